Context: an optimization exercise on an open-source flow, tuned for small area and few clock cycles per item. The choices shown serve that exercise and are no tape-out recipe.
In this exercise RTL edits were held to simulation tests only and were not proved equivalent to the original.
Runs are listed by start time; runs that overlapped did not see each other's results, and the first one shown may already differ from the original design.
Not every run is shown, and edits may drop behaviour that the tests do not exercise.
Power is estimated from default activity; no workload was simulated.

File: flow/config.mk
export PLATFORM = sky130hd
export DESIGN_NAME = krc_coder
export DESIGN_NICKNAME = krc_coder
export VERILOG_FILES = /design/flow/design.v
export SDC_FILE = /design/flow/constraint.sdc
export NUM_CORES = 4
export LEC_CHECK = 0
export CAP_MARGIN = 20
export CORE_MARGIN = 2
export CORE_UTILIZATION = 30
export PLACE_DENSITY = 0.4
export SLEW_MARGIN = 20
File: flow/constraint.sdc
create_clock -name core_clock -period 60.0 [get_ports {clk}]
set_input_delay 12.0000 -clock core_clock [delete_from_list [all_inputs] [get_ports {clk}]]
set_output_delay 12.0000 -clock core_clock [all_outputs]
set_load 0.01 [all_outputs]
File: flow/design.v
module krc_coder (
    input             clk,
    input             rst,           
    input             in_valid,
    output            in_ready,
    input             in_first,      
    input             in_last,       
    input             in_nb,         
    input      [1:0]  in_qsel,       
    input      [15:0] in_kinit,      
    input      [1:0]  in_col,
    input      [15:0] in_v,
    input      [15:0] in_p,
    input      [17:0] in_g,
    output reg        rec_valid,
    output reg [15:0] rec_data,
    output reg        out_valid,
    output reg [31:0] out_data,
    output reg [2:0]  out_nbytes,
    output reg        out_last
);
    localparam BUFW = 96;            
    localparam MAXC = 41;            
    reg        nb_r;
    reg [2:0]  q_r;
    reg [5:0]  ctx_n [0:63];
    reg [23:0] ctx_a [0:63];
    reg [BUFW-1:0] bbuf;             
    reg [6:0]      nbits;
    reg            flush;            
    assign in_ready = !flush && (nbits <= BUFW - MAXC + 32);
    wire take = in_valid && in_ready;
    wire       nb  = in_first ? in_nb : nb_r;
    wire [2:0] q   = in_first ? ({1'b0, in_qsel} + 3'd2) : q_r;
    wire signed [17:0] e_full = $signed({2'b00, in_v}) - $signed({2'b00, in_p});
    wire        [16:0] e_abs  = e_full[17] ? -e_full[16:0] : e_full[16:0];
    wire        [16:0] qa     = (e_abs + {15'd0, q[2:1]}) / {14'd0, q};
    wire signed [17:0] qe     = e_full[17] ? -$signed({1'b0, qa}) : $signed({1'b0, qa});
    wire signed [20:0] rq     = $signed({5'd0, in_p}) + qe * $signed({1'b0, q});
    wire        [15:0] rec_nb = rq[20] ? 16'd0 : (rq > 21'sd65535) ? 16'hffff : rq[15:0];
    wire signed [15:0] e_ll   = in_v - in_p;
    reg [16:0] m;
    always @(*) begin
        if (nb)
            m = qe[17] ? (-{qe[16:0], 1'b0} - 17'd1) : {qe[15:0], 1'b0};
        else
            m = e_ll[15] ? ({~e_ll, 1'b1} & 17'h1ffff) : {e_ll, 1'b0};
    end
    reg [3:0] cls;
    always @(*) begin
        cls = 4'd0;
        if (in_g >= 18'd2)   cls = cls + 4'd1;
        if (in_g >= 18'd4)   cls = cls + 4'd1;
        if (in_g >= 18'd6)   cls = cls + 4'd1;
        if (in_g >= 18'd8)   cls = cls + 4'd1;
        if (in_g >= 18'd12)  cls = cls + 4'd1;
        if (in_g >= 18'd16)  cls = cls + 4'd1;
        if (in_g >= 18'd24)  cls = cls + 4'd1;
        if (in_g >= 18'd32)  cls = cls + 4'd1;
        if (in_g >= 18'd48)  cls = cls + 4'd1;
        if (in_g >= 18'd64)  cls = cls + 4'd1;
        if (in_g >= 18'd96)  cls = cls + 4'd1;
        if (in_g >= 18'd128) cls = cls + 4'd1;
        if (in_g >= 18'd192) cls = cls + 4'd1;
        if (in_g >= 18'd256) cls = cls + 4'd1;
        if (in_g >= 18'd512) cls = cls + 4'd1;
    end
    wire [5:0] ctx = {in_col, cls};
    wire [3:0]  kin_col = in_kinit[4*in_col +: 4];
    wire [5:0]  cur_n   = in_first ? 6'd1 : ctx_n[ctx];
    wire [23:0] cur_a   = in_first ? (24'd1 << kin_col) : ctx_a[ctx];
    reg [4:0] k;
    integer i;
    always @(*) begin
        k = 5'd0;
        for (i = 0; i < 16; i = i + 1)
            if (({18'd0, cur_n} << i) < cur_a)
                k = k + 5'd1;
    end
    wire [23:0] sum_a = cur_a + {7'd0, m};
    wire [5:0]  new_n = (cur_n == 6'd63) ? 6'd32 : cur_n + 6'd1;
    wire [23:0] new_a = (cur_n == 6'd63) ? ((sum_a + 24'd1) >> 1) : sum_a;
    wire [16:0] u = m >> k;
    reg  [40:0] code;                
    reg  [5:0]  clen;
    always @(*) begin
        if (u < 17'd24) begin
            code = ({24'd0, m} & ((41'd1 << k) - 41'd1)) | (41'd1 << k);
            clen = u[5:0] + 6'd1 + {1'b0, k};
        end else begin
            code = {24'd0, m};
            clen = 6'd41;
        end
    end
    wire           emit_full = flush ? (nbits > 7'd32) : (nbits >= 7'd32);
    wire           emit_last = flush && (nbits <= 7'd32);
    wire [BUFW-1:0] buf_sh   = (emit_full || emit_last) ? (bbuf << 32) : bbuf;
    wire [6:0]      nbits_sh = emit_last ? 7'd0 : emit_full ? (nbits - 7'd32) : nbits;
    wire [BUFW-1:0] code_al  = {code, {(BUFW-MAXC){1'b0}}} << (7'd41 - {1'b0, clen});
    integer c;
    always @(posedge clk) begin
        if (rst) begin
            bbuf       <= {BUFW{1'b0}};
            nbits      <= 7'd0;
            flush      <= 1'b0;
            nb_r       <= 1'b0;
            q_r        <= 3'd2;
            rec_valid  <= 1'b0;
            rec_data   <= 16'd0;
            out_valid  <= 1'b0;
            out_data   <= 32'd0;
            out_nbytes <= 3'd0;
            out_last   <= 1'b0;
        end else begin
            out_valid  <= emit_full || emit_last;
            out_data   <= bbuf[BUFW-1 -: 32];
            out_nbytes <= emit_last ? ((nbits + 7'd7) >> 3) : 3'd4;
            out_last   <= emit_last;
            if (emit_last)
                flush <= 1'b0;
            rec_valid <= take;
            if (take) begin
                rec_data <= nb ? rec_nb : in_v;
                bbuf     <= buf_sh | (code_al >> nbits_sh);
                nbits    <= nbits_sh + {1'b0, clen};
                flush    <= in_last;
                if (in_first) begin
                    nb_r <= in_nb;
                    q_r  <= {1'b0, in_qsel} + 3'd2;
                end
            end else begin
                bbuf  <= buf_sh;
                nbits <= nbits_sh;
            end
        end
    end
    always @(posedge clk) begin
        if (take) begin
            for (c = 0; c < 64; c = c + 1) begin
                if (c[5:0] == ctx) begin
                    ctx_n[c] <= new_n;
                    ctx_a[c] <= new_a;
                end else if (in_first) begin
                    ctx_n[c] <= 6'd1;
                    ctx_a[c] <= 24'd1 << in_kinit[4*(c/16) +: 4];
                end
            end
        end
    end
endmodule
File: flow/run.sh
#!/bin/bash
# synth_recipe.tcl (not shown) runs the flow's synth.tcl, then flattens the netlist and writes it again
# the make line also repeats each setting of config.mk as NAME=value (left out here)
make -C /OpenROAD-flow-scripts/flow DESIGN_CONFIG=/design/flow/config.mk WORK_HOME=/design/flow/orfs CLKGATE_MAP_FILE= SYNTH_SCRIPT=/design/flow/synth_recipe.tcl finish
==> summary.md, run 1 <==
| Metric | Value |
|---|---|
| Number of core rows | `between 200 and 250` |
| Worst slew pin tran | `1.37 ns` |
| IO Pins | `around 130` |
| Ys flop type | `edfxtp_1` |
| Starting Density | `between 30% and 40%` |
| Clock tree buffer depth | `4` |
| Worst skew pair latency | `between 0.9 and 1 ns` |
| Mux cell area share after synthesis | `under 10%` |
| Clock Skews | `around 0.12 ns` |
| Pin count of the biggest net entering global routing | `96` |
| Metal2 WL | `between 300000 and 400000 um` |
| CP most frequent cell | `ha_1` |
| Setup TNS | `0 ns` |
| Non-Filler Instances | `18500` |
| Mapped Cells | `~13000` |
| Die height | `641 um` |
| Vias per inst | `~6.6` |
| Max-capacitance violation count | `0` |
| All-layer global routing usage | `approximately 37%` |
| Ys async rst share | `0%` |
| Slowest stage delay, CP | `roughly 0.7 ns` |
| CP arrival | `approximately 57 ns` |
| Vias | `between 100k and 150k` |
| RSZ-0062 raised after global routing | `no` |
| Synth unique cells | `about 130` |
| Final Hold Fails | `0` |
| Post-route worst setup slack | `3.66 ns` |
| Clk slew on worst S/H paths | `0.06 ns` |
| Post-synthesis simple-gate area fraction | `between 10% and 20%` |
| Max-slew headroom | `~8.3%` |
| Crit Reg-Reg Startpoint | `q_r[1]` |
| Post-Place Worst Slack | `1.26 ns` |
| Routed Antenna Nets | `0` |
| CP startpoint kind | `input port` |
| Status | `no timing/DRC/antenna violations` |
| H-tree depth | `5` |
| Clock root buffer | `clkbuf_16` |
| First-pass GRT wire length | `slightly above 1000000 um` |
| Vias in the first global route | `between 100k and 150k` |
| F_max | `17.7 MHz` |
| DRC | `0` |
| Setup violations, final | `0` |
| Syn Nets | `around 13000` |
| #FFs+latches synth | `approximately 2100` |
| Clock sinks | `roughly 2100` |
| Pre-antenna DRT Iters | `7` |
| Core ar. | `403000 um^2` |
| Critical path class | `in -> reg` |
| Most frequent cells in the layout | `edfxtp_1 (1920), nand2_1 (1895), nor2_1 (1443)` |
| Fin. max-slew vios | `0` |
| Commonest non-fill, non-tap cell in the layout | `edfxtp_1` |
| Fin crit share | `roughly 94%` |
| YS warnings | `3` |
| Post-synthesis sequential area ratio | `50.0%` |
| Grt total ovfl | `0` |
| # nets final | `about 13000` |
| Port Buffers | `approximately 130` |
| Worst Path Max Fanout | `18` |
| Met3 Wirelength | `99600 um` |
| Post-synthesis area per instance | `about 9.4 um^2` |
| Reg2reg setup slack | `16.52 ns` |
| Mapped Area | `approximately 120000 um^2` |
| Hold wc startpoint | `bbuf[88]` |
| Routed WL | `between 700000 and 800000 um` |
| Worst R2R End | `bbuf[2]` |
| DRT met1 WL | `a little under 300000 um` |
| Initial antenna violation count | `93` |
| Hold Path Sink | `out_data[24]` |
| Die width | `641 um` |
| CP startpoint | `in_v[0]` |
| Die area | `between 400000 and 500000 um^2` |
| Cells after DPL | `around 18000` |
| Largest family of logic cells by synthesized area | `compound AO/OA/AOI/OAI gates` |
| Area grow syn2layout | `15.6%` |
| CTS Buf Count | `264` |
| Compound-Gate Fraction of Synth Area | `a little over a fifth` |
| Post-detail-place hpwl | `around 500000 um` |
| Share of cells above drive strength 1 | `11.4%` |
| Post-synth EDFFs | `between 1500 and 2000` |
| Critical Path RT | `just over 60 ns` |
| Adder and majority gate portion of the synthesized area | `under 10%` |
| Routed WL per cell | `about 43 um` |
| Xor/xnor share of the synthesized area | `around 1.8%` |
| Slowest CP cell | `or4_1` |
| Final Critical Period | `roughly 56 ns` |
| Setup crit end kind | `register` |
| HP Class | `reg -> reg` |
| Top Layer Used | `met5` |
| Final GP Congestion | `~0.95` |
| CTS tree | `built` |
| DRT iter0 DRCs | `~22000` |
| Hold path depth | `1` |
| R2R cell count | `172` |
-- worst max-delay path, delay by kind of cell --
family                   cells  cell delay [ns]
buffers and inverters       14             2.63
multiplexers                11             3.80
AO/OA/AOI/OAI               70            14.74
adder cells (fa/ha/maj)     24             7.51
AND/OR/NAND/NOR             57            15.92
XOR/XNOR                     1             0.41
-- synthesized netlist by cell type (all sizes together) (170+ instances only) --
library cell	count	area share (%)
inv	242	0.75
ha	274	2.8
nand2	1936	6.0
o21ai	1390	5.7
a21oi	453	1.9
edfxtp	1920	47
clkbuf	957	3.0
xnor2	170	1.2
a31oi	190	0.99
nor2	1511	4.7
nand3	362	1.5
a22oi	328	2.0
buf	171	0.59
nor3	287	1.2
-- kinds of logic after synthesis --
| family | after synthesis |
|---|---|
| buf+inv | 1375 |
| mux | 219 |
| simple gates | 4806 |
| compound gates | 3870 |
| flops | 2082 |
| fa+ha+maj | 312 |
| xor+xnor | 247 |
-- through the flow --
step / instance area, um^2 / utilization, % / hold WS, ns
global placement: 132000 / 32.7 / 0.445
finish: 141000 / 34.9 / 0.463
detailed placement: 132000 / 32.8 / 0.456
floorplan: 122000 / - / 0.432
CTS: 140000 / 34.8 / 0.466
global route: 141000 / 34.9 / 0.476
-- sequential cells by signal (all words and copies together) (netlist names), 3 cells and up --
name and flops:
rec_data 16, ctx_n 384, ctx_a 1536, q_r 3, out_nbytes 3, out_data 32, nbits 7, bbuf 96
-- worst max path at each step --
stage | end | slack (ns) | depth (start not counted)
2_1_floorplan | bbuf[6] | 7.09 | 190
3_3_place_gp | bbuf[70] | 1.54 | 178
3_5_place_dp | bbuf[6] | 1.26 | 178
4_1_cts | bbuf[6] | 2.02 | 178
5_1_grt | bbuf[9] | 0.005 | 179
6_report | bbuf[2] | 3.66 | 177
-- layer usage --
layer / up-vias / GRT usage (%)
met3: 2389 / 10.1
met4: 24 / 23.5
met2: 10200 / 56.1
met5: - / 0
met1: 61100 / 46.8
li1: 47900 / -
-- cell type report --
type,count,area [um^2]
timing repair buffer,755,6260
antenna,49,123
sequential,2082,60900
multi-input combinational,9454,57500
clock buffer,332,7120
tap,5405,6760
clock inverter,135,1150
inverter,247,930
fill,41100,263000
-- timing repair --
item | CTS | global route
setup endpoints to repair | 0 | 340
setup buffers | 0 | 3
gates resized for setup | 0 | 23
endpoints found under the hold margin | 0 | 0
hold buffers | 0 | 0
Testbench counts, summed over its fixed seeds: cycles 139,320, items 139,264.
Power of run 1 is left out: the tool's default activity adds up to more than one toggle a clock period on the data nets, which glitch-free logic cannot reach.
==> run 2, diff against run 1 <==
==> flow/design.v (replaced) <==
module krc_coder (
    input             clk,
    input             rst,           
    input             in_valid,
    output            in_ready,
    input             in_first,      
    input             in_last,       
    input             in_nb,         
    input      [1:0]  in_qsel,       
    input      [15:0] in_kinit,      
    input      [1:0]  in_col,
    input      [15:0] in_v,
    input      [15:0] in_p,
    input      [17:0] in_g,
    output reg        rec_valid,
    output reg [15:0] rec_data,
    output            out_valid,
    output     [31:0] out_data,
    output     [2:0]  out_nbytes,
    output            out_last
);
    localparam BUFW = 72;            
    reg        nb_r;
    reg [1:0]  qsel_r;
    reg [15:0] kinit_r;
    reg [5:0]  ctx_n [0:63];
    reg [21:0] ctx_a [0:63];         
    reg [63:0] ctx_ok;               
    reg [BUFW-1:0] bbuf;             
    reg [6:0]      nbits;
    reg            flush;            
    wire emit_full = flush ? (nbits > 7'd32) : (nbits >= 7'd32);
    wire emit_last = flush && (nbits <= 7'd32);
    wire emit      = emit_full || emit_last;
    assign out_valid  = emit;
    assign out_data   = bbuf[BUFW-1 -: 32];
    assign out_nbytes = emit_last ? ((nbits[5:0] + 6'd7) >> 3) : 3'd4;
    assign out_last   = emit_last;
    assign in_ready = !flush && (nbits < 7'd64);
    wire take = in_valid && in_ready;
    wire        nb    = in_first ? in_nb    : nb_r;
    wire [1:0]  qsel  = in_first ? in_qsel  : qsel_r;
    wire [15:0] kinit = in_first ? in_kinit : kinit_r;
    wire [16:0] e17 = {1'b0, in_v} - {1'b0, in_p};       
    wire        s   = e17[16];                           
    wire        s_ll = e17[15];
    wire [16:0] m_ll = {1'b0, e17[14:0] ^ {15{s_ll}}, s_ll};
    wire [2:0]  q   = {1'b0, qsel} + 3'd2;
    wire [16:0] ex  = e17 ^ {17{s}};
    wire [16:0] dvd = ex + {15'd0, qsel[1] | s, ~(qsel[1] ^ s)} ;    
    reg  [16:0] qa;
    reg  [2:0]  rem;
    reg  [3:0]  t;
    integer j;
    always @(*) begin
        rem = 3'd0;
        for (j = 16; j >= 0; j = j - 1) begin
            t = {rem, dvd[j]};
            qa[j] = (t >= {1'b0, q});
            rem = qa[j] ? (t[2:0] - q) : t[2:0];
        end
    end
    wire        qnz  = |qa;
    wire [16:0] m_nb = (s && qnz) ? {qa[15:0] - 16'd1, 1'b1} : {qa[15:0], 1'b0};
    wire [2:0]  h    = {1'b0, qsel[1], ~qsel[1]};
    wire [3:0]  d    = s ? ({1'b0, rem} - {1'b0, h}) : ({1'b0, h} - {1'b0, rem});
    wire [17:0] r18  = {2'b00, in_v} + {{14{d[3]}}, d};
    wire [15:0] rec_nb = r18[17] ? 16'd0 : r18[16] ? 16'hffff : r18[15:0];
    wire [16:0] m = nb ? m_nb : m_ll;
    reg [3:0] cls;
    always @(*) begin
        cls = 4'd0;
        if (in_g >= 18'd2)   cls = cls + 4'd1;
        if (in_g >= 18'd4)   cls = cls + 4'd1;
        if (in_g >= 18'd6)   cls = cls + 4'd1;
        if (in_g >= 18'd8)   cls = cls + 4'd1;
        if (in_g >= 18'd12)  cls = cls + 4'd1;
        if (in_g >= 18'd16)  cls = cls + 4'd1;
        if (in_g >= 18'd24)  cls = cls + 4'd1;
        if (in_g >= 18'd32)  cls = cls + 4'd1;
        if (in_g >= 18'd48)  cls = cls + 4'd1;
        if (in_g >= 18'd64)  cls = cls + 4'd1;
        if (in_g >= 18'd96)  cls = cls + 4'd1;
        if (in_g >= 18'd128) cls = cls + 4'd1;
        if (in_g >= 18'd192) cls = cls + 4'd1;
        if (in_g >= 18'd256) cls = cls + 4'd1;
        if (in_g >= 18'd512) cls = cls + 4'd1;
    end
    wire [5:0]  ctx     = {in_col, cls};
    wire [3:0]  kin_col = kinit[4*in_col +: 4];
    wire        ok      = ctx_ok[ctx] && !in_first;
    wire [5:0]  cur_n   = ok ? ctx_n[ctx] : 6'd1;
    wire [21:0] cur_a   = ok ? ctx_a[ctx] : (22'd1 << kin_col);
    reg [4:0] k;
    integer i;
    always @(*) begin
        k = 5'd0;
        for (i = 0; i < 16; i = i + 1)
            if (({16'd0, cur_n} << i) < cur_a)
                k = k + 5'd1;
    end
    wire [22:0] sum_a = {1'b0, cur_a} + {6'd0, m};
    wire        halve = (cur_n == 6'd63);
    wire [5:0]  new_n = halve ? 6'd32 : cur_n + 6'd1;
    wire [21:0] new_a = halve ? sum_a[22:1] + {21'd0, sum_a[0]} : sum_a[21:0];
    wire [33:0] fun  = {m, 17'd0} >> k;          
    wire [16:0] u    = fun[33:17];
    wire        esc  = (u[16:5] != 12'd0) || (u[4:3] == 2'b11);
    wire [5:0]  clen = esc ? 6'd41 : ({1'b0, u[4:0]} + 6'd1 + {1'b0, k});
    wire [16:0] tail = esc ? m : {1'b1, fun[16:1]};           
    wire [5:0]  tpos = esc ? 6'd24 : {1'b0, u[4:0]};          
    wire [6:0]      nb_sh  = emit_last ? 7'd0 : emit_full ? (nbits - 7'd32) : nbits;    
    wire [BUFW-1:0] buf_sh = emit ? {bbuf[BUFW-33:0], 32'd0} : bbuf;
    wire [5:0]      pos    = nb_sh[5:0] + tpos;
    wire [BUFW-1:0] ins    = {tail, {(BUFW-17){1'b0}}} >> pos;
    always @(posedge clk) begin
        if (rst) begin
            bbuf      <= {BUFW{1'b0}};
            nbits     <= 7'd0;
            flush     <= 1'b0;
            rec_valid <= 1'b0;
        end else begin
            if (emit_last)
                flush <= 1'b0;
            rec_valid <= take;
            if (take) begin
                bbuf  <= buf_sh | ins;
                nbits <= nb_sh + {1'b0, clen};
                flush <= in_last;
            end else begin
                bbuf  <= buf_sh;
                nbits <= nb_sh;
            end
        end
    end
    always @(posedge clk) begin
        rec_data <= nb ? rec_nb : in_v;
        if (take && in_first) begin
            nb_r    <= in_nb;
            qsel_r  <= in_qsel;
            kinit_r <= in_kinit;
        end
    end
    integer c;
    always @(posedge clk) begin
        if (take) begin
            for (c = 0; c < 64; c = c + 1) begin
                if (c[5:0] == ctx) begin
                    ctx_n[c]  <= new_n;
                    ctx_a[c]  <= new_a;
                    ctx_ok[c] <= 1'b1;
                end else if (in_first) begin
                    ctx_ok[c] <= 1'b0;
                end
            end
        end
    end
endmodule
--- a/flow/config.mk
+++ b/flow/config.mk
@@ -6,7 +6,8 @@
 export NUM_CORES = 4
 export LEC_CHECK = 0
+export ABC_AREA = 1
 export CAP_MARGIN = 20
 export CORE_MARGIN = 2
-export CORE_UTILIZATION = 30
-export PLACE_DENSITY = 0.4
+export CORE_UTILIZATION = 60
+export PLACE_DENSITY = 0.7
 export SLEW_MARGIN = 20
==> run 2 against run 1 <==
  * Area after synthesis is 21% lower
  * Register-to-register slack better by 14 ns
  * Critical path depth is 14 lower
  * Cell area is 24% lower
  * Count of clock-buffer cells in the layout is 91 lower
  * Highest routed layer unchanged
  * Cell count is 36% lower
  * Core utilization is 32 points higher
  * Worst setup slack better by 14 ns
  * Critical endpoint is now bbuf[30]
  * Worst hold slack worse by 0.0084 ns
  * Synthesized cell count is 27% lower
  * Sequential share of layout area is 11 points higher
  * Largest cell class unchanged
  * Flip-flop and latch count is 110 lower
==> summary.md, run 2 <==
| Metric | Value |
|---|---|
| Routed WL per cell | `29.2 um` |
| Post-detail-place hpwl | `~210000 um` |
| Final GP Congestion | `just under 1` |
| Non-Filler Instances | `around 12000` |
| Adder and majority gate portion of the synthesized area | `around 3.7%` |
| Most frequent cells in the layout | `edfxtp_1 (1875), nand2_1 (1700), nor2_1 (1446)` |
| Post-synthesis area per instance | `10.2 um^2` |
| Fill cells | `between 10000 and 15000` |
| IO Pins | `about 130` |
| CP startpoint | `in_first` |
| Grt total ovfl | `0` |
| Die area | `around 160000 um^2` |
| Dominant cell type by area after synthesis | `edfxtp_1` |
| HP Class | `reg -> reg` |
| Starting Density | `60.2%` |
| Post-synth top area share | `between 50% and 60%` |
| Max-capacitance violation count | `0` |
| CP most frequent cell | `inv_1` |
| Core ar. | `around 160000 um^2` |
| Clock root buffer | `clkbuf_16` |
| Final core occ | `66.9%` |
| All-layer global routing usage | `a little over two fifths` |
| H-tree depth | `4` |
| Area grow syn2layout | `11.1%` |
| YS warnings | `3` |
| Worst slew pin tran | `roughly 1.2 ns` |
| #FFs+latches synth | `approximately 2000` |
| Fin. max-slew vios | `0` |
| Post-synth EDFFs | `between 1500 and 2000` |
| Clk slew on worst S/H paths | `0.06 ns` |
| Setup TNS | `0 ns` |
| Hold wc startpoint | `bbuf[24]` |
| Ys flop type | `edfxtp_1` |
| Slowest stage delay, CP | `about 0.8 ns` |
| Vias | `around 74000` |
| Critical path class | `in -> reg` |
| Mux cell area share after synthesis | `0.125%` |
| CP arrival | `43.15 ns` |
| CTS tree | `built` |
| DRC | `0` |
| Cells after DPL | `roughly 12000` |
| Worst Path Max Fanout | `85` |
| Final Hold Fails | `0` |
| Post-synthesis sequential area ratio | `60.4%` |
| Initial antenna violation count | `28` |
| Routed WL | `roughly 350000 um` |
| Crit Reg-Reg Startpoint | `qsel_r[1]` |
| Routed Antenna Nets | `0` |
| Post-synthesis simple-gate area fraction | `approximately a fifth` |
| Setup crit end kind | `register` |
| Setup violations, final | `0` |
| RSZ-0062 raised after global routing | `no` |
| Top Registers | `ctx_a: 1408 flops, ctx_n: 384 flops, bbuf: 72 flops` |
| Count leader, synth | `edfxtp_1` |
| Clock tree buffer depth | `3` |
| Largest register FFs | `between 1000 and 1500` |
| Top reg by flops | `ctx_a` |
| CP startpoint kind | `input port` |
| Syn Nets | `about 9800` |
| Share of cells above drive strength 1 | `~11%` |
| Fin crit share | `between 70% and 80%` |
| Die height | `slightly above 400 um` |
| DRT iter0 DRCs | `11100` |
| Critical Path RT | `60.75 ns` |
| Pin count of the biggest net entering global routing | `86` |
| Clock sinks | `approximately 2000` |
| Multi-input gate area | `about 32000 um^2` |
| Area contributors post-synth | `edfxtp_1 (58%), nand2_1 (6.6%), nor2_1 (5.9%)` |
| Compound-Gate Fraction of Synth Area | `5.85%` |
| Number of core rows | `roughly 150` |
| Post-CTS Setup Bufs | `0` |
| Mapped Cells | `around 9400` |
| Mapped Area | `about 96000 um^2` |
| Largest family of logic cells by synthesized area | `simple AND/OR/NAND/NOR gates` |
| Synth unique cells | `a little over 80` |
| CTS Buf Count | `roughly 200` |
| F_max | `about 24 MHz` |
| Final Critical Period | `roughly 42 ns` |
| Port Buffers | `around 130` |
| First-pass GRT wire length | `about 480000 um` |
| Ys async rst share | `0%` |
| Xor/xnor share of the synthesized area | `between 1 and 1.5%` |
| # nets final | `between 9000 and 10000` |
| Vias in the first global route | `roughly 69000` |
| Hold slack | `0.455 ns` |
| Synth top cells by count | `edfxtp_1 (1875), nand2_1 (1707), nor2_1 (1517), inv_1 (1178), nand3_1 (603)` |
| Worst skew pair latency | `around 0.88 ns` |
| Commonest non-fill, non-tap cell in the layout | `edfxtp_1` |
| Max-slew headroom | `about 22%` |
| Hold Buf Count CTS | `0` |
| Clock Skews | `~0.08 ns` |
| Resize count post-CTS | `0` |
| Vias per inst | `a little over 6` |
| Die width | `approximately 400 um` |
| Register area | `58200 um^2` |
| Pre-antenna DRT Iters | `6` |
| Status | `no timing/DRC/antenna violations` |
| Slowest CP cell | `clkdlybuf4s50_1` |
==> run 2: changes by cell type after synthesis, moves of 112 or more <==
cell,change
o21ai_0,-1169
inv_1,+942
clkbuf_1,-895
nand3_1,+244
nand2_1,-229
nor3_1,-228
a31oi_1,-165
mux2i_1,-137
a21oi_1,-136
xnor2_1,-131
a221oi_1,-129
and3_1,-112
==> run 2: through the flow <==
stage	worst slack (ns)	cell area [um^2]
detailed placement	16.93	101000
global route	14.62	107000
global placement	17.34	101000
CTS	17.69	107000
finish	17.60	107000
floorplan	20.42	96400
==> run 2: final cells by class <==
| class | count | share of cell area [%] |
|---|---|---|
| Clock buffer | 241 | 4.84 |
| Sequential cell | 1972 | 54.4 |
| Tap cell | 2086 | 2.44 |
| Timing Repair Buffer | 356 | 2.82 |
| Antenna cell | 26 | 0.0608 |
| Inverter | 1291 | 4.55 |
| Clock inverter | 110 | 1.12 |
| Multi-Input combinational cell | 5821 | 29.8 |
==> run 2: critical path: cells and delay by family <==
family	cells	cell delay, ns
buffers and inverters	39	5.69
AND/OR/NAND/NOR	65	10.40
AO/OA/AOI/OAI	35	7.25
XOR/XNOR	2	0.31
adder cells (fa/ha/maj)	22	7.43
==> run 2: cell families after synthesis <==
logic type | after synthesis
AO/OA/AOI/OAI | 917
XOR/XNOR | 118
adder cells (fa/ha/maj) | 272
buffers and inverters | 1614
flip-flops | 1972
multiplexers | 12
AND/OR/NAND/NOR | 4502
==> run 2: layer usage <==
layer	share of wire (%)	global-route usage, %	wire, um	vias up
met5	0.13	0.743	434	-
met2	43	63.3	149000	5756
met1	33	51.4	116000	34800
li1	-	-	-	32200
met3	16	15.6	54500	1472
met4	7.8	26.3	26900	28
==> run 2: worst paths after layout <==
kind	end	slack, ns	depth (start not counted)
worst max-delay path	bbuf[30]	17.60	163
worst min register to register	bbuf[24]	0.45	2
worst min-delay path	bbuf[24]	0.45	2
worst max register to register	bbuf[30]	30.10	160
Testbench counts for the RTL of run 2, summed over its fixed seeds: cycles 139,408, items 139,264.
Power of run 2 is left out for the same reason.
==> run 3, diff against run 2 <==
==> flow/design.v (replaced) <==
module krc_coder (
    input             clk,
    input             rst,           
    input             in_valid,
    output            in_ready,
    input             in_first,      
    input             in_last,       
    input             in_nb,         
    input      [1:0]  in_qsel,       
    input      [15:0] in_kinit,      
    input      [1:0]  in_col,
    input      [15:0] in_v,
    input      [15:0] in_p,
    input      [17:0] in_g,
    output reg        rec_valid,
    output reg [15:0] rec_data,
    output            out_valid,
    output     [31:0] out_data,
    output     [2:0]  out_nbytes,
    output            out_last
);
    localparam BUFW = 72;            
    reg        nb_r;
    reg [1:0]  qsel_r;
    reg [15:0] kinit_r;
    reg [5:0]  ctx_n [0:63];
    reg [21:0] ctx_b [0:63];         
    reg [63:0] ctx_ok;               
    reg [BUFW-1:0] bbuf;             
    reg [6:0]      nbits;
    reg            flush;            
    wire emit_full = flush ? (nbits > 7'd32) : (nbits >= 7'd32);
    wire emit_last = flush && (nbits <= 7'd32);
    wire emit      = emit_full || emit_last;
    assign out_valid  = emit;
    assign out_data   = bbuf[BUFW-1 -: 32];
    assign out_nbytes = emit_last ? ((nbits[5:0] + 6'd7) >> 3) : 3'd4;
    assign out_last   = emit_last;
    assign in_ready = !flush && (nbits < 7'd64);
    wire take = in_valid && in_ready;
    wire        nb    = in_first ? in_nb    : nb_r;
    wire [1:0]  qsel  = in_first ? in_qsel  : qsel_r;
    wire [15:0] kinit = in_first ? in_kinit : kinit_r;
    wire [16:0] e17;                                     
    radd #(17) u_sub (.a({1'b0, in_v}), .b({1'b1, ~in_p}), .ci(1'b1), .s(e17), .co());
    wire        s    = e17[16];                          
    wire        s_ll = e17[15];
    wire [15:0] x_ll = e17[15:0] ^ {16{s_ll}};
    wire [16:0] x    = e17 ^ {17{s}};
    reg  [2:0]  cadd;                                    
    always @(*) begin
        case ({s, qsel})
            3'b000, 3'b001: cadd = 3'd1;
            3'b010, 3'b011: cadd = 3'd2;
            3'b100:         cadd = 3'd0;
            3'b101, 3'b110: cadd = 3'b111;
            default:        cadd = 3'b110;
        endcase
    end
    wire [16:0] dvd;
    wire        dco;
    radd #(17) u_dvd (.a(x), .b({{14{cadd[2]}}, cadd}), .ci(1'b0), .s(dvd), .co(dco));
    wire        neg  = cadd[2] & ~dco;                   
    reg [16:0] q3, q5, qa;
    reg [1:0]  r3;
    reg [2:0]  r5, rem;
    reg        b;
    integer j;
    always @(*) begin
        r3 = 2'd0;
        r5 = 3'd0;
        for (j = 16; j >= 0; j = j - 1) begin
            b     = dvd[j];
            q3[j] = r3[1] | (r3[0] & b);
            r3    = {(r3[0] & ~b) | (r3[1] & b), (~r3[1] & ~r3[0] & b) | (r3[1] & ~b)};
            q5[j] = r5[2] | (r5[1] & r5[0]) | (r5[1] & b);
            r5    = {(~r5[2] & r5[1] & ~r5[0] & ~b) | (r5[2] & b),
                     (~r5[2] & ~r5[1] & r5[0]) | (r5[1] & r5[0] & b) | (r5[2] & ~b),
                     (~r5[2] & ~r5[1] & b) | (r5[1] & r5[0] & ~b) | (r5[2] & ~b)};
        end
        case (qsel)
            2'd0:    begin qa = {1'b0, dvd[16:1]}; rem = {2'b0, dvd[0]};   end
            2'd1:    begin qa = q3;                rem = {1'b0, r3};       end
            2'd2:    begin qa = {2'b0, dvd[16:2]}; rem = {1'b0, dvd[1:0]}; end
            default: begin qa = q5;                rem = r5;               end
        endcase
    end
    wire [2:0]  h      = {1'b0, qsel[1], ~qsel[1]};
    wire [3:0]  d      = neg ? {2'b00, x[0], ~x[0]}
                       : s   ? ({1'b0, rem} - {1'b0, h}) : ({1'b0, h} - {1'b0, rem});
    wire [16:0] r17;
    wire        rco;
    radd #(17) u_rec (.a({1'b0, in_v}), .b({{13{d[3]}}, d}), .ci(1'b0), .s(r17), .co(rco));
    wire [15:0] rec_nb = (d[3] & ~rco) ? 16'd0 : r17[16] ? 16'hffff : r17[15:0];
    wire [16:0] m = nb ? {(neg ? 16'd0 : qa[15:0]), s & ~neg} : {x_ll, s_ll};
    reg [3:0] cls;
    always @(*) begin
        casez (in_g[8:0])
            9'b1????????: cls = 4'd14;
            9'b01???????: cls = {3'd6, in_g[6]};
            9'b001??????: cls = {3'd5, in_g[5]};
            9'b0001?????: cls = {3'd4, in_g[4]};
            9'b00001????: cls = {3'd3, in_g[3]};
            9'b000001???: cls = {3'd2, in_g[2]};
            9'b0000001??: cls = {3'd1, in_g[1]};
            9'b00000001?: cls = 4'd1;
            default:      cls = 4'd0;
        endcase
        if (|in_g[17:9])
            cls = 4'd15;
    end
    wire [5:0]  ctx     = {in_col, cls};
    wire [3:0]  kin_col = kinit[4*in_col +: 4];
    wire [63:0] sel;
    genvar gi, gj;
    generate
        for (gi = 0; gi < 64; gi = gi + 1) begin : SEL
            assign sel[gi] = (ctx == gi);
        end
    endgenerate
    wire [28:0] rd;
    generate
        for (gj = 0; gj < 29; gj = gj + 1) begin : RD
            wire [65:0] t;
            wire [21:0] n3;
            wire [5:0]  n4;
            for (gi = 0; gi < 66; gi = gi + 1) begin : T
                if (gi < 64)
                    assign t[gi] = sel[gi] & (gj < 6 ? ctx_n[gi][gj % 6] :
                                              gj < 28 ? ctx_b[gi][(gj - 6) % 22] : ctx_ok[gi]);
                else
                    assign t[gi] = 1'b0;
            end
            for (gi = 0; gi < 22; gi = gi + 1) begin : G3
                assign n3[gi] = ~(t[3*gi] | t[3*gi+1] | t[3*gi+2]);
            end
            for (gi = 0; gi < 5; gi = gi + 1) begin : G4
                assign n4[gi] = ~&n3[4*gi +: 4];
            end
            assign n4[5] = ~&n3[21:20];
            assign rd[gj] = |n4;
        end
    endgenerate
    wire        ok      = rd[28] && !in_first;
    wire [5:0]  cur_n   = ok ? rd[5:0] : 6'd1;
    wire [21:0] cur_b   = ok ? rd[27:6] : ~(22'h3fffff << kin_col);
    wire [21:0] bhi;                                     
    assign bhi[21] = cur_b[21];
    generate
        for (gi = 20; gi >= 0; gi = gi - 1) begin : BHI
            assign bhi[gi] = bhi[gi+1] | cur_b[gi];
        end
    endgenerate
    wire [15:0] kc;
    generate
        for (gi = 0; gi < 16; gi = gi + 1) begin : KCMP
            wire [6:0] ge;
            assign ge[0] = 1'b1;
            for (gj = 0; gj < 6; gj = gj + 1) begin : GE
                assign ge[gj+1] = (cur_b[gi+gj] & ~cur_n[gj]) | ((cur_b[gi+gj] | ~cur_n[gj]) & ge[gj]);
            end
            assign kc[gi] = bhi[gi+6] | ge[6];
        end
    endgenerate
    wire [4:0] k;
    assign k[4] = kc[15];
    assign k[3] = kc[7] & ~kc[15];
    assign k[2] = (kc[3] & ~kc[7]) | (kc[11] & ~kc[15]);
    assign k[1] = (kc[1] & ~kc[3]) | (kc[5] & ~kc[7]) | (kc[9] & ~kc[11]) | (kc[13] & ~kc[15]);
    assign k[0] = (kc[0] & ~kc[1]) | (kc[2] & ~kc[3]) | (kc[4] & ~kc[5]) | (kc[6] & ~kc[7]) |
                  (kc[8] & ~kc[9]) | (kc[10] & ~kc[11]) | (kc[12] & ~kc[13]) | (kc[14] & ~kc[15]);
    wire [21:0] sum_b;
    wire        sco;
    radd #(22) u_upd (.a(cur_b), .b({5'd0, m}), .ci(1'b0), .s(sum_b), .co(sco));
    wire        halve = &cur_n;
    wire [5:0]  new_n = halve ? 6'd32 : cur_n + 6'd1;
    wire [21:0] new_b = halve ? {sco, sum_b[21:1]} : sum_b;
    wire [33:0] fun  = {m, 17'd0} >> k;          
    wire [16:0] u    = fun[33:17];
    wire        esc  = (|u[16:5]) || (u[4:3] == 2'b11);
    wire [16:0] tail = esc ? m : {1'b1, fun[16:1]};           
    wire [4:0]  tpos = esc ? 5'd24 : u[4:0];                  
    wire [4:0]  tlen = esc ? 5'd17 : k + 5'd1;                
    wire [6:0]      nb_sh  = emit_last ? 7'd0 : emit_full ? (nbits - 7'd32) : nbits;
    wire [BUFW-1:0] buf_sh = emit ? {bbuf[BUFW-33:0], 32'd0} : bbuf;
    wire [5:0]      pos    = nb_sh[5:0] + {1'b0, tpos};       
    wire [BUFW-1:0] ins    = {tail, {(BUFW-17){1'b0}}} >> pos;
    always @(posedge clk) begin
        if (rst) begin
            bbuf      <= {BUFW{1'b0}};
            nbits     <= 7'd0;
            flush     <= 1'b0;
            rec_valid <= 1'b0;
        end else begin
            if (emit_last)
                flush <= 1'b0;
            rec_valid <= take;
            if (take) begin
                bbuf  <= buf_sh | ins;
                nbits <= {1'b0, pos} + {2'b0, tlen};
                flush <= in_last;
            end else begin
                bbuf  <= buf_sh;
                nbits <= nb_sh;
            end
        end
    end
    always @(posedge clk) begin
        rec_data <= nb ? rec_nb : in_v;
        if (take && in_first) begin
            nb_r    <= in_nb;
            qsel_r  <= in_qsel;
            kinit_r <= in_kinit;
        end
    end
    integer c;
    always @(posedge clk) begin
        if (take) begin
            for (c = 0; c < 64; c = c + 1) begin
                if (c[5:0] == ctx) begin
                    ctx_n[c]  <= new_n;
                    ctx_b[c]  <= new_b;
                    ctx_ok[c] <= 1'b1;
                end else if (in_first) begin
                    ctx_ok[c] <= 1'b0;
                end
            end
        end
    end
endmodule
module radd #(parameter W = 8) (
    input  [W-1:0] a,
    input  [W-1:0] b,
    input          ci,
    output [W-1:0] s,
    output         co
);
    wire [W:0] c;
    assign c[0] = ci;
    genvar i;
    generate
        for (i = 0; i < W; i = i + 1) begin : FA
            assign s[i]   = a[i] ^ b[i] ^ c[i];
            assign c[i+1] = (a[i] & b[i]) | (a[i] & c[i]) | (b[i] & c[i]);
        end
    endgenerate
    assign co = c[W];
endmodule
==> flow/flow/run.sh (new file) <==
#!/bin/bash
# Own layout flow: the standard flow (standard.sh) with these changes:
#  - synthesis maps the logic with an area-oriented ABC script (synth.tcl,
#    area.abc); the registers and their names are those of the standard
#    synthesis, which runs the same Yosys passes up to technology mapping;
#  - ports are buffered with the smallest buffer;
#  - the clock tree uses clkbuf_8 leaf buffers on clusters of up to 14
#    sinks, without dummy loads.
# Each step's full output goes to its own log in this folder (the ORFS logs
# are kept under orfs/logs as usual).
set -uo pipefail
W=$PWD
F=$W/flow
CTS="-sink_clustering_enable -repair_clock_nets -dont_use_dummy_load"
CTS="$CTS -buf_list sky130_fd_sc_hd__clkbuf_8 -sink_clustering_size 14 -sink_clustering_max_diameter 80"
VARS=(SYNTH_SCRIPT=$F/synth.tcl
      "BUFFER_PORTS_ARGS=-buffer_cell sky130_fd_sc_hd__buf_1"
      "CTS_ARGS=$CTS")
bash standard.sh "${VARS[@]}" synth > $W/own_synth.log 2>&1 || exit 1
bash standard.sh "${VARS[@]}" finish > $W/own_layout.log 2>&1 || exit 1
==> flow/flow/area.abc (new file) <==
&get -n
&st
&dch
&nf -R 1000
&put
topo
stime -c
==> flow/flow/synth.tcl (new file) <==
# The standard synthesis (synth_recipe.tcl), with ABC mapping the logic by
# an area-oriented script (area.abc beside this file) instead of ORFS's.
proc synth {args} { yosys synth -nofsm -noshare {*}$args }
set own_abc_script [file join [file dirname [file normalize [info script]]] area.abc]
proc abc {args} {
  global own_abc_script
  set i [lsearch -exact $args -script]
  if { $i >= 0 } {
    set args [lreplace $args [expr { $i + 1 }] [expr { $i + 1 }] $own_abc_script]
  }
  yosys abc {*}$args
}
source $::env(SCRIPTS_DIR)/synth.tcl
# left out here: clear keep_hierarchy, flatten, clean up, hide names made inside functions, write 1_2_yosys.v
==> flow/standard.sh (new file) <==
#!/bin/bash
# synth_recipe.tcl (not shown) runs the flow's synth.tcl, then flattens the netlist and writes it again
# the make line also repeats each setting of config.mk as NAME=value (left out here)
make -C /OpenROAD-flow-scripts/flow DESIGN_CONFIG=/design/flow/config.mk WORK_HOME=/design/flow/orfs CLKGATE_MAP_FILE= SYNTH_SCRIPT=/design/flow/synth_recipe.tcl "${@:-finish}"
--- a/flow/config.mk
+++ b/flow/config.mk
@@ -6,8 +6,7 @@
 export NUM_CORES = 4
 export LEC_CHECK = 0
-export ABC_AREA = 1
 export CAP_MARGIN = 20
 export CORE_MARGIN = 2
-export CORE_UTILIZATION = 60
-export PLACE_DENSITY = 0.7
+export CORE_UTILIZATION = 65
+export PLACE_DENSITY = 0.72
 export SLEW_MARGIN = 20
removed: flow/run.sh
==> run 3 against run 2 <==
  * Sequential share of layout area increased by 15 points
  * Cell area decreased by 21%
  * Core utilization increased by 4.5 points
  * Flip-flop and latch count is the same
  * Still clean on timing, DRC and antenna
  * Worst setup slack better by 0.76 ns
==> summary.md, run 3 <==
| Metric | Value |
|---|---|
| Status | `no timing/DRC/antenna violations` |
| IO Pins | `approximately 130` |
| Routed WL per cell | `between 30 and 40 um` |
| Final core occ | `a little under three quarters` |
| Worst skew pair latency | `roughly 0.97 ns` |
| Die height | `between 300 and 400 um` |
| Worst slew pin tran | `roughly 1.2 ns` |
| Clock sinks | `1972` |
| Switching Fraction | `between 40% and 50%` |
| Synth top cells by count | `edfxtp_1 (1875), a222oi_1 (601), nand2_1 (398), nor2_1 (315), o21ai_0 (193)` |
| Setup TNS | `0 ns` |
| Pre-antenna DRT Iters | `10` |
| Max-capacitance violation count | `0` |
| Clock root buffer | `clkbuf_8` |
| RSZ-0062 raised after global routing | `no` |
| Critical path class | `in -> reg` |
| Post-synth EDFFs | `1875` |
| Critical Path RT | `about 61 ns` |
| DRT iter0 DRCs | `8819` |
| CP startpoint kind | `input port` |
| Most frequent cells in the layout | `edfxtp_1 (1875), a222oi_1 (601), nand2_1 (396)` |
| Clk slew on worst S/H paths | `about 0.1 ns` |
| Port Buffers | `approximately 130` |
| Ys async rst share | `0%` |
| Vias in the first global route | `46300` |
| Fin crit share | `69.4%` |
| Worst Path Max Fanout | `39` |
| Gate power share | `approximately 45%` |
| Number of core rows | `roughly 130` |
| Vias per inst | `7.28` |
| Clock tree buffer depth | `3` |
| # nets final | `about 5300` |
| Max-slew headroom | `between 10% and 20%` |
| CTS tree | `built` |
| Slowest stage delay, CP | `between 0.5 and 0.6 ns` |
| Post-CTS Setup Bufs | `0` |
| Final Hold Fails | `0` |
| CP arrival | `~42 ns` |
| #FFs+latches synth | `1972` |
| Commonest non-fill, non-tap cell in the layout | `edfxtp_1` |
| Slowest CP cell | `fa_1` |
| Mapped Cells | `4739` |
| Top reg by flops | `ctx_b` |
| Fin. max-slew vios | `0` |
| Synth unique cells | `59` |
| Largest register FFs | `around 1400` |
| Vias | `48900` |
| Die area | `122000 um^2` |
| Area contributors post-synth | `edfxtp_1 (73%), a222oi_1 (7.8%), dfxtp_1 (2.5%)` |
| Clock Skews | `0.126 ns` |
| Core ar. | `around 120000 um^2` |
| Count leader, synth | `edfxtp_1` |
| First-pass GRT wire length | `slightly above 300000 um` |
| Clock share of power | `13.8%` |
| Routed WL | `about 220000 um` |
| HP Class | `reg -> reg` |
| DRC | `0` |
| Area grow syn2layout | `8.97%` |
| Ys flop type | `edfxtp_1` |
| Resize count post-CTS | `0` |
| Fill cells | `7600` |
| Setup crit end kind | `register` |
| Worst VDD drop | `161 uV` |
| Hold Buf Count CTS | `0` |
| Grt total ovfl | `0` |
| YS warnings | `3` |
| Pin count of the biggest net entering global routing | `66` |
| Top Registers | `ctx_b: 1408 flops, ctx_n: 384 flops, bbuf: 72 flops` |
| Setup violations, final | `0` |
| Final GP Congestion | `0.967` |
| Post-synthesis area per instance | `16.3 um^2` |
| Internal power | `approximately 0.0028 W` |
| H-tree depth | `4` |
| LEAKAGE | `around 26 nW` |
| All-layer global routing usage | `35.4%` |
| Routed Antenna Nets | `0` |
| Hold slack | `0.461 ns` |
| Post-synthesis sequential area ratio | `about three quarters` |
| Mapped Area | `about 77000 um^2` |
| Post-synth top area share | `roughly 73%` |
| Flop pwr share | `41.6%` |
| Final Critical Period | `41.64 ns` |
| Dominant cell type by area after synthesis | `edfxtp_1` |
| Share of cells above drive strength 1 | `between 9 and 10%` |
| Die width | `between 300 and 400 um` |
| Power per cell area | `around 56 nW/um^2` |
| Initial antenna violation count | `7` |
| Syn Nets | `roughly 4900` |
| F_max | `around 24 MHz` |
| CTS Buf Count | `about 160` |
| Net Switching | `0.00189 W` |
| Post-detail-place hpwl | `between 100000 and 150000 um` |
| CP most frequent cell | `fa_1` |
| Starting Density | `about 66%` |
-- run 3: cell count changes after synthesis, sizes merged, moves of 156 or more --
cell	before	now
nand3	702	23
ha	247	30
a22oi	253	17
nor2	1558	315
a222oi	0	601
nand2	1847	398
inv	1284	0
buf	235	32
clkinv	7	163
-- run 3: final timing paths --
check	start	end	slack (ns)	cells past startpoint
setup reg to reg	qsel_r[1]	ctx_b[33][21]	34.39	88
hold / removal	bbuf[38]	bbuf[70]	0.46	2
hold reg to reg	bbuf[38]	bbuf[70]	0.46	2
setup / recovery	in_v[0]	ctx_b[33][21]	18.36	102
-- run 3: metal layers --
layer	routed length (um)	global-route usage [%]	part of all wire, %
met4	9940	15.5	4.6
met3	28800	8.14	13
met5	27	0	0.013
met1	76600	48.3	36
met2	100000	55.3	46
-- run 3: power groups by stage --
stage          sequential [W]  clock [W]  combinational [W]
2_1_floorplan         0.00202          0            0.00138
3_3_place_gp          0.00198          0            0.00200
3_5_place_dp          0.00198          0            0.00206
4_1_cts               0.00195   0.000651            0.00207
5_1_grt               0.00195   0.000694            0.00231
6_report              0.00195   0.000645            0.00209
-- run 3: cell families after synthesis --
kind of cell	Yosys count	synth area share, %
compound gates	1220	12.6
buf+inv	195	1.10
flops	1972	75.3
fa+ha+maj	119	2.50
simple gates	1072	6.36
mux	104	1.47
xor+xnor	57	0.645
-- run 3: final cells by class --
| type | instances | area, um^2 | area share [%] |
|---|---|---|---|
| diodes | 9 | 22.5 | 0.0267 |
| inverters | 163 | 612 | 0.726 |
| well taps | 1536 | 1920 | 2.28 |
| repair buffers | 293 | 2120 | 2.51 |
| multi-input cells | 2572 | 19100 | 22.7 |
| clock buffers | 162 | 2230 | 2.65 |
| flip-flops and latches | 1972 | 58200 | 69.1 |
-- run 3: through the flow --
step / setup slack, ns / total power, W / std cells / area (um^2)
2_1_floorplan: 18.41 / 0.00340 / 4739 / 77300
3_3_place_gp: 18.14 / 0.00398 / 6515 / 81500
3_5_place_dp: 17.50 / 0.00404 / 6516 / 81500
4_1_cts: 18.54 / 0.00466 / 6678 / 83700
5_1_grt: 16.49 / 0.00496 / 6700 / 84300
6_report: 18.36 / 0.00469 / 6707 / 84300
-- run 3: critical path: cells and delay by family --
family | cells | cell delay (ns)
adders and majority gates | 53 | 19.79
AOI/OAI and AO/OA | 19 | 3.67
and+or+nand+nor | 14 | 3.32
buffers and inverters | 11 | 2.01
muxes | 4 | 1.30
xor gates and xnor gates | 1 | 0.16
Testbench counts for the RTL of run 3, summed over its fixed seeds: cycles 139,408, items 139,264.
==> run 4, diff against run 3 <==
--- a/flow/design.v
+++ b/flow/design.v
@@ -44,16 +44,15 @@
     wire [16:0] e17;                                     
     radd #(17) u_sub (.a({1'b0, in_v}), .b({1'b1, ~in_p}), .ci(1'b1), .s(e17), .co());
-    wire        s    = e17[16];                          
-    wire        s_ll = e17[15];
-    wire [15:0] x_ll = e17[15:0] ^ {16{s_ll}};
+    wire        s    = nb ? e17[16] : e17[15];           
     wire [16:0] x    = e17 ^ {17{s}};
     reg  [2:0]  cadd;                                    
     always @(*) begin
-        case ({s, qsel})
-            3'b000, 3'b001: cadd = 3'd1;
-            3'b010, 3'b011: cadd = 3'd2;
-            3'b100:         cadd = 3'd0;
-            3'b101, 3'b110: cadd = 3'b111;
-            default:        cadd = 3'b110;
+        casez ({nb, s, qsel})
+            4'b0???:          cadd = 3'd0;
+            4'b1000, 4'b1001: cadd = 3'd1;
+            4'b1010, 4'b1011: cadd = 3'd2;
+            4'b1100:          cadd = 3'd0;
+            4'b1101, 4'b1110: cadd = 3'b111;
+            default:          cadd = 3'b110;
         endcase
     end
@@ -79,12 +78,13 @@
                      (~r5[2] & ~r5[1] & b) | (r5[1] & r5[0] & ~b) | (r5[2] & ~b)};
         end
-        case (qsel)
-            2'd0:    begin qa = {1'b0, dvd[16:1]}; rem = {2'b0, dvd[0]};   end
-            2'd1:    begin qa = q3;                rem = {1'b0, r3};       end
-            2'd2:    begin qa = {2'b0, dvd[16:2]}; rem = {1'b0, dvd[1:0]}; end
+        casez ({nb, qsel})
+            3'b0??:  begin qa = dvd;               rem = 3'd0;             end
+            3'b100:  begin qa = {1'b0, dvd[16:1]}; rem = {2'b0, dvd[0]};   end
+            3'b101:  begin qa = q3;                rem = {1'b0, r3};       end
+            3'b110:  begin qa = {2'b0, dvd[16:2]}; rem = {1'b0, dvd[1:0]}; end
             default: begin qa = q5;                rem = r5;               end
         endcase
     end
-    wire [2:0]  h      = {1'b0, qsel[1], ~qsel[1]};
+    wire [2:0]  h      = {1'b0, nb & qsel[1], nb & ~qsel[1]};
     wire [3:0]  d      = neg ? {2'b00, x[0], ~x[0]}
                        : s   ? ({1'b0, rem} - {1'b0, h}) : ({1'b0, h} - {1'b0, rem});
@@ -92,6 +92,6 @@
     wire        rco;
     radd #(17) u_rec (.a({1'b0, in_v}), .b({{13{d[3]}}, d}), .ci(1'b0), .s(r17), .co(rco));
-    wire [15:0] rec_nb = (d[3] & ~rco) ? 16'd0 : r17[16] ? 16'hffff : r17[15:0];
-    wire [16:0] m = nb ? {(neg ? 16'd0 : qa[15:0]), s & ~neg} : {x_ll, s_ll};
+    wire [15:0] rec_v  = (d[3] & ~rco) ? 16'd0 : r17[16] ? 16'hffff : r17[15:0];
+    wire [16:0] m = {(neg ? 16'd0 : qa[15:0]), s & ~neg};
     reg [3:0] cls;
     always @(*) begin
@@ -179,7 +179,7 @@
     wire [16:0] u    = fun[33:17];
     wire        esc  = (|u[16:5]) || (u[4:3] == 2'b11);
-    wire [16:0] tail = esc ? m : {1'b1, fun[16:1]};           
-    wire [4:0]  tpos = esc ? 5'd24 : u[4:0];                  
-    wire [4:0]  tlen = esc ? 5'd17 : k + 5'd1;                
+    wire [16:0] tail = {17{take}} & (esc ? m : {1'b1, fun[16:1]});    
+    wire [4:0]  tpos = {5{take}} & (esc ? 5'd24 : u[4:0]);            
+    wire [4:0]  tlen = {5{take}} & (esc ? 5'd17 : k + 5'd1);          
     wire [6:0]      nb_sh  = emit_last ? 7'd0 : emit_full ? (nbits - 7'd32) : nbits;
     wire [BUFW-1:0] buf_sh = emit ? {bbuf[BUFW-33:0], 32'd0} : bbuf;
@@ -196,16 +196,12 @@
                 flush <= 1'b0;
             rec_valid <= take;
-            if (take) begin
-                bbuf  <= buf_sh | ins;
-                nbits <= {1'b0, pos} + {2'b0, tlen};
+            bbuf      <= buf_sh | ins;
+            nbits     <= {1'b0, pos} + {2'b0, tlen};
+            if (take)
                 flush <= in_last;
-            end else begin
-                bbuf  <= buf_sh;
-                nbits <= nb_sh;
-            end
         end
     end
     always @(posedge clk) begin
-        rec_data <= nb ? rec_nb : in_v;
+        rec_data <= rec_v;
         if (take && in_first) begin
             nb_r    <= in_nb;
--- a/flow/config.mk
+++ b/flow/config.mk
@@ -6,7 +6,7 @@
 export NUM_CORES = 4
 export LEC_CHECK = 0
-export CAP_MARGIN = 20
+export CAP_MARGIN = 10
 export CORE_MARGIN = 2
 export CORE_UTILIZATION = 65
 export PLACE_DENSITY = 0.72
-export SLEW_MARGIN = 20
+export SLEW_MARGIN = 10
==> run 4 against run 3 <==
  * Still clean on timing, DRC and antenna
  * Via count is 1.2% lower
  * Cell count is 1.1% lower
  * Fmax is 2.2% higher
  * Largest cell class unchanged
  * Non-clock buffer count is 13 lower
  * Critical path depth is 11 higher
  * Worst hold slack better by 0.0099 ns
  * Register-to-register slack better by 1.3 ns
==> summary.md, run 4 <==
| Metric | Value |
|---|---|
| Post-Place Worst Slack | `about 19 ns` |
| Post-route worst setup slack | `between 15 and 20 ns` |
| Status | `no timing/DRC/antenna violations` |
| Fill cells | `about 7600` |
| IO Pins | `approximately 130` |
| Clock sinks | `roughly 2000` |
| CTS Buf Count | `160` |
| Final Hold Fails | `0` |
| DRC | `0` |
| Ys async rst share | `0%` |
| Top reg by flops | `ctx_b` |
| Crit Reg-Reg Startpoint | `nb_r` |
| Ys flop type | `edfxtp_1` |
| Pin count of the biggest net entering global routing | `between 60 and 70` |
| Hold Buf Count CTS | `0` |
| Worst Path Max Fanout | `64` |
| Mapped Cells | `about 4700` |
| CP arrival | `between 40 and 50 ns` |
| H-tree depth | `4` |
| Reg2reg setup slack | `35.68 ns` |
| Vias in the first global route | `between 40000 and 50000` |
| Starting Density | `65.4%` |
| Post-synthesis sequential area ratio | `75.6%` |
| Vias per inst | `around 7.3` |
| Synth unique cells | `58` |
| Most frequent cells in the layout | `edfxtp_1 (1875), a222oi_1 (609), nand2_1 (356)` |
| YS warnings | `3` |
| Core ar. | `118000 um^2` |
| Max-slew headroom | `around a fifth` |
| Post-CTS Setup Bufs | `0` |
| Resize count post-CTS | `0` |
| Vias | `slightly below 50000` |
| F_max | `around 25 MHz` |
| Routed Antenna Nets | `0` |
| Port Buffers | `129` |
| Clock root buffer | `clkbuf_8` |
| # nets final | `between 5000 and 6000` |
| Setup crit end kind | `register` |
| DRT met1 WL | `76200 um` |
| Syn Nets | `4847` |
| Clk slew on worst S/H paths | `~0.090 ns` |
| Critical path class | `in -> reg` |
| Largest register FFs | `roughly 1400` |
| Met3 Wirelength | `between 20000 and 30000 um` |
| Worst skew pair latency | `0.90 ns` |
| Clock Skews | `~0.08 ns` |
| Mapped Area | `roughly 77000 um^2` |
| Routed WL per cell | `31.7 um` |
| CP most frequent cell | `fa_1` |
| Metal2 WL | `roughly 97000 um` |
| Post-detail-place hpwl | `approximately 120000 um` |
| Post-synth top area share | `73.1%` |
| Slowest stage delay, CP | `approximately 0.77 ns` |
| Number of core rows | `roughly 130` |
| HP Class | `reg -> reg` |
| CP startpoint kind | `input port` |
| Area contributors post-synth | `edfxtp_1 (73%), a222oi_1 (7.9%), dfxtp_1 (2.5%)` |
| Max-capacitance violation count | `0` |
| R2R cell count | `95` |
| Setup violations, final | `0` |
| Slowest CP cell | `o21a_1` |
| Grt total ovfl | `0` |
| RSZ-0062 raised after global routing | `no` |
| Final core occ | `just over 70%` |
| Final Critical Period | `40.73 ns` |
| Final GP Congestion | `0.934` |
| Die width | `between 300 and 400 um` |
| CP startpoint | `in_v[0]` |
| Worst slew pin tran | `1.20 ns` |
| All-layer global routing usage | `between 30 and 40%` |
| CTS tree | `built` |
| Post-synthesis area per instance | `roughly 16 um^2` |
| Setup TNS | `0 ns` |
| Fin. max-slew vios | `0` |
| Pre-antenna DRT Iters | `13` |
| Synth top cells by count | `edfxtp_1 (1875), a222oi_1 (609), nand2_1 (359), nor2_1 (320), o21ai_0 (184)` |
| First-pass GRT wire length | `302000 um` |
| Post-synth EDFFs | `1875` |
| Count leader, synth | `edfxtp_1` |
| Top Layer Used | `met5` |
| Dominant cell type by area after synthesis | `edfxtp_1` |
| Non-Filler Instances | `6631` |
| Initial antenna violation count | `16` |
| DRT iter0 DRCs | `between 9000 and 10000` |
| Commonest non-fill, non-tap cell in the layout | `edfxtp_1` |
| Critical Path RT | `60.47 ns` |
| Routed WL | `211000 um` |
| Setup crit end | `ctx_b[2][20]` |
| Area grow syn2layout | `8.21%` |
| Die height | `~350 um` |
| Clock tree buffer depth | `3` |
| Top Registers | `ctx_b: 1408 flops, ctx_n: 384 flops, bbuf: 72 flops` |
| #FFs+latches synth | `just under 2000` |
| Fin crit share | `between 60% and 70%` |
| Worst R2R End | `ctx_b[2][20]` |
| Share of cells above drive strength 1 | `9.11%` |
| Cells after DPL | `roughly 6500` |
| Die area | `around 120000 um^2` |
[run 4: cell types whose count changed after synthesis, moves of 7 or more]
cell / previous run / this run
o22a_1: 2 / 9
mux2i_1: 82 / 94
o31ai_1: 20 / 5
a222oi_1: 601 / 609
mux2_1: 16 / 28
a22o_1: 33 / 13
nor3_1: 36 / 45
o221ai_1: 9 / 2
xnor2_1: 23 / 35
xor2_1: 34 / 8
nand2_1: 398 / 359
o21ai_0: 193 / 184
[run 4: worst min-delay path by stage]
stage                  start        to  depth (start not counted)
floorplan            bbuf[2]   bbuf[2]                          2
global placement     bbuf[7]   bbuf[7]                          2
detailed placement  bbuf[22]  bbuf[22]                          2
CTS                 bbuf[22]  bbuf[22]                          2
global route        bbuf[35]  bbuf[35]                          2
finish              bbuf[35]  bbuf[35]                          2
[run 4: critical path, delay by kind of cell]
kind | cells | cell delay, ns
fa+ha+maj | 55 | 18.31
buf+inv | 15 | 1.45
xor+xnor | 2 | 0.44
mux | 1 | 0.27
compound gates | 16 | 3.75
simple gates | 24 | 4.95
[run 4: per-layer routing]
metal	GRT usage (%)	up-vias
li1	-	20600
met1	47.5	23900
met2	53.9	3292
met3	7.66	451
met4	15.2	4
met5	0.520	-
[run 4: area by class of cell]
class / count / area (um^2) / share of cell area (%)
multi-input combinational: 2505 / 18700 / 22.5
antenna: 11 / 27.5 / 0.0330
sequential: 1972 / 58200 / 69.9
inverter: 167 / 627 / 0.752
tap: 1536 / 1920 / 2.30
timing repair buffer: 280 / 1620 / 1.94
clock buffer: 160 / 2200 / 2.64
[run 4: stage by stage]
stage,cell area (um^2),hold WS (ns)
after floorplan,77000,0.425
after global placement,81100,0.434
after detailed placement,81100,0.450
after CTS,83300,0.471
after global routing,83400,0.487
final,83400,0.471
[run 4: logic make-up (layout without fill, tap and decap cells)]
group                    Yosys count  after routing  share of synthesized area, %
adder cells (fa/ha/maj)          112            112                          2.41
XOR/XNOR                          43             43                         0.489
flip-flops                      1972           1972                          75.6
other                              0             11                             0
buffers and inverters            199            607                          1.13
multiplexers                     130            130                          1.86
AO/OA/AOI/OAI                   1186           1186                          12.4
AND/OR/NAND/NOR                 1034           1034                          6.15
Testbench counts for the RTL of run 4, summed over its fixed seeds: cycles 139,408, items 139,264.
Power of run 4 is not shown: the default activity estimate is doubtful for this run.
==> run 5, diff against run 4 <==
--- a/flow/design.v
+++ b/flow/design.v
@@ -41,5 +41,4 @@
     wire        nb    = in_first ? in_nb    : nb_r;
     wire [1:0]  qsel  = in_first ? in_qsel  : qsel_r;
-    wire [15:0] kinit = in_first ? in_kinit : kinit_r;
     wire [16:0] e17;                                     
     radd #(17) u_sub (.a({1'b0, in_v}), .b({1'b1, ~in_p}), .ci(1'b1), .s(e17), .co());
@@ -111,5 +110,5 @@
     end
     wire [5:0]  ctx     = {in_col, cls};
-    wire [3:0]  kin_col = kinit[4*in_col +: 4];
+    wire [3:0]  kin_col = in_first ? in_kinit[4*in_col +: 4] : kinit_r[4*in_col +: 4];
     wire [63:0] sel;
     genvar gi, gj;
@@ -174,5 +173,6 @@
     radd #(22) u_upd (.a(cur_b), .b({5'd0, m}), .ci(1'b0), .s(sum_b), .co(sco));
     wire        halve = &cur_n;
-    wire [5:0]  new_n = halve ? 6'd32 : cur_n + 6'd1;
+    wire [6:0]  n1    = {1'b0, cur_n} + 7'd1;              
+    wire [5:0]  new_n = {n1[6] | n1[5], n1[4:0]};
     wire [21:0] new_b = halve ? {sco, sum_b[21:1]} : sum_b;
     wire [33:0] fun  = {m, 17'd0} >> k;          
--- a/flow/flow/run.sh
+++ b/flow/flow/run.sh
@@ -5,5 +5,5 @@
 #    synthesis, which runs the same Yosys passes up to technology mapping;
 #  - ports are buffered with the smallest buffer;
-#  - the clock tree uses clkbuf_8 leaf buffers on clusters of up to 14
+#  - the clock tree uses clkbuf_8 leaf buffers on clusters of up to 18
 #    sinks, without dummy loads.
 # Each step's full output goes to its own log in this folder (the ORFS logs
@@ -13,5 +13,5 @@
 F=$W/flow
 CTS="-sink_clustering_enable -repair_clock_nets -dont_use_dummy_load"
-CTS="$CTS -buf_list sky130_fd_sc_hd__clkbuf_8 -sink_clustering_size 14 -sink_clustering_max_diameter 80"
+CTS="$CTS -buf_list sky130_fd_sc_hd__clkbuf_8 -sink_clustering_size 18 -sink_clustering_max_diameter 60"
 VARS=(SYNTH_SCRIPT=$F/synth.tcl
       "BUFFER_PORTS_ARGS=-buffer_cell sky130_fd_sc_hd__buf_1"
--- a/flow/config.mk
+++ b/flow/config.mk
@@ -6,7 +6,7 @@
 export NUM_CORES = 4
 export LEC_CHECK = 0
-export CAP_MARGIN = 10
+export CAP_MARGIN = 20
 export CORE_MARGIN = 2
 export CORE_UTILIZATION = 65
 export PLACE_DENSITY = 0.72
-export SLEW_MARGIN = 10
+export SLEW_MARGIN = 20
==> run 5 against run 4 <==
  * Count of clock-buffer cells in the layout down 25
  * Core utilization increased by 0.057 points
  * Die area about the same
  * Worst setup slack worse by 0.27 ns
  * Critical path depth is 3 lower
  * Highest routed layer unchanged
==> summary.md, run 5 <==
| Metric | Value |
|---|---|
| Critical Path RT | `60.52 ns` |
| YS warnings | `3` |
| Multi-input gate area | `between 15000 and 20000 um^2` |
| IO Pins | `roughly 130` |
| Commonest non-fill, non-tap cell in the layout | `edfxtp_1` |
| Starting Density | `65.4%` |
| Number of core rows | `about 130` |
| Synth top cells by count | `edfxtp_1 (1875), a222oi_1 (608), nand2_1 (384), nor2_1 (365), o21ai_0 (206)` |
| Largest register FFs | `approximately 1400` |
| Worst Path Max Fanout | `64` |
| Slowest stage delay, CP | `approximately 0.8 ns` |
| CP startpoint kind | `input port` |
| Setup violations, final | `0` |
| Final Hold Fails | `0` |
| Pin count of the biggest net entering global routing | `65` |
| Vias in the first global route | `between 40000 and 50000` |
| Worst skew pair latency | `~0.90 ns` |
| Clock root buffer | `clkbuf_8` |
| Grt total ovfl | `0` |
| Status | `no timing/DRC/antenna violations` |
| Core ar. | `approximately 120000 um^2` |
| Dominant cell type by area after synthesis | `edfxtp_1` |
| Fin crit share | `slightly below 70%` |
| CP arrival | `roughly 42 ns` |
| Post-synthesis area per instance | `around 16 um^2` |
| Register area | `roughly 58000 um^2` |
| Slowest CP cell | `o21a_1` |
| Synth unique cells | `between 50 and 60` |
| First-pass GRT wire length | `just over 300000 um` |
| Max-slew headroom | `20.8%` |
| DRT iter0 DRCs | `about 10000` |
| Mapped Cells | `4733` |
| Setup TNS | `0 ns` |
| Clock Skews | `between 0.1 and 0.15 ns` |
| Mapped Area | `77100 um^2` |
| Clock tree buffer depth | `3` |
| Pre-antenna DRT Iters | `13` |
| Share of cells above drive strength 1 | `8.97%` |
| CTS tree | `built` |
| # nets final | `about 5300` |
| Top reg by flops | `ctx_b` |
| Port Buffers | `129` |
| Fill cells | `7572` |
| Routed WL | `roughly 210000 um` |
| Ys flop type | `edfxtp_1` |
| F_max | `roughly 24 MHz` |
| CP bufs+invs | `13` |
| Worst slew pin tran | `approximately 1.2 ns` |
| Final GP Congestion | `just over 0.9` |
| Resize count post-CTS | `0` |
| Post-CTS Setup Bufs | `0` |
| #FFs+latches synth | `1972` |
| Setup crit end kind | `register` |
| Ys async rst share | `0%` |
| RSZ-0062 raised after global routing | `no` |
| Syn Nets | `4904` |
| Clock sinks | `approximately 2000` |
| Routed Antenna Nets | `0` |
| Top Registers | `ctx_b: 1408 flops, ctx_n: 384 flops, bbuf: 72 flops` |
| Max-capacitance violation count | `0` |
| HP Class | `reg -> reg` |
| Clk slew on worst S/H paths | `around 0.090 ns` |
| Die width | `between 300 and 400 um` |
| Post-synth top area share | `73.1%` |
| Post-synthesis sequential area ratio | `between 70% and 80%` |
| CP most frequent cell | `fa_1` |
| Die area | `between 100000 and 150000 um^2` |
| Die height | `between 300 and 400 um` |
| Vias | `roughly 49000` |
| Most frequent cells in the layout | `edfxtp_1 (1875), a222oi_1 (608), nand2_1 (381)` |
| Area contributors post-synth | `edfxtp_1 (73%), a222oi_1 (7.9%), dfxtp_1 (2.5%)` |
| Delay-heaviest family, CP | `adder cells` |
| Routed WL per cell | `32.1 um` |
| H-tree depth | `4` |
| Count leader, synth | `edfxtp_1` |
| Post-synth EDFFs | `~1900` |
| Hold Buf Count CTS | `0` |
| Vias per inst | `around 7.3` |
| DRC | `0` |
| Fin. max-slew vios | `0` |
| Final Critical Period | `roughly 41 ns` |
| Initial antenna violation count | `18` |
| Post-detail-place hpwl | `125000 um` |
| CTS Buf Count | `~140` |
| All-layer global routing usage | `a little over a third` |
| Area grow syn2layout | `8.28%` |
| Critical path class | `in -> reg` |
run 5: cell count changes after synthesis, moves of 7 or more:
cell | previous run | this run
nor2_1 | 320 | 365
mux2i_1 | 94 | 61
nand2_1 | 359 | 384
o21ai_0 | 184 | 206
a21oi_1 | 165 | 180
o211ai_1 | 12 | 3
nand4_1 | 136 | 144
nor2b_1 | 23 | 15
nor3_1 | 45 | 37
a22oi_1 | 19 | 12
a31oi_1 | 46 | 39
run 5: kinds of logic after synthesis:
kind of cell / count (synthesis) / share of synthesized area, %
DFF: 1972 / 75.6
buffers and inverters: 195 / 1.11
xor gates and xnor gates: 45 / 0.511
and+or+nand+nor: 1111 / 6.55
adders and majority gates: 116 / 2.46
AOI/OAI and AO/OA: 1197 / 12.4
muxes: 97 / 1.44
run 5: layer usage:
| metal | wire length (um) | GRT usage, % | share of wire, % | vias up |
|---|---|---|---|---|
| met5 | 55 | 0 | 0.026 | - |
| met4 | 9150 | 14.2 | 4.3 | 8 |
| met3 | 30000 | 8.25 | 14 | 448 |
| met2 | 98400 | 54.7 | 46 | 3600 |
| met1 | 76500 | 48.5 | 36 | 24000 |
| li1 | - | - | - | 20700 |
run 5: stage by stage:
step / area (um^2) / hold WS, ns / std cells / util [%] / worst slack [ns]
after floorplan: 77100 / 0.425 / 4733 / - / 20.85
after global placement: 81100 / 0.436 / 6514 / 68.9 / 18.92
after detailed placement: 81100 / 0.443 / 6515 / 68.9 / 18.14
after CTS: 83000 / 0.461 / 6650 / 70.5 / 19.01
after global routing: 83400 / 0.493 / 6668 / 70.8 / 16.96
final: 83400 / 0.461 / 6674 / 70.9 / 18.99
run 5: path summary, 6_finish.rpt:
check / cells after the start / end / slack, ns / from
hold reg to reg: 2 / bbuf[2] / 0.46 / bbuf[2]
setup reg to reg: 92 / ctx_b[34][21] / 35.43 / nb_r
setup / recovery: 110 / ctx_b[34][21] / 18.99 / in_v[0]
hold / removal: 2 / bbuf[2] / 0.46 / bbuf[2]
run 5: worst min-delay path, stage by stage (launching register included):
cell and delay, ns:
dfxtp_1 0.33, nand2_1 0.05, o21ai_0 0.06
run 5: layout make-up:
type	instances	area share, %
flip-flops and latches	1972	69.8
multi-input cells	2566	22.5
repair buffers	294	2.42
well taps	1536	2.30
clock buffers	135	2.23
inverters	163	0.733
diodes	8	0.0240
Testbench counts for the RTL of run 5, summed over its fixed seeds: cycles 139,408, items 139,264.
Power of run 5 is not shown: the default activity estimate is doubtful for this run.
==> run 6, diff against run 5 <==
--- a/flow/design.v
+++ b/flow/design.v
@@ -26,5 +26,4 @@
     reg [5:0]  ctx_n [0:63];
     reg [21:0] ctx_b [0:63];         
-    reg [63:0] ctx_ok;               
     reg [BUFW-1:0] bbuf;             
     reg [6:0]      nbits;
@@ -118,7 +117,7 @@
         end
     endgenerate
-    wire [28:0] rd;
-    generate
-        for (gj = 0; gj < 29; gj = gj + 1) begin : RD
+    wire [27:0] rd;
+    generate
+        for (gj = 0; gj < 28; gj = gj + 1) begin : RD
             wire [65:0] t;
             wire [21:0] n3;
@@ -126,6 +125,5 @@
             for (gi = 0; gi < 66; gi = gi + 1) begin : T
                 if (gi < 64)
-                    assign t[gi] = sel[gi] & (gj < 6 ? ctx_n[gi][gj % 6] :
-                                              gj < 28 ? ctx_b[gi][(gj - 6) % 22] : ctx_ok[gi]);
+                    assign t[gi] = sel[gi] & (gj < 6 ? ctx_n[gi][gj % 6] : ctx_b[gi][(gj - 6) % 22]);
                 else
                     assign t[gi] = 1'b0;
@@ -141,5 +139,5 @@
         end
     endgenerate
-    wire        ok      = rd[28] && !in_first;
+    wire        ok      = (|rd[5:0]) && !in_first;
     wire [5:0]  cur_n   = ok ? rd[5:0] : 6'd1;
     wire [21:0] cur_b   = ok ? rd[27:6] : ~(22'h3fffff << kin_col);
@@ -214,10 +212,9 @@
         if (take) begin
             for (c = 0; c < 64; c = c + 1) begin
-                if (c[5:0] == ctx) begin
-                    ctx_n[c]  <= new_n;
-                    ctx_b[c]  <= new_b;
-                    ctx_ok[c] <= 1'b1;
+                if (sel[c]) begin
+                    ctx_n[c] <= new_n;
+                    ctx_b[c] <= new_b;
                 end else if (in_first) begin
-                    ctx_ok[c] <= 1'b0;
+                    ctx_n[c] <= 6'd0;
                 end
             end
==> run 6 against run 5 <==
  * Flip-flop and latch count fell by 64
  * Sequential share of layout area fell by 1.3 points
  * Synthesized cell count rose by 5.0%
  * Cell area fell by 1.5%
  * Core utilization fell by 0.10 points
  * Global-route usage fell by 0.77 points
  * Clock skew rose by 0.012 ns
  * Critical path type unchanged
  * Largest cell class unchanged
  * Highest routed layer unchanged
==> summary.md, run 6 <==
| Metric | Value |
|---|---|
| Critical path class | `in -> reg` |
| Ys flop type | `edfxtp_1` |
| CTS Buf Count | `133` |
| Worst skew pair latency | `between 0.8 and 0.9 ns` |
| Die width | `346 um` |
| Grt total ovfl | `0` |
| Most frequent cells in the layout | `edfxtp_1 (1811), nor2_1 (596), a222oi_1 (586)` |
| Pin count of the biggest net entering global routing | `74` |
| Die height | `roughly 350 um` |
| Die area | `between 100000 and 150000 um^2` |
| Synth top cells by count | `edfxtp_1 (1811), nor2_1 (721), a222oi_1 (586), nand2_1 (369), a21oi_1 (228)` |
| H-tree depth | `4` |
| Routed Antenna Nets | `0` |
| Port Buffers | `about 130` |
| Setup violations, final | `0` |
| DRT iter0 DRCs | `9472` |
| Fin. max-slew vios | `0` |
| Vias per inst | `7.21` |
| CP startpoint kind | `input port` |
| Routed WL | `about 210000 um` |
| #FFs+latches synth | `between 1500 and 2000` |
| Vias in the first global route | `approximately 47000` |
| Final Hold Fails | `0` |
| Hold Buf Count CTS | `0` |
| Post-synth EDFFs | `approximately 1800` |
| Largest register FFs | `between 1000 and 1500` |
| Clock root buffer | `clkbuf_8` |
| Post-CTS Setup Bufs | `0` |
| Pre-antenna DRT Iters | `10` |
| Clock Skews | `0.120 ns` |
| First-pass GRT wire length | `~300000 um` |
| Post-detail-place hpwl | `128000 um` |
| RSZ-0062 raised after global routing | `no` |
| Post-Place Worst Slack | `17.87 ns` |
| Top Registers | `ctx_b: 1408 flops, ctx_n: 384 flops, bbuf: 72 flops` |
| Initial antenna violation count | `14` |
| Hold path depth | `2` |
| # nets final | `roughly 5600` |
| Post-synth top area share | `between 70% and 80%` |
| All-layer global routing usage | `approximately a third` |
| Count leader, synth | `edfxtp_1` |
| Fin crit share | `between 60 and 70%` |
| Final Critical Period | `between 40 and 50 ns` |
| Dpl cell area | `80400 um^2` |
| Post-route cell area | `roughly 82000 um^2` |
| Setup crit end kind | `register` |
| Post-route worst setup slack | `18.45 ns` |
| Mapped Cells | `4969` |
| Top reg by flops | `ctx_b` |
| Syn Nets | `between 5000 and 6000` |
| Slowest CP cell | `mux2_2` |
| Clock sinks | `approximately 1900` |
| Commonest non-fill, non-tap cell in the layout | `edfxtp_1` |
| Crit Reg-Reg Startpoint | `nb_r` |
| Max-capacitance violation count | `0` |
| R2R cell count | `90` |
| Resize count post-CTS | `0` |
| Clock tree buffer depth | `3` |
| DRC | `0` |
| CP arrival | `42.18 ns` |
| Reg2reg setup slack | `34.92 ns` |
| Vias | `~50000` |
| Status | `no timing/DRC/antenna violations` |
| Worst slew pin tran | `approximately 1.2 ns` |
| Slowest stage delay, CP | `~0.66 ns` |
| Starting Density | `65.5%` |
| Hold wc startpoint | `bbuf[25]` |
| Area grow syn2layout | `7.97%` |
| Post-synthesis area per instance | `15.3 um^2` |
| Area contributors post-synth | `edfxtp_1 (71%), a222oi_1 (7.7%), nor2_1 (3.6%)` |
| YS warnings | `3` |
| Clk slew on worst S/H paths | `~0.090 ns` |
| Worst R2R End | `ctx_b[19][20]` |
| Hold Path Sink | `bbuf[57]` |
| Worst Path Max Fanout | `36` |
| CTS tree | `built` |
| Mapped Area | `between 70000 and 80000 um^2` |
| F_max | `about 24 MHz` |
| Dominant cell type by area after synthesis | `edfxtp_1` |
| IO Pins | `between 100 and 150` |
| Core ar. | `roughly 120000 um^2` |
| Synth unique cells | `60` |
| Routed WL per cell | `roughly 30 um` |
| Max-slew headroom | `between 20% and 30%` |
| Critical Path RT | `60.63 ns` |
| Final GP Congestion | `about 0.95` |
| Share of cells above drive strength 1 | `9.60%` |
| Number of core rows | `~130` |
| Ys async rst share | `0%` |
| Post-synthesis sequential area ratio | `about 74%` |
| Setup TNS | `0 ns` |
| HP Class | `reg -> reg` |
| CP most frequent cell | `fa_1` |
-- run 6: cell type report --
| cell class | count | area [um^2] |
|---|---|---|
| multi-input combinational | 2922 | 19800 |
| clock buffer | 133 | 1830 |
| fill | 7683 | 34000 |
| antenna | 8 | 20.0 |
| sequential | 1908 | 56300 |
| tap | 1524 | 1910 |
| timing repair buffer | 324 | 1970 |
| inverter | 107 | 402 |
-- run 6: how the worst max path moves through the flow --
stage                     startpoint       endpoint  slack, ns  cells after the start
after detailed placement     in_v[0]  ctx_b[18][20]      17.87                    107
after CTS                    in_v[0]  ctx_b[43][20]      18.69                    107
after floorplan              in_v[0]   ctx_b[0][20]      20.04                    104
final                        in_v[0]  ctx_b[19][20]      18.45                    108
after global routing         in_v[0]  ctx_b[42][20]      16.68                    108
after global placement       in_v[0]  ctx_b[21][20]      18.51                    107
-- run 6: worst max-delay path: cells and delay by family --
kind            cells  cell delay, ns
fa+ha+maj          55           19.52
compound gates     20            4.34
simple gates       16            3.07
buf+inv            11            1.42
mux                 4            1.32
xor+xnor            2            0.40
-- run 6: kinds of logic after synthesis --
logic type | synth area share (%)
and+or+nand+nor | 8.32
muxes | 1.55
adders and majority gates | 2.41
DFF | 74.0
AOI/OAI and AO/OA | 12.4
buffers and inverters | 0.843
xor gates and xnor gates | 0.483
-- run 6: metrics by stage --
step                utilization, %  std cells  hold slack [ns]
finish                        70.8       6926            0.439
global route                  70.7       6919            0.474
CTS                           70.7       6918            0.437
detailed placement            69.2       6785            0.442
global placement              69.1       6784            0.434
floorplan                        -       4969            0.425
-- run 6: layer usage --
layer,vias to the layer above,part of all wire (%),track usage (%)
met3,434,13,7.18
met2,3443,46,52.9
li1,21400,-,-
met1,24600,37,49.2
met5,-,0.052,0
met4,14,3.6,12.6
Testbench counts for the RTL of run 6, summed over its fixed seeds: cycles 139,408, items 139,264.
Power of run 6 is not shown: the default activity estimate is doubtful for this run.
==> run 7, diff against run 6 <==
--- a/flow/design.v
+++ b/flow/design.v
@@ -24,4 +24,5 @@
     reg [1:0]  qsel_r;
     reg [15:0] kinit_r;
+    reg [5:0]  ctx0_r;               
     reg [5:0]  ctx_n [0:63];
     reg [21:0] ctx_b [0:63];         
@@ -36,6 +37,4 @@
     assign out_nbytes = emit_last ? ((nbits[5:0] + 6'd7) >> 3) : 3'd4;
     assign out_last   = emit_last;
-    assign in_ready = !flush && (nbits < 7'd64);
-    wire take = in_valid && in_ready;
     wire        nb    = in_first ? in_nb    : nb_r;
     wire [1:0]  qsel  = in_first ? in_qsel  : qsel_r;
@@ -139,7 +138,8 @@
         end
     endgenerate
-    wire        ok      = (|rd[5:0]) && !in_first;
-    wire [5:0]  cur_n   = ok ? rd[5:0] : 6'd1;
-    wire [21:0] cur_b   = ok ? rd[27:6] : ~(22'h3fffff << kin_col);
+    wire        ok      = |rd[5:0];                     
+    wire        is_ctx0 = (ctx == ctx0_r) && !in_first;
+    wire [5:0]  cur_n   = in_first ? 6'd1 : ok ? rd[5:0] : {4'd0, is_ctx0, ~is_ctx0};
+    wire [21:0] cur_b   = ((ok || is_ctx0) && !in_first) ? rd[27:6] : ~(22'h3fffff << kin_col);
     wire [21:0] bhi;                                     
     assign bhi[21] = cur_b[21];
@@ -177,4 +177,7 @@
     wire [16:0] u    = fun[33:17];
     wire        esc  = (|u[16:5]) || (u[4:3] == 2'b11);
+    wire short_code = !esc && !u[4] && !k[4];
+    assign in_ready = (!flush || emit_last) && ((nbits < 7'd64) || short_code);
+    wire take = in_valid && in_ready;
     wire [16:0] tail = {17{take}} & (esc ? m : {1'b1, fun[16:1]});    
     wire [4:0]  tpos = {5{take}} & (esc ? 5'd24 : u[4:0]);            
@@ -203,4 +206,5 @@
         rec_data <= rec_v;
         if (take && in_first) begin
+            ctx0_r  <= ctx;
             nb_r    <= in_nb;
             qsel_r  <= in_qsel;
@@ -208,14 +212,13 @@
         end
     end
+    wire [5:0] wr_n = in_first ? 6'd0 : new_n;
     integer c;
     always @(posedge clk) begin
         if (take) begin
             for (c = 0; c < 64; c = c + 1) begin
-                if (sel[c]) begin
-                    ctx_n[c] <= new_n;
+                if (sel[c] || in_first)
+                    ctx_n[c] <= wr_n;
+                if (sel[c])
                     ctx_b[c] <= new_b;
-                end else if (in_first) begin
-                    ctx_n[c] <= 6'd0;
-                end
             end
         end
==> run 7 against run 6 <==
  * Cell area shrank 1.2%
  * Flip-flop and latch count grew 6
  * Count of clock-buffer cells in the layout is the same
  * Critical endpoint is now in_ready
  * Worst setup slack lost 4.6 ns
  * Global-route usage grew 0.082 points
  * First-iteration DRC count shrank 3.5%
  * Core utilization grew 0.18 points
  * Sequential share of layout area grew 1.1 points
  * Die area shrank 1.4%
  * Still clean on timing, DRC and antenna
==> summary.md, run 7 <==
| Metric | Value |
|---|---|
| Post-synthesis area per instance | `16.3 um^2` |
| Fill cells | `roughly 7400` |
| Clock sinks | `~1900` |
| Mapped Area | `roughly 75000 um^2` |
| Met2 Use GR | `about half` |
| Mux cell area share after synthesis | `1.59%` |
| Worst Path Max Fanout | `9` |
| #FFs+latches synth | `approximately 1900` |
| Routed WL per cell | `just over 30 um` |
| Routed WL | `just over 200000 um` |
| Multi-input gate area | `18500 um^2` |
| Synth top cells by count | `edfxtp_1 (1817), a222oi_1 (583), nand2_1 (385), nor2_1 (379), a21oi_1 (245)` |
| IO Pins | `between 100 and 150` |
| Initial antenna violation count | `11` |
| Post-synthesis simple-gate area fraction | `~6.6%` |
| CP bufs+invs | `7` |
| Post-detail-place hpwl | `about 120000 um` |
| Fin. max-slew vios | `0` |
| Vias in the first global route | `44500` |
| CP arrival | `34.11 ns` |
| Ys async rst share | `0%` |
| Post-synthesis sequential area ratio | `75.3%` |
| CP startpoint kind | `input port` |
| Die width | `344 um` |
| Post-synth EDFFs | `approximately 1800` |
| YS warnings | `3` |
| Delay-heaviest family, CP | `adder cells` |
| Area contributors post-synth | `edfxtp_1 (73%), a222oi_1 (7.8%), dfxtp_1 (2.6%)` |
| Max-capacitance violation count | `0` |
| Hold path depth | `2` |
| Count leader, synth | `edfxtp_1` |
| Adder and majority gate portion of the synthesized area | `roughly 2.6%` |
| Resize count post-CTS | `0` |
| Setup crit end kind | `output pin` |
| Core ar. | `115000 um^2` |
| Xor/xnor share of the synthesized area | `less than 1%` |
| Port Buffers | `129` |
| Grt total ovfl | `0` |
| Max-slew headroom | `between 10% and 20%` |
| Final Hold Fails | `0` |
| Register area | `around 57000 um^2` |
| Syn Nets | `4784` |
| Setup TNS | `0 ns` |
| DRT iter0 DRCs | `~9000` |
| All-layer global routing usage | `34.4%` |
| Clock root buffer | `clkbuf_8` |
| Grt met1 use | `between 50% and 60%` |
| Largest register FFs | `approximately 1400` |
| Top Registers | `ctx_b: 1408 flops, ctx_n: 384 flops, bbuf: 72 flops` |
| Vias per inst | `between 7 and 8` |
| Die height | `~340 um` |
| Critical Path RT | `48.00 ns` |
| R2R cell count | `94` |
| Compound-Gate Fraction of Synth Area | `around an eighth` |
| HP Class | `reg -> reg` |
| WP depth | `83` |
| Clock tree buffer depth | `3` |
| GRT Max-Usage Layer | `met2` |
| Most frequent cells in the layout | `edfxtp_1 (1817), a222oi_1 (583), nand2_1 (384)` |
| Worst skew pair latency | `roughly 0.9 ns` |
| Share of cells above drive strength 1 | `slightly above 10%` |
| Slowest stage delay, CP | `roughly 0.51 ns` |
| Post-synth top area share | `between 70 and 80%` |
| Post-CTS Setup Bufs | `0` |
| Setup violations, final | `0` |
| Final Critical Period | `around 46 ns` |
| F_max | `between 20 and 25 MHz` |
| Ys flop type | `edfxtp_1` |
| CTS tree | `built` |
| First-pass GRT wire length | `292000 um` |
| Vias | `~47000` |
| Hold Buf Count CTS | `0` |
| Clk slew on worst S/H paths | `0.09 ns` |
| Largest family of logic cells by synthesized area | `compound AO/OA/AOI/OAI gates` |
| Number of core rows | `around 120` |
| CTS Buf Count | `between 100 and 150` |
| Final GP Congestion | `0.938` |
| Pin count of the biggest net entering global routing | `67` |
| Starting Density | `approximately two thirds` |
| Synth unique cells | `60` |
| Area grow syn2layout | `8.21%` |
| Dominant cell type by area after synthesis | `edfxtp_1` |
| Status | `no timing/DRC/antenna violations` |
| Commonest non-fill, non-tap cell in the layout | `edfxtp_1` |
| Pre-antenna DRT Iters | `11` |
| RSZ-0062 raised after global routing | `no` |
| Mapped Cells | `around 4600` |
| Clock Skews | `0.132 ns` |
| Critical path class | `in -> out` |
| Slowest CP cell | `a21boi_0` |
| # nets final | `~5200` |
| Met3 Track Usage GR | `under 10%` |
| Routed Antenna Nets | `0` |
| DRC | `0` |
| H-tree depth | `4` |
| Worst slew pin tran | `1.28 ns` |
| Die area | `approximately 120000 um^2` |
| CP most frequent cell | `fa_1` |
| Fin crit share | `76.8%` |
| Top reg by flops | `ctx_b` |
run 7: cell families after synthesis:
| family | count (synthesis) |
|---|---|
| adder cells (fa/ha/maj) | 123 |
| AO/OA/AOI/OAI | 1176 |
| multiplexers | 106 |
| flip-flops | 1914 |
| buffers and inverters | 143 |
| XOR/XNOR | 49 |
| AND/OR/NAND/NOR | 1102 |
run 7: stage by stage:
| stage | setup slack, ns | hold WS (ns) | std cells | cell area, um^2 | utilization (%) |
|---|---|---|---|---|---|
| floorplan | 15.91 | 0.425 | 4613 | 75000 | - |
| global placement | 14.80 | 0.435 | 6422 | 79300 | 69.3 |
| detailed placement | 14.09 | 0.443 | 6422 | 79300 | 69.3 |
| CTS | 14.06 | 0.446 | 6555 | 81200 | 70.9 |
| global route | 12.56 | 0.469 | 6558 | 81200 | 70.9 |
| finish | 13.89 | 0.447 | 6565 | 81200 | 70.9 |
run 7: final cells by class:
type                       count  share of cell area, %
antenna                        9                 0.0277
clock buffer                 133                   2.25
inverter                     111                  0.513
multi-input combinational   2556                   22.8
sequential                  1914                   69.6
tap                         1512                   2.33
timing repair buffer         330                   2.47
run 7: worst reg2reg max path: cells and delay by family, from the launching register on:
kind	cells	cell delay, ns
AO/OA/AOI/OAI	23	6.00
flip-flops	1	0.37
adder cells (fa/ha/maj)	39	12.67
buffers and inverters	10	1.24
AND/OR/NAND/NOR	16	2.57
multiplexers	4	1.36
XOR/XNOR	2	0.50
run 7: worst paths after layout:
kind	start	end	slack, ns
setup / recovery	in_v[0]	in_ready	13.89
hold / removal	bbuf[24]	bbuf[56]	0.45
setup reg to reg	nb_r	ctx_b[31][20]	35.09
hold reg to reg	bbuf[24]	bbuf[56]	0.45
run 7: per-layer routing:
layer  routed length [um]  up-vias
met1                75600    23200
met4                 8900        6
met5                   98        -
met3                28400      430
met2                90700     3348
li1                     -    20300
Testbench counts for the RTL of run 7, summed over its fixed seeds: cycles 139,277, items 139,264.
Power of run 7 is not shown: the default activity estimate is doubtful for this run.
==> run 8, diff against run 7 <==
--- a/flow/flow/run.sh
+++ b/flow/flow/run.sh
@@ -1,5 +1,5 @@
 #!/bin/bash
 # Own layout flow: the standard flow (standard.sh) with these changes:
-#  - synthesis maps the logic with an area-oriented ABC script (synth.tcl,
+#  - synthesis maps the logic with an area-oriented ABC script (amap; synth.tcl,
 #    area.abc); the registers and their names are those of the standard
 #    synthesis, which runs the same Yosys passes up to technology mapping;
==> flow/flow/area.abc (replaced) <==
strash
dch -f
amap -m
topo
stime -c
==> run 8 against run 7 <==
  * Still clean on timing, DRC and antenna
  * Global-route usage rose by 0.79 points
  * First-iteration DRC count rose by 2.5%
  * Worst setup slack got worse by 2.4 ns
  * Cell area fell by 0.82%
  * Non-clock buffer count rose by 6
  * Synthesized cell count fell by 3.1%
  * Critical endpoint unchanged
  * Largest cell class unchanged
==> summary.md, run 8 <==
| Metric | Value |
|---|---|
| Post-CTS Setup Bufs | `0` |
| Vias in the first global route | `roughly 45000` |
| Status | `no timing/DRC/antenna violations` |
| Routed WL | `roughly 210000 um` |
| Worst slew pin tran | `1.17 ns` |
| DRT iter0 DRCs | `around 9400` |
| Die width | `around 340 um` |
| Ys async rst share | `0%` |
| Fin crit share | `around 81%` |
| Area contributors post-synth | `edfxtp_1 (73%), a222oi_1 (8.2%), dfxtp_1 (2.6%)` |
| Reg2reg setup slack | `between 30 and 40 ns` |
| Clock tree buffer depth | `3` |
| Post-route worst setup slack | `11.51 ns` |
| Hold Buf Count CTS | `0` |
| First-pass GRT wire length | `~300000 um` |
| Share of cells above drive strength 1 | `a little over 10%` |
| Worst skew pair latency | `0.87 ns` |
| CP most frequent cell | `fa_1` |
| Largest register FFs | `around 1400` |
| Clock sinks | `approximately 1900` |
| Setup violations, final | `0` |
| Clk slew on worst S/H paths | `0.11 ns` |
| Post-detail-place hpwl | `roughly 130000 um` |
| Critical path class | `in -> out` |
| HP Class | `reg -> reg` |
| Slowest CP cell | `clkinv_1` |
| Vias per inst | `between 7 and 8` |
| Dominant cell type by area after synthesis | `edfxtp_1` |
| DRC | `0` |
| Clock Skews | `approximately 0.11 ns` |
| Resize count post-CTS | `0` |
| Syn Nets | `around 4600` |
| Max-capacitance violation count | `0` |
| Mapped Area | `roughly 74000 um^2` |
| Commonest non-fill, non-tap cell in the layout | `edfxtp_1` |
| Slowest stage delay, CP | `between 0.7 and 0.8 ns` |
| YS warnings | `3` |
| Die height | `about 340 um` |
| Mapped Cells | `approximately 4500` |
| Pre-antenna DRT Iters | `10` |
| Die area | `roughly 120000 um^2` |
| Top Registers | `ctx_b: 1408 flops, ctx_n: 384 flops, bbuf: 72 flops` |
| H-tree depth | `3` |
| Routed Antenna Nets | `0` |
| F_max | `slightly above 20 MHz` |
| Post-Place Worst Slack | `between 10 and 15 ns` |
| Count leader, synth | `edfxtp_1` |
| Top Layer Used | `met5` |
| Setup crit end kind | `output pin` |
| Metal2 WL | `92800 um` |
| CP arrival | `around 36 ns` |
| Setup TNS | `0 ns` |
| Clock root buffer | `clkbuf_8` |
| Synth unique cells | `50` |
| DRT met1 WL | `a little under 80000 um` |
| RSZ-0062 raised after global routing | `no` |
| CTS tree | `built` |
| Final Critical Period | `48.49 ns` |
| Final GP Congestion | `0.942` |
| Area grow syn2layout | `8.18%` |
| Most frequent cells in the layout | `edfxtp_1 (1817), a222oi_1 (613), nor2_1 (279)` |
| Final Hold Fails | `0` |
| Ys flop type | `edfxtp_1` |
| Post-synth EDFFs | `1817` |
| Grt total ovfl | `0` |
| #FFs+latches synth | `1914` |
| Critical Path RT | `~48 ns` |
| All-layer global routing usage | `35.2%` |
| CTS Buf Count | `121` |
| Core ar. | `around 110000 um^2` |
| Starting Density | `between 60% and 70%` |
| Met3 Wirelength | `a little under 30000 um` |
| Post-synth top area share | `roughly three quarters` |
| Port Buffers | `129` |
| Pin count of the biggest net entering global routing | `66` |
| Post-synthesis sequential area ratio | `roughly three quarters` |
| # nets final | `5066` |
| Max-slew headroom | `between 20% and 30%` |
| Worst Path Max Fanout | `21` |
| Number of core rows | `between 100 and 150` |
| Initial antenna violation count | `16` |
| IO Pins | `around 130` |
| Fin. max-slew vios | `0` |
| Routed WL per cell | `~32 um` |
| CP startpoint kind | `input port` |
| Vias | `roughly 48000` |
| Top reg by flops | `ctx_b` |
| Post-synthesis area per instance | `16.7 um^2` |
| Synth top cells by count | `edfxtp_1 (1817), a222oi_1 (613), nor2_1 (372), clkinv_1 (243), o22ai_1 (159)` |
run 8: cell types whose count changed after synthesis, moves of 65 or more:
cell,delta
o21ai_0,-65
clkinv_1,+132
a21oi_1,-120
o22ai_1,+132
nand2_1,-247
mux2i_1,-73
o22a_1,+73
run 8: kinds of logic after synthesis:
kind of cell | share of synthesized area (%)
compound gates | 14.4
flops | 75.9
fa+ha+maj | 2.26
simple gates | 5.91
buf+inv | 1.55
run 8: layout make-up:
| type | count | area [um^2] |
|---|---|---|
| Sequential cell | 1914 | 56500 |
| Fill cell | 7350 | 33500 |
| Multi-Input combinational cell | 2279 | 17500 |
| Timing Repair Buffer | 336 | 2040 |
| Tap cell | 1512 | 1890 |
| Clock buffer | 121 | 1670 |
| Inverter | 243 | 912 |
| Antenna cell | 9 | 22.5 |
run 8: metal layers:
| layer | vias to the layer above | global-route usage (%) |
|---|---|---|
| met4 | 8 | 13.3 |
| met1 | 23800 | 51.0 |
| met3 | 413 | 8.73 |
| met2 | 3565 | 52.5 |
| li1 | 20200 | - |
| met5 | - | 0 |
run 8: worst max-delay path, delay by kind of cell:
kind	cells	cell delay, ns
compound gates	31	6.38
fa+ha+maj	32	12.94
buf+inv	12	2.37
simple gates	21	2.83
run 8: worst paths after layout:
kind | startpoint | endpoint | cells after the start
worst min-delay path | bbuf[2] | bbuf[2] | 2
worst max-delay path | in_v[0] | in_ready | 96
worst min register to register | bbuf[2] | bbuf[2] | 2
worst max register to register | nb_r | ctx_b[33][21] | 107
run 8: per-stage QoR:
stage	instance area [um^2]	hold WS [ns]	util, %	std cells
after floorplan	74500	0.435	-	4468
after global placement	78800	0.447	69.1	6283
after detailed placement	78900	0.451	69.1	6283
after CTS	80500	0.470	70.6	6404
after global routing	80500	0.489	70.6	6407
final	80500	0.474	70.6	6414
Power of run 8 is not shown: the default activity estimate is doubtful for this run.
==> run 9, diff against run 8 <==
==> flow/flow/area.abc (replaced) <==
strash
dch
amap -m -F 2000
topo
stime -c
==> run 9 against run 8 <==
  * Now fails the layout checks on capacitance limit, slew limit
  * First-iteration DRC count grew 7.6%
  * Global-route usage down 0.061 points
  * Cell count shrank 1.3%
  * Via count is 0.14% lower
  * Cell area about the same
  * Worst hold slack got worse by 0.0069 ns
  * Fmax fell by 0.15%
  * Wire length shrank 0.83%
  * Flip-flop and latch count is the same
  * Register-to-register slack got worse by 0.17 ns
  * Critical path type unchanged
  * Critical endpoint unchanged
==> summary.md, run 9 <==
| Metric | Value |
|---|---|
| Status | `finished with violations` |
| Layout check failures | `capacitance limit, slew limit` |
| Worst Path Max Fanout | `26` |
| Number of core rows | `123` |
| Routed WL | `207000 um` |
| Max-slew headroom | `-0.269%` |
| Fin crit share | `about four fifths` |
| Post-CTS Setup Bufs | `0` |
| Slowest stage delay, CP | `0.78 ns` |
| IO Pins | `131` |
| Largest register FFs | `1408` |
| # nets final | `4992` |
| Core ar. | `~110000 um^2` |
| Fill cells | `7128` |
| Vias per inst | `between 7 and 8` |
| CTS tree | `built` |
| Critical Path RT | `about 48 ns` |
| All-layer global routing usage | `a little over a third` |
| Setup crit end kind | `output pin` |
| Fin. max-slew vios | `1` |
| Area contributors post-synth | `edfxtp_1 (74%), a222oi_1 (8.5%), dfxtp_1 (2.6%)` |
| Count leader, synth | `edfxtp_1` |
| Clock root buffer | `clkbuf_8` |
| Setup violations, final | `0` |
| Routed Antenna Nets | `0` |
| Initial antenna violation count | `16` |
| Syn Nets | `around 4600` |
| Worst slew pin tran | `approximately 1.5 ns` |
| Synth top cells by count | `edfxtp_1 (1817), a222oi_1 (631), nor2_1 (289), clkinv_1 (210), o22ai_1 (194)` |
| Ys flop type | `edfxtp_1` |
| Mapped Cells | `about 4400` |
| Post-detail-place hpwl | `124000 um` |
| CP startpoint kind | `input port` |
| Clk slew on worst S/H paths | `0.06 ns` |
| Die width | `342 um` |
| Clock sinks | `between 1500 and 2000` |
| Max-capacitance violation count | `1` |
| Hold Buf Count CTS | `0` |
| CTS Buf Count | `around 130` |
| Die area | `about 120000 um^2` |
| HP Class | `reg -> reg` |
| Grt total ovfl | `0` |
| CP arrival | `36.56 ns` |
| Top reg by flops | `ctx_b` |
| Resize count post-CTS | `0` |
| Slowest CP cell | `clkinv_1` |
| RSZ-0062 raised after global routing | `no` |
| H-tree depth | `4` |
| Worst skew pair latency | `~0.90 ns` |
| Pin count of the biggest net entering global routing | `67` |
| DRT iter0 DRCs | `10100` |
| Area grow syn2layout | `8.59%` |
| Post-synthesis area per instance | `roughly 17 um^2` |
| Post-synthesis sequential area ratio | `76.2%` |
| CP most frequent cell | `fa_1` |
| Pre-antenna DRT Iters | `10` |
| Post-synth top area share | `around three quarters` |
| Setup TNS | `0 ns` |
| Mapped Area | `about 74000 um^2` |
| Top Registers | `ctx_b: 1408 flops, ctx_n: 384 flops, bbuf: 72 flops` |
| Starting Density | `approximately two thirds` |
| Final Hold Fails | `0` |
| DRC | `0` |
| Most frequent cells in the layout | `edfxtp_1 (1817), a222oi_1 (631), nor2_1 (222)` |
| Final Critical Period | `just under 50 ns` |
| Commonest non-fill, non-tap cell in the layout | `edfxtp_1` |
| Port Buffers | `~130` |
| Critical path class | `in -> out` |
| Routed WL per cell | `approximately 33 um` |
| Dominant cell type by area after synthesis | `edfxtp_1` |
| First-pass GRT wire length | `between 200000 and 300000 um` |
| Clock tree buffer depth | `3` |
| Vias in the first global route | `around 44000` |
| Clock Skews | `between 0.1 and 0.15 ns` |
| Vias | `roughly 48000` |
| #FFs+latches synth | `~1900` |
| Die height | `342 um` |
| Ys async rst share | `0%` |
| Share of cells above drive strength 1 | `approximately a tenth` |
| Synth unique cells | `48` |
| F_max | `about 21 MHz` |
| Post-synth EDFFs | `between 1500 and 2000` |
| YS warnings | `3` |
| Final GP Congestion | `about 0.95` |
==> run 9: cell types whose count changed in the layout (fill, tap and decap cells not counted), sizes merged, moves of 19 or more <==
cell    change
a21oi      -20
nor2       -83
o22a       -29
a31oi      -19
or2        +30
o22ai      +35
and4       +24
o21ai      +67
clkinv     -32
or3        -23
a221oi     -24
o221ai     +26
==> run 9: final timing paths <==
path | start | end | slack, ns | cells after the start
setup / recovery | in_v[0] | in_ready | 11.44 | 82
hold reg to reg | bbuf[6] | bbuf[6] | 0.47 | 2
setup reg to reg | nb_r | ctx_b[50][20] | 33.37 | 91
hold / removal | bbuf[6] | bbuf[6] | 0.47 | 2
==> run 9: cell families after synthesis <==
kind of cell | after synthesis | share of synthesized area (%)
AO/OA/AOI/OAI | 1323 | 14.8
flip-flops | 1914 | 76.2
AND/OR/NAND/NOR | 812 | 5.37
buffers and inverters | 242 | 1.39
adder cells (fa/ha/maj) | 95 | 2.27
==> run 9: worst max-delay path, delay by kind of cell <==
family                   cells  cell delay [ns]
adder cells (fa/ha/maj)     32            12.81
AO/OA/AOI/OAI               27             6.89
buffers and inverters       12             2.58
AND/OR/NAND/NOR             11             2.21
==> run 9: layer usage <==
layer	track usage [%]	wire length, um	share of wire, %
met1	51.0	76300	37
met3	8.97	30100	15
met5	0.368	72	0.035
met2	52.7	92500	45
met4	12.1	7550	3.7
==> run 9: per-stage QoR <==
step           cells  area, um^2  setup slack [ns]  utilization [%]  hold slack, ns
2_1_floorplan   4386       74200             13.32                -           0.438
3_3_place_gp    6187       78700             12.19             69.8           0.448
3_5_place_dp    6187       78700             11.56             69.8           0.457
4_1_cts         6318       80500             11.55             71.4           0.470
5_1_grt         6321       80500              9.56             71.4           0.501
6_report        6328       80600             11.44             71.4           0.467
==> run 9: layout make-up <==
cell class | count | area [um^2] | share of cell area [%]
flip-flops and latches | 1914 | 56500 | 70.1
clock buffers | 131 | 1800 | 2.24
diodes | 9 | 22.5 | 0.0280
multi-input cells | 2230 | 17500 | 21.8
inverters | 210 | 788 | 0.978
repair buffers | 334 | 2030 | 2.52
well taps | 1500 | 1880 | 2.33
Power of run 9 is not shown: the default activity estimate is doubtful for this run.
==> run 10, diff against run 9 <==
--- a/flow/config.mk
+++ b/flow/config.mk
@@ -6,7 +6,7 @@
 export NUM_CORES = 4
 export LEC_CHECK = 0
-export CAP_MARGIN = 20
+export CAP_MARGIN = 35
 export CORE_MARGIN = 2
 export CORE_UTILIZATION = 65
 export PLACE_DENSITY = 0.72
-export SLEW_MARGIN = 20
+export SLEW_MARGIN = 35
==> run 10 against run 9 <==
  * Now clean on timing, DRC and antenna
  * Sequential share of layout area down 0.11 points
  * First-iteration DRC count rose by 0.56%
  * Cell area is 0.15% higher
  * Register-to-register slack got worse by 0.11 ns
  * Wire length grew 0.12%
  * Count of clock-buffer cells in the layout unchanged
  * Area after synthesis did not move
==> summary.md, run 10 <==
| Metric | Value |
|---|---|
| CTS Buf Count | `~130` |
| Fill cells | `7079` |
| Largest register FFs | `roughly 1400` |
| Final Critical Period | `roughly 48 ns` |
| Setup crit end kind | `output pin` |
| Clk slew on worst S/H paths | `0.11 ns` |
| CP arrival | `between 30 and 40 ns` |
| Die height | `~340 um` |
| Number of core rows | `about 120` |
| Synth unique cells | `48` |
| CP startpoint kind | `input port` |
| Ys flop type | `edfxtp_1` |
| Top reg by flops | `ctx_b` |
| Clock sinks | `1914` |
| Clock root buffer | `clkbuf_8` |
| All-layer global routing usage | `between 30% and 40%` |
| Xor/xnor share of the synthesized area | `0%` |
| Cells after DPL | `just over 6000` |
| Setup violations, final | `0` |
| Mapped Area | `between 70000 and 80000 um^2` |
| Post-CTS Setup Bufs | `0` |
| Clock Skews | `between 0.1 and 0.15 ns` |
| Starting Density | `approximately 66%` |
| Pre-antenna DRT Iters | `11` |
| YS warnings | `3` |
| Worst skew pair latency | `~0.88 ns` |
| Share of cells above drive strength 1 | `between 10% and 20%` |
| DRT iter0 DRCs | `10100` |
| Post-synthesis sequential area ratio | `between 70% and 80%` |
| Slowest stage delay, CP | `~0.81 ns` |
| HP Class | `reg -> reg` |
| DRC | `0` |
| Ys async rst share | `0%` |
| Max-slew headroom | `between 30% and 40%` |
| Vias | `between 40000 and 50000` |
| Pin count of the biggest net entering global routing | `67` |
| Mux cell area share after synthesis | `0%` |
| Hold Buf Count CTS | `0` |
| R2R cell count | `92` |
| Count leader, synth | `edfxtp_1` |
| Register area | `between 50000 and 60000 um^2` |
| Initial antenna violation count | `9` |
| Worst Path Max Fanout | `33` |
| Die area | `~120000 um^2` |
| # nets final | `4994` |
| Largest family of logic cells by synthesized area | `compound AO/OA/AOI/OAI gates` |
| Multi-input gate area | `about 18000 um^2` |
| First-pass GRT wire length | `296000 um` |
| Final core occ | `between 70% and 80%` |
| H-tree depth | `4` |
| Clock tree buffer depth | `3` |
| Routed WL | `207000 um` |
| #FFs+latches synth | `about 1900` |
| Final GP Congestion | `between 0.9 and 1` |
| Non-Filler Instances | `approximately 6300` |
| Area contributors post-synth | `edfxtp_1 (74%), a222oi_1 (8.5%), dfxtp_1 (2.6%)` |
| Status | `no timing/DRC/antenna violations` |
| Post-synth EDFFs | `1817` |
| Post-synthesis area per instance | `approximately 17 um^2` |
| Core ar. | `113000 um^2` |
| Post-detail-place hpwl | `125000 um` |
| Fin. max-slew vios | `0` |
| Compound-Gate Fraction of Synth Area | `around 15%` |
| Die width | `about 340 um` |
| Worst slew pin tran | `between 0.9 and 1 ns` |
| CTS tree | `built` |
| Setup TNS | `0 ns` |
| Vias in the first global route | `around 45000` |
| IO Pins | `between 100 and 150` |
| Most frequent cells in the layout | `edfxtp_1 (1817), a222oi_1 (631), nor2_1 (220)` |
| Grt total ovfl | `0` |
| CP most frequent cell | `fa_1` |
| Dominant cell type by area after synthesis | `edfxtp_1` |
| Synth top cells by count | `edfxtp_1 (1817), a222oi_1 (631), nor2_1 (289), clkinv_1 (210), o22ai_1 (194)` |
| Final Hold Fails | `0` |
| Port Buffers | `129` |
| Critical path class | `in -> out` |
| Resize count post-CTS | `0` |
| Area grow syn2layout | `8.75%` |
| Slowest CP cell | `clkinv_1` |
| Commonest non-fill, non-tap cell in the layout | `edfxtp_1` |
| Critical Path RT | `~48 ns` |
| Fin crit share | `about four fifths` |
| Hold path depth | `2` |
| Routed Antenna Nets | `0` |
| Post-synthesis simple-gate area fraction | `5.37%` |
| Adder and majority gate portion of the synthesized area | `2.27%` |
| Mapped Cells | `roughly 4400` |
| Vias per inst | `7.54` |
| RSZ-0062 raised after global routing | `no` |
| Post-synth top area share | `approximately three quarters` |
| Top Registers | `ctx_b: 1408 flops, ctx_n: 384 flops, bbuf: 72 flops` |
| Routed WL per cell | `about 33 um` |
| F_max | `20.7 MHz` |
| Syn Nets | `about 4600` |
| Max-capacitance violation count | `0` |
[run 10: cell counts after synthesis]
Identical to the previous run, type by type.
[run 10: worst paths after layout]
check / start / endpoint / slack (ns)
worst min-delay path: bbuf[5] / bbuf[5] / 0.47
worst max register to register: nb_r / ctx_b[57][20] / 33.26
worst max-delay path: in_v[0] / in_ready / 11.73
worst min register to register: bbuf[5] / bbuf[5] / 0.47
[run 10: per-layer routing]
metal	track usage, %	vias up	part of all wire (%)
met5	0	-	0.022
li1	-	20100	-
met1	50.9	23700	37
met4	13.2	8	4.2
met3	9.09	459	14
met2	52.2	3465	44
[run 10: layout make-up]
type                       instances  share of cell area [%]
sequential                      1914                    70.0
multi-input combinational       2230                    21.9
timing repair buffer             336                    2.56
tap                             1500                    2.33
clock buffer                     131                    2.23
inverter                         210                   0.978
antenna                            4                  0.0124
[run 10: through the flow]
stage          setup slack (ns)  cell area [um^2]  hold slack (ns)
2_1_floorplan             13.32             74200            0.438
3_3_place_gp              12.19             78700            0.448
3_5_place_dp              11.58             78800            0.452
4_1_cts                   11.54             80600            0.469
5_1_grt                    9.92             80700            0.495
6_report                  11.73             80700            0.468
[run 10: cells by family (layout without fill, tap and decap cells)]
| kind of cell | count (synthesis) | count (layout) |
|---|---|---|
| DFF | 1914 | 1914 |
| AOI/OAI and AO/OA | 1323 | 1323 |
| and+or+nand+nor | 812 | 812 |
| buffers and inverters | 242 | 677 |
| adders and majority gates | 95 | 95 |
| other | 0 | 4 |
[run 10: critical path, delay by kind of cell]
kind | cells | cell delay, ns
adder cells (fa/ha/maj) | 32 | 12.47
AO/OA/AOI/OAI | 27 | 7.14
buffers and inverters | 11 | 2.51
AND/OR/NAND/NOR | 12 | 2.14
Power of run 10 is not shown: the default activity estimate is doubtful for this run.

[re-timing with driven ports]
No port has a modelled driver above. Below, the same layouts with a new extraction and two added sets of constraints. Step 1, drivers: a clkbuf_16 drives clk and a buf_2 each remaining input, both assumed. Step 2, shift: input delay + t, output delay - t, t = (earliest + latest rising clock arrival at the registers) / 2. This alone moves slack from input paths to output paths. Slacks: no drivers / after step 1 / after step 2; pairs: no drivers / after step 1.
| run | t, ns | setup WS [ns] | worst slew at a driven data input, ns |
|---|---|---|---|
| run 1 | 1.026 | 3.660 / 3.743 / 2.717 | 0.26 |
| run 2 | 0.920 | 17.599 / 17.664 / 16.743 | 0.11 |
| run 3 | 0.983 | 18.357 / 18.392 / 17.409 | 0.19 |
| run 4 | 0.929 | 19.267 / 19.317 / 18.388 | 0.08 |
| run 5 | 0.917 | 18.992 / 19.034 / 18.117 | 0.07 |
| run 6 | 0.908 | 18.452 / 18.502 / 17.594 | 0.05 |
| run 7 | 0.904 | 13.891 / 13.862 / 13.862 | 0.08 |
| run 8 | 0.893 | 11.515 / 11.495 / 11.495 | 0.05 |
| run 9 | 0.922 | 11.444 / 11.415 / 11.415 | 0.11 |
| run 10 | 0.908 | 11.727 / 11.702 / 11.702 | 0.12 |
For run 3, which loses most, drivers alone change the setup slack by +0.035 ns; drivers and shift together by -0.948 ns.
